Context: an optimization exercise on an open-source flow, tuned for small area. The choices shown serve that exercise and are no tape-out recipe.
In this exercise RTL edits were held to simulation tests only and were not proved equivalent to the original.
Order is by start time. A run may have started before the one above it ended, and the first run may already hold edits.
The series may have gaps, and a smaller design here may also do less where the tests do not look.
No activity file was given, so power comes from the tool's default toggle rates.

<file path="design.v">
module xarn_dir (
    input  wire        clk,
    input  wire        rst,
    input  wire        in_k,
    input  wire [7:0]  in_d,
    output reg         out_k,
    output reg  [7:0]  out_d,
    input  wire        active,
    input  wire [4:0]  my_addr,
    input  wire        has_keeper,
    input  wire [3:0]  keeper_mtag,
    input  wire        rb_full,
    input  wire [71:0] rb_frame,      
    output reg         rb_pop,
    output reg         acc_valid,
    output reg  [3:0]  acc_mtag,
    output reg  [3:0]  acc_op,
    output reg  [2:0]  acc_tag,
    output reg  [23:0] acc_addr,
    output reg  [31:0] acc_data,
    output reg         crc_err_evt,
    output reg         consumed_evt,
    output reg         addr_set,      
    output reg  [4:0]  addr_val,
    output reg         enum_full_evt
);
    localparam [3:0] OP_IDLE = 4'd0, OP_READ = 4'd1, OP_WRITE = 4'd2, OP_BWRITE = 4'd3,
                     OP_ENUM = 4'd4, OP_CLAIM = 4'd5, OP_PREPARE = 4'd7, OP_COMMIT = 4'd8,
                     OP_TIMESET = 4'd9;
    localparam [3:0] POS_NONE = 4'd15;
    localparam [7:0] K28_5 = 8'hBC, K30_7 = 8'hFE;
    localparam [1:0] M_RAW = 2'd0, M_FWD = 2'd1, M_IDLE = 2'd2, M_INS = 2'd3;
    function [15:0] crc_byte;
        input [15:0] c;
        input [7:0]  b;
        integer i;
        reg [15:0] x;
        begin
            x = c;
            for (i = 7; i >= 0; i = i - 1)
                x = {x[14:0], 1'b0} ^ ((x[15] ^ b[i]) ? 16'h1021 : 16'h0000);
            crc_byte = x;
        end
    endfunction
    reg  [3:0] next_pos;      
    wire       is_comma = in_k && (in_d == K28_5);
    wire [3:0] cur_pos  = is_comma ? 4'd0 :
                          (next_pos != POS_NONE && next_pos != 4'd0) ? next_pos : POS_NONE;
    always @(posedge clk) begin
        if (rst)
            next_pos <= POS_NONE;
        else if (cur_pos == POS_NONE || cur_pos == 4'd11)
            next_pos <= 4'd0;     
        else
            next_pos <= cur_pos + 4'd1;
    end
    reg       r1_k, r2_k, r3_k, r4_k;
    reg [7:0] r1_d, r2_d, r3_d, r4_d;
    reg [3:0] r1_p, r2_p, r3_p, r4_p;
    always @(posedge clk) begin
        if (rst) begin
            r1_k <= 1'b0; r1_d <= 8'd0; r1_p <= POS_NONE;
            r2_k <= 1'b0; r2_d <= 8'd0; r2_p <= POS_NONE;
            r3_k <= 1'b0; r3_d <= 8'd0; r3_p <= POS_NONE;
            r4_k <= 1'b0; r4_d <= 8'd0; r4_p <= POS_NONE;
        end else begin
            r1_k <= in_k; r1_d <= in_d; r1_p <= cur_pos;
            r2_k <= r1_k; r2_d <= r1_d; r2_p <= r1_p;
            r3_k <= r2_k; r3_d <= r2_d; r3_p <= r2_p;
            r4_k <= r3_k; r4_d <= r3_d; r4_p <= r3_p;
        end
    end
    reg        f_act;         
    reg        f_kerr;        
    reg [15:0] crc_in;
    reg [4:0]  f_dest;
    reg [3:0]  f_mtag;
    reg [3:0]  f_op;
    reg [2:0]  f_tag;
    reg [23:0] f_addr;
    reg [31:0] f_data;
    reg        f_consume;     
    reg        f_enum_take;   
    reg        f_enum_drop;   
    reg        f_enum_full;   
    reg        crc_hi_ok;
    reg        crc_hi_void;
    reg [1:0]  mode;          
    reg [71:0] ins_frame;     
    reg [7:0]  mod_b8;        
    reg        end_void;      
    reg        end_bad;       
    wire [4:0] p_dest = f_dest;
    wire [3:0] p_mtag = {f_mtag[3:1], r1_d[7]};
    wire [3:0] p_op   = r1_d[6:3];
    wire p_addressed = (p_op == OP_READ || p_op == OP_WRITE || p_op == OP_CLAIM) &&
                       (p_dest == my_addr) && (my_addr != 5'd0);
    wire p_reserved  = (p_op >= 4'd10) && (p_op <= 4'd14);
    wire p_free      = (p_op == OP_IDLE) || p_addressed || p_reserved;
    wire is_bcast_op = (f_op == OP_BWRITE || f_op == OP_ENUM || f_op == OP_PREPARE ||
                        f_op == OP_COMMIT || f_op == OP_TIMESET);
    wire bcast_valid = is_bcast_op && (f_dest == 5'd31);
    wire is_enum     = (f_op == OP_ENUM) && (f_dest == 5'd31);
    wire       e_restart = f_data[31];
    wire       e_may_drop = e_restart && (!has_keeper || f_mtag == keeper_mtag);
    wire       e_unassigned = (my_addr == 5'd0) || e_may_drop;
    wire [4:0] e_counter = r1_d[4:0];
    wire       e_take = e_unassigned && (e_counter >= 5'd1) && (e_counter <= 5'd30);
    wire       c_void = crc_hi_void && r1_k && (r1_d == K30_7);
    wire       c_pass = !f_kerr && crc_hi_ok && !r1_k && (r1_d == crc_in[7:0]);
    always @(posedge clk) begin
        if (rst) begin
            f_act <= 1'b0; f_kerr <= 1'b0; crc_in <= 16'hFFFF;
            f_dest <= 5'd0; f_mtag <= 4'd0; f_op <= 4'd0; f_tag <= 3'd0;
            f_addr <= 24'd0; f_data <= 32'd0; f_consume <= 1'b0;
            f_enum_take <= 1'b0; f_enum_drop <= 1'b0; f_enum_full <= 1'b0;
            crc_hi_ok <= 1'b0; crc_hi_void <= 1'b0;
            mode <= M_RAW; ins_frame <= 72'd0; mod_b8 <= 8'd0;
            end_void <= 1'b0; end_bad <= 1'b0;
            rb_pop <= 1'b0;
            acc_valid <= 1'b0; acc_mtag <= 4'd0; acc_op <= 4'd0; acc_tag <= 3'd0;
            acc_addr <= 24'd0; acc_data <= 32'd0;
            crc_err_evt <= 1'b0; consumed_evt <= 1'b0;
            addr_set <= 1'b0; addr_val <= 5'd0; enum_full_evt <= 1'b0;
        end else begin
            rb_pop <= 1'b0;
            acc_valid <= 1'b0;
            crc_err_evt <= 1'b0;
            consumed_evt <= 1'b0;
            addr_set <= 1'b0;
            enum_full_evt <= 1'b0;
            if (r1_p >= 4'd1 && r1_p <= 4'd9) begin
                crc_in <= crc_byte(crc_in, r1_d);
                if (r1_k)
                    f_kerr <= 1'b1;
            end
            case (r1_p)
                4'd0: begin
                    f_act  <= active;
                    f_kerr <= 1'b0;
                    crc_in <= 16'hFFFF;
                end
                4'd1: begin
                    f_dest <= r1_d[7:3];
                    f_mtag <= {r1_d[2:0], 1'b0};
                end
                4'd2: begin
                    f_mtag    <= p_mtag;
                    f_op      <= p_op;
                    f_tag     <= r1_d[2:0];
                    f_consume <= p_addressed;
                    if (!f_act) begin
                        mode <= M_RAW;
                    end else if (p_free && rb_full) begin
                        mode      <= M_INS;
                        ins_frame <= rb_frame;
                        rb_pop    <= 1'b1;
                    end else if (p_addressed || p_reserved) begin
                        mode      <= M_IDLE;
                        ins_frame <= 72'd0;
                    end else begin
                        mode <= M_FWD;
                    end
                end
                4'd3: f_addr[23:16] <= r1_d;
                4'd4: f_addr[15:8]  <= r1_d;
                4'd5: f_addr[7:0]   <= r1_d;
                4'd6: f_data[31:24] <= r1_d;
                4'd7: f_data[23:16] <= r1_d;
                4'd8: f_data[15:8]  <= r1_d;
                4'd9: begin
                    f_data[7:0] <= r1_d;
                    f_enum_take <= is_enum && e_take;
                    f_enum_drop <= is_enum && e_unassigned;
                    f_enum_full <= is_enum && e_unassigned && (e_counter == 5'd31);
                    if (f_act && is_enum && e_take)
                        mod_b8 <= {r1_d[7:5], e_counter + 5'd1};
                    else
                        mod_b8 <= r1_d;
                end
                4'd10: begin
                    crc_hi_ok   <= !r1_k && (r1_d == crc_in[15:8]);
                    crc_hi_void <= r1_k && (r1_d == K30_7);
                end
                4'd11: begin
                    end_void <= f_act && c_void;
                    end_bad  <= f_act && !c_void && !c_pass;
                    if (f_act && !c_void && !c_pass)
                        crc_err_evt <= 1'b1;
                    if (f_act && !c_void && c_pass) begin
                        if (f_consume || bcast_valid) begin
                            acc_valid <= 1'b1;
                            acc_mtag  <= f_mtag;
                            acc_op    <= f_op;
                            acc_tag   <= f_tag;
                            acc_addr  <= f_addr;
                            acc_data  <= f_data;
                        end
                        if (f_consume)
                            consumed_evt <= 1'b1;
                        if (f_enum_take) begin
                            addr_set <= 1'b1;
                            addr_val <= f_data[4:0];
                        end else if (f_enum_drop) begin
                            addr_set <= 1'b1;
                            addr_val <= 5'd0;
                        end
                        if (f_enum_full)
                            enum_full_evt <= 1'b1;
                    end
                end
                default: ;
            endcase
        end
    end
    reg [15:0] crc_out;
    reg [7:0]  o_byte;
    always @(*) begin
        case (r4_p)
            4'd1: o_byte = (mode == M_INS || mode == M_IDLE) ? ins_frame[71:64] : r4_d;
            4'd2: o_byte = (mode == M_INS || mode == M_IDLE) ? ins_frame[63:56] : r4_d;
            4'd3: o_byte = (mode == M_INS || mode == M_IDLE) ? ins_frame[55:48] : r4_d;
            4'd4: o_byte = (mode == M_INS || mode == M_IDLE) ? ins_frame[47:40] : r4_d;
            4'd5: o_byte = (mode == M_INS || mode == M_IDLE) ? ins_frame[39:32] : r4_d;
            4'd6: o_byte = (mode == M_INS || mode == M_IDLE) ? ins_frame[31:24] : r4_d;
            4'd7: o_byte = (mode == M_INS || mode == M_IDLE) ? ins_frame[23:16] : r4_d;
            4'd8: o_byte = (mode == M_INS || mode == M_IDLE) ? ins_frame[15:8]  : r4_d;
            4'd9: o_byte = (mode == M_INS || mode == M_IDLE) ? ins_frame[7:0]   :
                           (mode == M_FWD) ? mod_b8 : r4_d;
            default: o_byte = r4_d;
        endcase
    end
    always @(posedge clk) begin
        if (rst) begin
            out_k   <= 1'b0;
            out_d   <= 8'd0;
            crc_out <= 16'hFFFF;
        end else begin
            if (r4_p == 4'd0)
                crc_out <= 16'hFFFF;
            else if (r4_p >= 4'd1 && r4_p <= 4'd9)
                crc_out <= crc_byte(crc_out, o_byte);
            if (mode == M_RAW || r4_p == POS_NONE || r4_p == 4'd0) begin
                out_k <= r4_k;
                out_d <= r4_d;
            end else if (r4_p <= 4'd9) begin
                out_k <= (mode == M_FWD) ? r4_k : 1'b0;
                out_d <= o_byte;
            end else if (mode == M_FWD && (end_void || end_bad)) begin
                out_k <= 1'b1;
                out_d <= K30_7;
            end else begin
                out_k <= 1'b0;
                out_d <= (r4_p == 4'd10) ? crc_out[15:8] : crc_out[7:0];
            end
        end
    end
endmodule
module xarn_node (
    input  wire        clk,
    input  wire        rst,
    input  wire        in_a_k,
    input  wire [7:0]  in_a_d,
    input  wire        in_b_k,
    input  wire [7:0]  in_b_d,
    output wire        out_a_k,
    output wire [7:0]  out_a_d,
    output wire        out_b_k,
    output wire [7:0]  out_b_d,
    input  wire        active,
    input  wire        has_keeper,
    input  wire [3:0]  keeper_mtag,
    input  wire        resp_valid,
    output wire        resp_ready,
    input  wire        resp_port,
    input  wire [3:0]  resp_mtag,
    input  wire [2:0]  resp_tag,
    input  wire [3:0]  resp_code,
    input  wire [3:0]  resp_op,
    input  wire [15:0] resp_addr,
    input  wire [31:0] resp_data,
    output wire        acc_a_valid,
    output wire [3:0]  acc_a_mtag,
    output wire [3:0]  acc_a_op,
    output wire [2:0]  acc_a_tag,
    output wire [23:0] acc_a_addr,
    output wire [31:0] acc_a_data,
    output wire        acc_b_valid,
    output wire [3:0]  acc_b_mtag,
    output wire [3:0]  acc_b_op,
    output wire [2:0]  acc_b_tag,
    output wire [23:0] acc_b_addr,
    output wire [31:0] acc_b_data,
    output reg  [4:0]  dev_addr,
    output reg         enum_full,
    input  wire        enum_full_clr,
    input  wire        snap_clr,
    output reg  [47:0] crc_err_a,
    output reg  [47:0] crc_err_b,
    output reg  [47:0] frames_in
);
    reg        rb_a_full, rb_b_full;
    reg [3:0]  rb_a_mtag, rb_b_mtag;
    reg [2:0]  rb_a_tag,  rb_b_tag;
    reg [3:0]  rb_a_code, rb_b_code;
    reg [3:0]  rb_a_op,   rb_b_op;
    reg [15:0] rb_a_addr, rb_b_addr;
    reg [31:0] rb_a_data, rb_b_data;
    wire       rb_a_pop, rb_b_pop;
    assign resp_ready = resp_port ? !rb_b_full : !rb_a_full;
    wire push_a = resp_valid && resp_ready && !resp_port;
    wire push_b = resp_valid && resp_ready &&  resp_port;
    always @(posedge clk) begin
        if (rst) begin
            rb_a_full <= 1'b0; rb_b_full <= 1'b0;
            rb_a_mtag <= 4'd0; rb_a_tag <= 3'd0; rb_a_code <= 4'd0; rb_a_op <= 4'd0;
            rb_a_addr <= 16'd0; rb_a_data <= 32'd0;
            rb_b_mtag <= 4'd0; rb_b_tag <= 3'd0; rb_b_code <= 4'd0; rb_b_op <= 4'd0;
            rb_b_addr <= 16'd0; rb_b_data <= 32'd0;
        end else begin
            if (push_a) begin
                rb_a_full <= 1'b1;
                rb_a_mtag <= resp_mtag; rb_a_tag <= resp_tag; rb_a_code <= resp_code;
                rb_a_op <= resp_op; rb_a_addr <= resp_addr; rb_a_data <= resp_data;
            end else if (rb_a_pop) begin
                rb_a_full <= 1'b0;
            end
            if (push_b) begin
                rb_b_full <= 1'b1;
                rb_b_mtag <= resp_mtag; rb_b_tag <= resp_tag; rb_b_code <= resp_code;
                rb_b_op <= resp_op; rb_b_addr <= resp_addr; rb_b_data <= resp_data;
            end else if (rb_b_pop) begin
                rb_b_full <= 1'b0;
            end
        end
    end
    wire [71:0] rb_a_frame = {dev_addr, rb_a_mtag, 4'hF, rb_a_tag,
                              rb_a_code, rb_a_op, rb_a_addr, rb_a_data};
    wire [71:0] rb_b_frame = {dev_addr, rb_b_mtag, 4'hF, rb_b_tag,
                              rb_b_code, rb_b_op, rb_b_addr, rb_b_data};
    wire       ab_crc_err, ab_consumed, ab_addr_set, ab_full;
    wire       ba_crc_err, ba_consumed, ba_addr_set, ba_full;
    wire [4:0] ab_addr_val, ba_addr_val;
    xarn_dir u_ab (
        .clk(clk), .rst(rst),
        .in_k(in_a_k), .in_d(in_a_d), .out_k(out_b_k), .out_d(out_b_d),
        .active(active), .my_addr(dev_addr), .has_keeper(has_keeper), .keeper_mtag(keeper_mtag),
        .rb_full(rb_b_full), .rb_frame(rb_b_frame), .rb_pop(rb_b_pop),
        .acc_valid(acc_a_valid), .acc_mtag(acc_a_mtag), .acc_op(acc_a_op), .acc_tag(acc_a_tag),
        .acc_addr(acc_a_addr), .acc_data(acc_a_data),
        .crc_err_evt(ab_crc_err), .consumed_evt(ab_consumed),
        .addr_set(ab_addr_set), .addr_val(ab_addr_val), .enum_full_evt(ab_full)
    );
    xarn_dir u_ba (
        .clk(clk), .rst(rst),
        .in_k(in_b_k), .in_d(in_b_d), .out_k(out_a_k), .out_d(out_a_d),
        .active(active), .my_addr(dev_addr), .has_keeper(has_keeper), .keeper_mtag(keeper_mtag),
        .rb_full(rb_a_full), .rb_frame(rb_a_frame), .rb_pop(rb_a_pop),
        .acc_valid(acc_b_valid), .acc_mtag(acc_b_mtag), .acc_op(acc_b_op), .acc_tag(acc_b_tag),
        .acc_addr(acc_b_addr), .acc_data(acc_b_data),
        .crc_err_evt(ba_crc_err), .consumed_evt(ba_consumed),
        .addr_set(ba_addr_set), .addr_val(ba_addr_val), .enum_full_evt(ba_full)
    );
    always @(posedge clk) begin
        if (rst) begin
            dev_addr  <= 5'd0;
            enum_full <= 1'b0;
        end else begin
            if (ab_addr_set)
                dev_addr <= ab_addr_val;
            else if (ba_addr_set)
                dev_addr <= ba_addr_val;
            if (ab_full || ba_full)
                enum_full <= 1'b1;
            else if (enum_full_clr)
                enum_full <= 1'b0;
        end
    end
    reg  [47:0] live_crc_a, live_crc_b, live_frames;
    wire [47:0] nxt_crc_a  = live_crc_a  + {47'd0, ab_crc_err};
    wire [47:0] nxt_crc_b  = live_crc_b  + {47'd0, ba_crc_err};
    wire [47:0] nxt_frames = live_frames + {47'd0, ab_consumed} + {47'd0, ba_consumed};
    always @(posedge clk) begin
        if (rst) begin
            live_crc_a <= 48'd0; live_crc_b <= 48'd0; live_frames <= 48'd0;
            crc_err_a  <= 48'd0; crc_err_b  <= 48'd0; frames_in   <= 48'd0;
        end else if (snap_clr) begin
            crc_err_a  <= nxt_crc_a;
            crc_err_b  <= nxt_crc_b;
            frames_in  <= nxt_frames;
            live_crc_a <= 48'd0; live_crc_b <= 48'd0; live_frames <= 48'd0;
        end else begin
            live_crc_a  <= nxt_crc_a;
            live_crc_b  <= nxt_crc_b;
            live_frames <= nxt_frames;
        end
    end
endmodule
</file>
<file path="run.sh">
#!/bin/bash
# synth_recipe.tcl (not shown) runs the flow's synth.tcl, then flattens the netlist and writes it again
# the make line also repeats each setting of config.mk as NAME=value (left out here)
make -C /OpenROAD-flow-scripts/flow DESIGN_CONFIG=/design/flow/config.mk WORK_HOME=/design/flow/orfs CLKGATE_MAP_FILE= SYNTH_SCRIPT=/design/flow/synth_recipe.tcl finish
</file>
<file path="config.mk">
export PLATFORM = sky130hd
export DESIGN_NAME = xarn_node
export DESIGN_NICKNAME = xarn_node
export VERILOG_FILES = /design/flow/design.v
export SDC_FILE = /design/flow/constraint.sdc
export NUM_CORES = 4
export LEC_CHECK = 0
export CAP_MARGIN = 20
export CORE_MARGIN = 2
export CORE_UTILIZATION = 40
export PLACE_DENSITY = 0.6
export SLEW_MARGIN = 20
</file>
<file path="constraint.sdc">
create_clock -name core_clock -period 8.0 [get_ports {clk}]
set_input_delay 1.6000 -clock core_clock [delete_from_list [all_inputs] [get_ports {clk}]]
set_output_delay 1.6000 -clock core_clock [all_outputs]
set_load 0.01 [all_outputs]
</file>
==> run_results.csv, run 1 <==
group,metric,value,unit
place,hpwl,83400,µm
layout,area_growth,20.2,%
critical_path,critPathLaunch,"resp_port",
run,drv_cap,0,
die,start_util,40.4,%
logic_synthesis,synth_seq_cells,1088,
critical_path,crit_arrival,2.85,ns
grt,antenna_found_initial,0,
layout,finalNetCount,5191,
logic_synthesis,yosysTopAreaCellShare,51.0,%
place,place_inst,6358,
timing,fmax,225,MHz
drt,met1_length,57500,µm
logic_synthesis,synth_fp_nets,4982,
logic_synthesis,synth_commonest_cells,"1088 x dfxtp_1, 899 x nand2_1, 534 x nor2_1",
drt,num_vias,34800,
critical_path,max_stage_delay,0.55,ns
logic_synthesis,synth_seq_area_share,51.0,%
grt,grt_overflow,0,
cts,cts_buffers,112,
critical_path,cp_top_family,"buffers and inverters",
timing,skew,0.0571,ns
logic_synthesis,synth-edff-count,0,
critical_path,critPathMaxFanout,3,
cts,cts_max_level,3,
timing,setup_violations,0,
logic_synthesis,synth.distinct_cells,104,
layout,post-route-util,48.6,%
cts,root_buffer,"clkbuf_16",
timing,final_max_slew_viol_count,0,
critical_path,cp_common_cell,"clkdlybuf4s50_1",
place,globalplace.congestion,0.900,
logic_synthesis,yosys.cell_count.top_type,"dfxtp_1",
drt,wire_per_inst,19.2,µm
layout,num-fill-cells,10100,
place,io_buffer_count,397,
cts,clkTransAtPathRegs,0.06,ns
critical_path,cp-end-kind,"output port",
place,pre_cts_slack,3.36,ns
grt,grt_pass1_wl,192000,µm
die,dieWidth,331,µm
power,power_density,234,nW/µm²
die,ioPinCount,398,
drt,vias_per_cell,5.29,
logic_synthesis,synth_top_cell_by_area,"dfxtp_1",
timing,layout_setup_ws,3.55,ns
logic_synthesis,syn_area,42700,µm²
drt,met2WireLength,57800,µm
layout,drive_gt1_share,6.53,%
drt,drt_iter0_drc,2781,
drt,routed.top_layer,"met4",
power,irDropWorstVdd,0.000168,V
critical_path,worst_setup_path_start_kind,"input port",
logic_synthesis,synthTopCellsByArea,"dfxtp_1 51%, nand2_1 7.9%, a21oi_1 5.6%",
hold_path,hp-class,"flip-flop to flip-flop",
timing,max_slew_margin,22.1,%
layout,stdcell_count,6564,
hold_path,hp-start,"u_ab.r3_p[1]",
logic_synthesis,ys.warnings.count,2,
grt,track_usage,22.2,%
drt,wl,126000,µm
drt,dr.pass1.iters,5,
critical_path,cp.required,6.40,ns
timing,hold_violations,0,
cts,cts_sinks,1088,
timing,worst_pin_slew,1.16,ns
cts,holdBufCountCts,0,
outcome,status,"timing/DRC/antenna clean",
logic_synthesis,yosys_most_used_dff,"dfxtp_1",
layout,n_antenna_cell,0,
power,power.total,12000,µW
logic_synthesis,synthCells,4873,
die,dieArea,109000,µm²
grt,grt_pass1_vias,32600,
logic_synthesis,synth-async-reset-ratio,0,%
critical_path,critPathKind,"input port to output port",
power,p_leak,0.0176,µW
drt,drc,0,
critical_path,cp_cell_sequence,"clkdlybuf4s50_1, mux2i_1, clkdlybuf4s50_1",
timing,fin_crit_sh,55.6,%
cts,cts_tree,"done",
die,chipHeight,331,µm
critical_path,r2r-start,"dev_addr[1]",
drt,wl_met3,6780,µm
timing,grt_setup_unrepaired,"false",
die,num_rows,119,
cts,clock_latency,0.72,ns
cts,ctsResizeCount,0,
timing,finalCriticalPeriod,4.45,ns
logic_synthesis,synth_area_per_cell,8.76,µm²
critical_path,slowest_stage,"clkdlybuf4s50_1",
cts,post_cts.repair.setup_buffers,0,
critical_path,crit_buf_inv,2,
timing,setup_tns,0,ns
drt,ant_nets,0,
die,core,106000,µm²
grt,grt_max_degree,176,
cts,cts_buffer_depth,3,
[final timing paths]
kind                              to  slack (ns)  depth (start not counted)
setup / recovery          resp_ready        3.55                          3
hold / removal          u_ab.r4_p[1]        0.41                          1
setup reg to reg  u_ba.ins_frame[25]        4.46                          8
hold reg to reg         u_ab.r4_p[1]        0.41                          1
[cell usage in the layout (no fill, tap or decap), drive strengths merged, types with 19 or more instances in the layout]
cell type      instances
or2                   35
o21ai                 98
inv                   31
nor3                  51
xnor2                124
buf                   55
dfxtp               1088
clkdlybuf4s50        395
nand2b                28
a21oi                477
and2                  25
nor2b                 90
nand2                899
a22o                 138
a211oi               167
o211ai                30
a22oi                 19
nand4                 50
clkinv                21
and3                  41
nand3                113
xor2                 130
mux2i                 88
clkbuf               172
nor2                 536
[per-stage QoR]
stage          hold WS, ns  area (µm²)
2_1_floorplan        0.389       42700
3_5_place_dp         0.393       47400
3_3_place_gp         0.392       47400
4_1_cts              0.404       51300
5_1_grt              0.416       51300
6_report             0.407       51300
[flip-flops by register name, indices dropped and copies added (netlist names), 29 cells and up]
name and cells:
u_ba.acc_data 32, u_ab.ins_frame 69, u_ba.f_data 29, crc_err_b 48, live_crc_b 48, u_ab.f_data 29, rb_b_data 32, crc_err_a 48
live_crc_a 48, live_frames 48, u_ba.ins_frame 69, frames_in 48, u_ab.acc_data 32, rb_a_data 32
[layer usage]
metal | track usage [%] | up-vias
met1 | 30.5 | 16600
li1 | - | 17100
met3 | 3.64 | 197
met4 | 7.18 | 0
met5 | 0 | -
met2 | 35.6 | 929
[report_power, final]
group | switching, µW | internal (µW)
combinational | 524 | 348
clock | 2230 | 3200
sequential | 132 | 5560
total | 2880 | 9110
[kinds of logic (layout without fill, tap and decap cells)]
group | Yosys count | in the layout | synth area share [%]
xor+xnor | 262 | 262 | 5.80
simple gates | 1970 | 1970 | 20.6
fa+ha+maj | 16 | 16 | 0.487
compound gates | 1045 | 1045 | 15.8
flops | 1088 | 1088 | 51.0
buf+inv | 385 | 685 | 3.73
mux | 107 | 107 | 2.62
[layout make-up]
class	count	area (µm²)	share of cell area [%]
Clock inverter	34	518	1.01
Clock buffer	171	3340	6.52
Multi-Input combinational cell	3400	19400	37.8
Timing Repair Buffer	451	4430	8.63
Sequential cell	1088	21800	42.5
Tap cell	1391	1740	3.39
Inverter	29	109	0.212
==> run 2, diff against run 1 <==
==> design.v (replaced) <==
module xarn_dir (
    input  wire        clk,
    input  wire        rst,
    input  wire        fill_ok,       
    input  wire        in_k,
    input  wire [7:0]  in_d,
    output reg         out_k,
    output reg  [7:0]  out_d,
    input  wire        active,
    input  wire [4:0]  my_addr,
    input  wire        has_keeper,
    input  wire [3:0]  keeper_mtag,
    input  wire        rb_full,
    input  wire [2:0]  rb_mtag_hi,    
    input  wire [63:0] rb_body,       
    output wire        rb_pop,        
    output reg         acc_valid,
    output wire [3:0]  acc_mtag,
    output wire [3:0]  acc_op,
    output wire [2:0]  acc_tag,
    output wire [23:0] acc_addr,
    output wire [31:0] acc_data,
    output reg         crc_err_evt,
    output wire        consumed_evt,
    output wire        addr_set,      
    output wire [4:0]  addr_val,
    output wire        enum_full_evt
);
    localparam [3:0] OP_IDLE = 4'd0, OP_READ = 4'd1, OP_WRITE = 4'd2, OP_BWRITE = 4'd3,
                     OP_ENUM = 4'd4, OP_CLAIM = 4'd5, OP_PREPARE = 4'd7, OP_COMMIT = 4'd8,
                     OP_TIMESET = 4'd9;
    localparam [3:0] POS_NONE = 4'd15;
    localparam [7:0] K28_5 = 8'hBC, K30_7 = 8'hFE;
    localparam [1:0] M_RAW = 2'd0, M_FWD = 2'd1, M_IDLE = 2'd2, M_INS = 2'd3;
    function [15:0] crc_byte;
        input [15:0] c;
        input [7:0]  b;
        integer i;
        reg [15:0] x;
        begin
            x = c;
            for (i = 7; i >= 0; i = i - 1)
                x = {x[14:0], 1'b0} ^ ((x[15] ^ b[i]) ? 16'h1021 : 16'h0000);
            crc_byte = x;
        end
    endfunction
    function [3:0] pos_next;
        input [3:0] p;
        input       comma;
        begin
            if (comma)
                pos_next = 4'd0;
            else if (p <= 4'd10)
                pos_next = p + 4'd1;
            else
                pos_next = POS_NONE;
        end
    endfunction
    reg       k0, k1, k2, k3;
    reg [7:0] d0, d1, d2, d3, d4, d5, d6, d7, d8, d9, d10;
    reg [2:0] d11;
    reg [3:0] ipos;           
    reg [3:0] opos;           
    reg       f_act;          
    reg       f_kerr;         
    reg [15:0] crc_in;
    reg       f_consume;      
    reg       f_eu;           
    reg       f_inc;          
    reg [1:0] mode;           
    reg       tail_k;         
    wire [4:0] p_dest = d1[7:3];
    wire [3:0] p_op   = d0[6:3];
    wire p_addressed = (p_op == OP_READ || p_op == OP_WRITE || p_op == OP_CLAIM) &&
                       (p_dest == my_addr) && (my_addr != 5'd0);
    wire p_reserved  = (p_op >= 4'd10) && (p_op <= 4'd14);
    wire p_free      = (p_op == OP_IDLE) || p_addressed || p_reserved;
    wire at_choice   = (ipos == 4'd2);
    wire p_ins       = f_act && p_free && rb_full;
    wire       e_enum = (d7[6:3] == OP_ENUM) && (d8[7:3] == 5'd31);
    wire       e_unassigned = (my_addr == 5'd0) ||
                              (d3[7] && (!has_keeper || {d8[2:0], d7[7]} == keeper_mtag));
    wire [4:0] e_counter = d0[4:0];
    wire       e_range = (e_counter != 5'd0) && (e_counter != 5'd31);
    wire [15:0] crc_nx = crc_byte(crc_in, d0);
    wire at_end  = (ipos == 4'd11);
    wire c_void  = k0 && (d0 == K30_7) && k1 && (d1 == K30_7);
    wire c_pass  = !f_kerr && !k0 && (crc_nx == 16'd0);
    wire c_bcast = (d10[7:3] == 5'd31) &&
                   (d9[6:3] == OP_BWRITE || d9[6:3] == OP_ENUM || d9[6:3] == OP_PREPARE ||
                    d9[6:3] == OP_COMMIT || d9[6:3] == OP_TIMESET);
    always @(posedge clk) begin
        d0 <= in_d; d1 <= d0;
        d2[2:0] <= d1[2:0];
        d2[7:3] <= (at_choice && p_ins) ? my_addr : d1[7:3];
        d3 <= d2; d4 <= d3; d5 <= d4; d6 <= d5; d7 <= d6; d8 <= d7; d9 <= d8; d10 <= d9;
        d11 <= d10[2:0];
        crc_in <= (ipos == 4'd0) ? 16'hFFFF : crc_nx;
        f_kerr <= (ipos == 4'd0) ? 1'b0 : (f_kerr | k0);
        if (ipos == 4'd0)
            f_act <= active;
        if (at_choice)
            f_consume <= p_addressed;
        if (ipos == 4'd9) begin
            f_eu  <= e_enum && e_unassigned;
            f_inc <= f_act && e_enum && e_unassigned && e_range;
        end
        if (at_end)
            tail_k <= f_act && !c_pass;
    end
    always @(posedge clk) begin
        if (rst) begin
            k0 <= 1'b0; k1 <= 1'b0; k2 <= 1'b0; k3 <= 1'b0;
            ipos <= POS_NONE; opos <= POS_NONE;
            mode <= M_RAW;
            acc_valid <= 1'b0;
            crc_err_evt <= 1'b0;
        end else begin
            k0 <= in_k; k1 <= k0; k2 <= k1; k3 <= k2;
            ipos <= pos_next(ipos, in_k && (in_d == K28_5));
            opos <= pos_next(opos, k2 && (d2 == K28_5));
            if (at_choice) begin
                if (!f_act)
                    mode <= M_RAW;
                else if (p_ins)
                    mode <= M_INS;
                else if (p_addressed || p_reserved)
                    mode <= M_IDLE;
                else
                    mode <= M_FWD;
            end
            acc_valid   <= at_end && f_act && c_pass && (f_consume || c_bcast);
            crc_err_evt <= at_end && f_act && !c_pass && !c_void;
        end
    end
    assign rb_pop = (ipos == 4'd3) && (mode == M_INS);
    assign acc_mtag = {d11, d10[7]};
    assign acc_op   = d10[6:3];
    assign acc_tag  = d10[2:0];
    assign acc_addr = {d9, d8, d7};
    assign acc_data = {d6, d5, d4, d3};
    assign consumed_evt  = acc_valid && f_consume;
    assign addr_set      = acc_valid && f_eu;
    assign addr_val      = f_inc ? d3[4:0] : 5'd0;
    assign enum_full_evt = acc_valid && f_eu && (d3[4:0] == 5'd31);
    reg [63:0] ins;           
    reg [15:0] crc_out;
    wire o_body = (opos >= 4'd1) && (opos <= 4'd9);
    wire o_crc  = (opos == 4'd10) || (opos == 4'd11);
    wire o_repl = mode[1];
    reg [7:0] o_byte;
    always @(*) begin
        if (o_crc)
            o_byte = crc_out[15:8];
        else if (o_body && o_repl)
            o_byte = (mode == M_IDLE) ? 8'd0 :
                     (opos == 4'd1) ? {d3[7:3], rb_mtag_hi} : ins[63:56];
        else if (opos == 4'd9 && f_inc)
            o_byte = {d3[7:5], d3[4:0] + 5'd1};
        else
            o_byte = d3;
    end
    wire o_raw   = (mode == M_RAW) || !(o_body || o_crc);
    wire o_void  = o_crc && (mode == M_FWD) && tail_k;
    always @(posedge clk) begin
        crc_out <= (opos == 4'd0) ? 16'hFFFF : crc_byte(crc_out, o_byte);
        ins[63:8] <= (opos == 4'd1) ? rb_body[63:8] : ins[55:0];
        ins[7:0]  <= rb_body[7:0];
    end
    always @(posedge clk) begin
        if (rst || !fill_ok) begin
            out_k <= 1'b0;
            out_d <= 8'd0;
        end else if (o_raw) begin
            out_k <= k3;
            out_d <= d3;
        end else if (o_void) begin
            out_k <= 1'b1;
            out_d <= K30_7;
        end else begin
            out_k <= (mode == M_FWD) && !o_crc && k3;
            out_d <= o_byte;
        end
    end
endmodule
module xarn_node (
    input  wire        clk,
    input  wire        rst,
    input  wire        in_a_k,
    input  wire [7:0]  in_a_d,
    input  wire        in_b_k,
    input  wire [7:0]  in_b_d,
    output wire        out_a_k,
    output wire [7:0]  out_a_d,
    output wire        out_b_k,
    output wire [7:0]  out_b_d,
    input  wire        active,
    input  wire        has_keeper,
    input  wire [3:0]  keeper_mtag,
    input  wire        resp_valid,
    output wire        resp_ready,
    input  wire        resp_port,
    input  wire [3:0]  resp_mtag,
    input  wire [2:0]  resp_tag,
    input  wire [3:0]  resp_code,
    input  wire [3:0]  resp_op,
    input  wire [15:0] resp_addr,
    input  wire [31:0] resp_data,
    output wire        acc_a_valid,
    output wire [3:0]  acc_a_mtag,
    output wire [3:0]  acc_a_op,
    output wire [2:0]  acc_a_tag,
    output wire [23:0] acc_a_addr,
    output wire [31:0] acc_a_data,
    output wire        acc_b_valid,
    output wire [3:0]  acc_b_mtag,
    output wire [3:0]  acc_b_op,
    output wire [2:0]  acc_b_tag,
    output wire [23:0] acc_b_addr,
    output wire [31:0] acc_b_data,
    output reg  [4:0]  dev_addr,
    output reg         enum_full,
    input  wire        enum_full_clr,
    input  wire        snap_clr,
    output reg  [47:0] crc_err_a,
    output reg  [47:0] crc_err_b,
    output reg  [47:0] frames_in
);
    reg        rb_a_full, rb_b_full;
    reg [62:0] rb_a, rb_b;    
    wire       rb_a_pop, rb_b_pop;
    assign resp_ready = resp_port ? !rb_b_full : !rb_a_full;
    wire push_a = resp_valid && !rb_a_full && !resp_port;
    wire push_b = resp_valid && !rb_b_full &&  resp_port;
    wire [62:0] resp_w = {resp_mtag, resp_tag, resp_code, resp_op, resp_addr, resp_data};
    always @(posedge clk) begin
        if (rst) begin
            rb_a_full <= 1'b0;
            rb_b_full <= 1'b0;
        end else begin
            if (push_a)
                rb_a_full <= 1'b1;
            else if (rb_a_pop)
                rb_a_full <= 1'b0;
            if (push_b)
                rb_b_full <= 1'b1;
            else if (rb_b_pop)
                rb_b_full <= 1'b0;
        end
    end
    always @(posedge clk) begin
        if (push_a) rb_a <= resp_w;
        if (push_b) rb_b <= resp_w;
    end
    wire [63:0] rb_a_body = {rb_a[59], 4'hF, rb_a[58:0]};
    wire [63:0] rb_b_body = {rb_b[59], 4'hF, rb_b[58:0]};
    reg [2:0] fill;
    always @(posedge clk) begin
        if (rst)
            fill <= 3'd0;
        else if (!fill[2])
            fill <= fill + 3'd1;
    end
    wire       ab_crc_err, ab_consumed, ab_addr_set, ab_full;
    wire       ba_crc_err, ba_consumed, ba_addr_set, ba_full;
    wire [4:0] ab_addr_val, ba_addr_val;
    xarn_dir u_ab (
        .clk(clk), .rst(rst), .fill_ok(fill[2]),
        .in_k(in_a_k), .in_d(in_a_d), .out_k(out_b_k), .out_d(out_b_d),
        .active(active), .my_addr(dev_addr), .has_keeper(has_keeper), .keeper_mtag(keeper_mtag),
        .rb_full(rb_b_full), .rb_mtag_hi(rb_b[62:60]), .rb_body(rb_b_body), .rb_pop(rb_b_pop),
        .acc_valid(acc_a_valid), .acc_mtag(acc_a_mtag), .acc_op(acc_a_op), .acc_tag(acc_a_tag),
        .acc_addr(acc_a_addr), .acc_data(acc_a_data),
        .crc_err_evt(ab_crc_err), .consumed_evt(ab_consumed),
        .addr_set(ab_addr_set), .addr_val(ab_addr_val), .enum_full_evt(ab_full)
    );
    xarn_dir u_ba (
        .clk(clk), .rst(rst), .fill_ok(fill[2]),
        .in_k(in_b_k), .in_d(in_b_d), .out_k(out_a_k), .out_d(out_a_d),
        .active(active), .my_addr(dev_addr), .has_keeper(has_keeper), .keeper_mtag(keeper_mtag),
        .rb_full(rb_a_full), .rb_mtag_hi(rb_a[62:60]), .rb_body(rb_a_body), .rb_pop(rb_a_pop),
        .acc_valid(acc_b_valid), .acc_mtag(acc_b_mtag), .acc_op(acc_b_op), .acc_tag(acc_b_tag),
        .acc_addr(acc_b_addr), .acc_data(acc_b_data),
        .crc_err_evt(ba_crc_err), .consumed_evt(ba_consumed),
        .addr_set(ba_addr_set), .addr_val(ba_addr_val), .enum_full_evt(ba_full)
    );
    always @(posedge clk) begin
        if (rst) begin
            dev_addr  <= 5'd0;
            enum_full <= 1'b0;
        end else begin
            if (ab_addr_set)
                dev_addr <= ab_addr_val;
            else if (ba_addr_set)
                dev_addr <= ba_addr_val;
            if (ab_full || ba_full)
                enum_full <= 1'b1;
            else if (enum_full_clr)
                enum_full <= 1'b0;
        end
    end
    reg  [47:0] live_crc_a, live_crc_b, live_frames;
    wire [47:0] nxt_crc_a  = live_crc_a  + {47'd0, ab_crc_err};
    wire [47:0] nxt_crc_b  = live_crc_b  + {47'd0, ba_crc_err};
    wire [47:0] nxt_frames = live_frames + {47'd0, ab_consumed} + {47'd0, ba_consumed};
    always @(posedge clk) begin
        if (rst) begin
            live_crc_a <= 48'd0; live_crc_b <= 48'd0; live_frames <= 48'd0;
            crc_err_a  <= 48'd0; crc_err_b  <= 48'd0; frames_in   <= 48'd0;
        end else if (snap_clr) begin
            crc_err_a  <= nxt_crc_a;
            crc_err_b  <= nxt_crc_b;
            frames_in  <= nxt_frames;
            live_crc_a <= 48'd0; live_crc_b <= 48'd0; live_frames <= 48'd0;
        end else begin
            live_crc_a  <= nxt_crc_a;
            live_crc_b  <= nxt_crc_b;
            live_frames <= nxt_frames;
        end
    end
endmodule
==> run 2 against run 1 <==
  * Still clean on timing, DRC and antenna
  * Utilization is 2.2 points higher
  * Clock power fell by 24%
  * Worst hold slack worse by 0.067 ns
  * Synthesized cell count down 46%
  * Register-to-register slack improved by 0.02 ns
  * Cell area fell by 27%
  * Total power shrank 14%
  * Sequential cell count decreased by 227
  * Via count shrank 42%
  * Largest cell class unchanged
==> run_results.csv, run 2 <==
group,metric,value,unit
logic_synthesis,synth-async-reset-ratio,0,%
logic_synthesis,synth.distinct_cells,74,
critical_path,crit_arrival,2.93,ns
timing,setup_violations,0,
critical_path,max_stage_delay,0.57,ns
cts,cts_max_level,3,
critical_path,cp_common_cell,"clkdlybuf4s50_1",
place,globalplace.congestion,0.854,
timing,grt_setup_unrepaired,"false",
logic_synthesis,synth_seq_area_share,62.4,%
drt,vias_per_cell,4.97,
grt,antenna_found_initial,8,
critical_path,critPathMaxFanout,4,
grt,grt_busiest_layer,"met2",
cts,post_cts.repair.setup_buffers,0,
place,hpwl,50100,µm
cts,ctsResizeCount,0,
place,place_inst,3907,
layout,drive_gt1_share,10.2,%
drt,dr.pass1.iters,5,
layout,area_growth,26.2,%
layout,mostFrequentLayoutCell,"dfxtp_1",
die,core,74100,µm²
critical_path,slowest_stage,"clkdlybuf4s50_1",
die,dieWidth,277,µm
layout,fin_area,37600,µm²
cts,cts_sinks,861,
cts,root_buffer,"clkbuf_16",
logic_synthesis,ys.warnings.count,2,
logic_synthesis,synth_commonest_cells,"725 x dfxtp_1, 398 x nor2_1, 159 x nand2_1",
die,num_rows,100,
layout,finalNetCount,3152,
logic_synthesis,synth_area_per_cell,11.3,µm²
timing,final_max_slew_viol_count,0,
timing,finalCriticalPeriod,4.53,ns
outcome,status,"timing/DRC/antenna clean",
timing,fin_crit_sh,56.6,%
logic_synthesis,synthCells,2643,
power,power_density,274,nW/µm²
grt,grt_pass1_vias,20100,
power,p_leak,0.0138,µW
place,place_area,34700,µm²
grt,grtUsageMet1,23.1,%
layout,mostFrequentLayoutCells,"725 x dfxtp_1, 397 x nor2_1, 395 x clkdlybuf4s50_1, 159 x nand2_1, 143 x a211oi_1",
drt,drc,0,
logic_synthesis,synth-edff-count,136,
timing,max_slew_margin,27.3,%
grt,grt_overflow,0,
logic_synthesis,yosys.cell_count.top_type,"dfxtp_1",
logic_synthesis,synth_top_cell_by_area,"dfxtp_1",
grt,grt_max_degree,127,
grt,grtUsageMet3,4.19,%
drt,drt_iter0_drc,1112,
critical_path,crit_buf_inv,2,
logic_synthesis,yosysTopAreaCellShare,48.7,%
cts,cts_buffers,90,
drt,wl,72000,µm
critical_path,worst_setup_path_start_kind,"input port",
critical_path,cp-end-kind,"output port",
logic_synthesis,synth_seq_cells,861,
timing,fin_hold_ws,0.339,ns
critical_path,critPathKind,"input port to output port",
place,io_buffer_count,397,
drt,wire_per_inst,17.7,µm
die,ioPinCount,398,
layout,reg_top3,"u_ab.ins x64, u_ba.ins x64",
cts,clock_latency,0.64,ns
layout,stdcell_count,4073,
die,chipHeight,277,µm
timing,hold_violations,0,
critical_path,cp.required,6.40,ns
drt,ant_nets,0,
grt,grt_pass1_wl,112000,µm
timing,fmax,221,MHz
power,irDropWorstVdd,0.000214,V
grt,track_usage,18.2,%
logic_synthesis,yosys_most_used_dff,"dfxtp_1",
drt,num_vias,20300,
logic_synthesis,synthTopCellsByArea,"dfxtp_1 49%, edfxtp_1 14%, nor2_1 5.0%",
run,drv_cap,0,
cts,cts_tree,"done",
timing,skew,0.0393,ns
layout,num-fill-cells,6489,
grt,use_met2,30.3,%
critical_path,cp_top_family,"buffers and inverters",
cts,cts_buffer_depth,3,
hold_path,hp-class,"flip-flop to flip-flop",
cts,holdBufCountCts,0,
timing,worst_pin_slew,1.08,ns
logic_synthesis,syn_area,29800,µm²
timing,setup_tns,0,ns
die,dieArea,76700,µm²
critical_path,cp_cell_sequence,"clkdlybuf4s50_1, mux2i_1, clkdlybuf4s50_1",
cts,clkTransAtPathRegs,0.06,ns
logic_synthesis,synth_fp_nets,2765,
power,power.total,10300,µW
die,start_util,40.2,%
[run 2: layer usage]
| metal | vias up | wire (µm) |
|---|---|---|
| met3 | 144 | 3970 |
| met5 | - | 61 |
| li1 | 9952 | - |
| met1 | 9662 | 31900 |
| met2 | 486 | 33500 |
| met4 | 10 | 2490 |
[run 2: kinds of logic (layout without fill, tap and decap cells)]
kind of cell | count (synthesis) | count (layout) | synth area share [%]
AND/OR/NAND/NOR | 915 | 915 | 14.6
flip-flops | 861 | 861 | 62.4
AO/OA/AOI/OAI | 306 | 306 | 7.21
XOR/XNOR | 237 | 237 | 7.06
multiplexers | 154 | 154 | 5.68
buffers and inverters | 141 | 599 | 1.87
adder cells (fa/ha/maj) | 29 | 29 | 1.24
other | 0 | 3 | 0
[run 2: area by class of cell]
type / instances / area, µm² / area share [%]
multi-input combinational: 1641 / 10700 / 28.4
clock buffer: 128 / 2510 / 6.68
sequential: 861 / 18600 / 49.4
antenna: 3 / 7.51 / 0.0199
inverter: 25 / 93.8 / 0.249
clock inverter: 35 / 435 / 1.16
tap: 969 / 1210 / 3.22
timing repair buffer: 411 / 4090 / 10.9
[run 2: final timing paths]
kind,end,slack (ns),depth (start not counted),start
worst min register to register,u_ab.ins[5],0.34,0,rb_b[5]
worst max register to register,u_ab.crc_out[5],4.48,10,u_ab.opos[1]
worst max-delay path,resp_ready,3.47,3,resp_port
worst min-delay path,u_ab.ins[5],0.34,0,rb_b[5]
[run 2: power breakdown]
| part | switching (µW) | internal (µW) | total [µW] |
|---|---|---|---|
| logic | 608 | 639 | 1250 |
| clock network | 1720 | 2400 | 4120 |
| registers | 193 | 4750 | 4940 |
| total | 2520 | 7790 | 10300 |
[run 2: metrics by stage]
step,utilization [%],setup slack [ns]
after floorplan,-,1.19
after global placement,46.8,3.48
after detailed placement,46.8,3.48
after CTS,50.8,3.47
after global routing,50.8,3.44
final,50.8,3.47
==> run 3, diff against run 2 <==
--- a/design.v
+++ b/design.v
@@ -300,21 +300,50 @@
         end
     end
-    reg  [47:0] live_crc_a, live_crc_b, live_frames;
-    wire [47:0] nxt_crc_a  = live_crc_a  + {47'd0, ab_crc_err};
-    wire [47:0] nxt_crc_b  = live_crc_b  + {47'd0, ba_crc_err};
-    wire [47:0] nxt_frames = live_frames + {47'd0, ab_consumed} + {47'd0, ba_consumed};
+    wire [47:0] live_crc_a, live_crc_b, live_frames;
+    wire [47:0] snap_crc_a, snap_crc_b, snap_frames;
+    xarn_count u_crc_a (.clk(clk), .rst(rst), .snap(snap_clr), .inc0(ab_crc_err), .inc1(1'b0),
+                        .live(live_crc_a), .snapshot(snap_crc_a));
+    xarn_count u_crc_b (.clk(clk), .rst(rst), .snap(snap_clr), .inc0(ba_crc_err), .inc1(1'b0),
+                        .live(live_crc_b), .snapshot(snap_crc_b));
+    xarn_count u_frames (.clk(clk), .rst(rst), .snap(snap_clr), .inc0(ab_consumed), .inc1(ba_consumed),
+                        .live(live_frames), .snapshot(snap_frames));
+    always @(*) begin
+        crc_err_a = snap_crc_a;
+        crc_err_b = snap_crc_b;
+        frames_in = snap_frames;
+    end
+endmodule
+module xarn_count (
+    input  wire        clk,
+    input  wire        rst,
+    input  wire        snap,
+    input  wire        inc0,
+    input  wire        inc1,
+    output reg  [47:0] live,
+    output reg  [47:0] snapshot
+);
+    wire [48:1] c;
+    assign c[1] = (inc0 & inc1) | (live[0] & (inc0 ^ inc1));
+    genvar i;
+    generate
+        for (i = 1; i < 48; i = i + 1) begin : g_carry
+            if (i == 7)
+                assign c[8] = c[1] & (&live[7:1]);
+            else if (i % 8 == 7)
+                assign c[i+1] = c[i-7] & (&live[i:i-7]);
+            else
+                assign c[i+1] = c[i] & live[i];
+        end
+    endgenerate
+    wire [47:0] nxt = {live[47:1] ^ c[47:1], live[0] ^ inc0 ^ inc1};
     always @(posedge clk) begin
         if (rst) begin
-            live_crc_a <= 48'd0; live_crc_b <= 48'd0; live_frames <= 48'd0;
-            crc_err_a  <= 48'd0; crc_err_b  <= 48'd0; frames_in   <= 48'd0;
-        end else if (snap_clr) begin
-            crc_err_a  <= nxt_crc_a;
-            crc_err_b  <= nxt_crc_b;
-            frames_in  <= nxt_frames;
-            live_crc_a <= 48'd0; live_crc_b <= 48'd0; live_frames <= 48'd0;
+            live     <= 48'd0;
+            snapshot <= 48'd0;
+        end else if (snap) begin
+            snapshot <= nxt;
+            live     <= 48'd0;
         end else begin
-            live_crc_a  <= nxt_crc_a;
-            live_crc_b  <= nxt_crc_b;
-            live_frames <= nxt_frames;
+            live     <= nxt;
         end
     end
==> flow/run.sh (new file) <==
#!/bin/bash
# Layout flow: the standard ORFS flow, with smaller port buffers and a
# clock tree built from smaller clock buffers in smaller clusters, without
# dummy loads. Synthesis is the standard one, unchanged. Each step's output
# goes to its own log here.
set -euo pipefail

export BUFFER_PORTS_ARGS="-buffer_cell sky130_fd_sc_hd__buf_1"
export CTS_ARGS="-sink_clustering_enable -repair_clock_nets -buf_list sky130_fd_sc_hd__clkbuf_8 -sink_clustering_size 14 -sink_clustering_max_diameter 60 -dont_use_dummy_load"

bash standard.sh synth      > synth.log 2>&1
bash standard.sh floorplan  > floorplan.log 2>&1
bash standard.sh place      > place.log 2>&1
bash standard.sh cts        > cts.log 2>&1
bash standard.sh grt        > grt.log 2>&1
bash standard.sh route      > route.log 2>&1
bash standard.sh finish     > finish.log 2>&1
test -f out/final.def
==> standard.sh (new file) <==
#!/bin/bash
# synth_recipe.tcl (not shown) runs the flow's synth.tcl, then flattens the netlist and writes it again
# the make line also repeats each setting of config.mk as NAME=value (left out here)
make -C /OpenROAD-flow-scripts/flow DESIGN_CONFIG=/design/flow/config.mk WORK_HOME=/design/flow/orfs CLKGATE_MAP_FILE= SYNTH_SCRIPT=/design/flow/synth_recipe.tcl "${@:-finish}"
--- a/config.mk
+++ b/config.mk
@@ -8,5 +8,5 @@
 export CAP_MARGIN = 20
 export CORE_MARGIN = 2
-export CORE_UTILIZATION = 40
-export PLACE_DENSITY = 0.6
+export CORE_UTILIZATION = 55
+export PLACE_DENSITY = 0.7
 export SLEW_MARGIN = 20
removed: run.sh
==> run 3 against run 2 <==
  * Still clean
  * Maximum frequency up 13%
  * Non-clock buffer count shrank 2
  * Via count decreased by 6.7%
  * Routed wire length fell by 11%
  * Sequential cell count unchanged
  * Cell area down 13%
  * Clock power down 49%
  * Synthesized cell count is 4.2% lower
  * Area after synthesis decreased by 0.16%
  * Register-to-register slack worse by 0.50 ns
  * Global-route usage increased by 4.4 points
  * Critical path depth up 14
  * Critical path type is now flip-flop to flip-flop
  * Largest cell class unchanged
  * Largest power group unchanged
  * Highest routed layer is now met4
==> run_results.csv, run 3 <==
group,metric,value,unit
outcome,status,"timing/DRC/antenna clean",
drt,ant_nets,0,
timing,fmax,249,MHz
drt,vias_per_cell,5.23,
timing,setup_violations,0,
cts,post_cts.repair.setup_buffers,0,
power,irDropWorstVdd,0.000152,V
hold_path,hp-class,"flip-flop to flip-flop",
logic_synthesis,synth_top_cell_by_area,"dfxtp_1",
grt,grt_pass1_vias,18800,
run,drv_cap,0,
layout,mostFrequentLayoutCells,"725 x dfxtp_1, 395 x buf_1, 252 x nand2_1, 242 x nor2_1, 146 x ha_1",
timing,hold_violations,0,
die,ioPinCount,398,
logic_synthesis,yosysTopAreaCellShare,48.8,%
cts,cts_tree,"done",
timing,max_slew_margin,32.5,%
power,p_leak,0.0138,µW
cts,cts_buffer_depth,3,
layout,mostFrequentLayoutCell,"dfxtp_1",
critical_path,crit_arrival,4.53,ns
place,io_buffer_count,397,
logic_synthesis,ys.warnings.count,3,
die,chipHeight,237,µm
cts,cts_max_level,3,
timing,finalCriticalPeriod,4.02,ns
die,start_util,55.4,%
drt,num_vias,18900,
critical_path,critPathMaxFanout,2,
cts,holdBufCountCts,0,
grt,antenna_found_initial,8,
drt,wl_met3,3660,µm
timing,skew,0.0778,ns
timing,setup_tns,0,ns
place,hpwl,45000,µm
layout,drive_gt1_share,6.43,%
logic_synthesis,yosys_most_used_dff,"dfxtp_1",
logic_synthesis,syn_area,29800,µm²
drt,met2WireLength,31000,µm
critical_path,cp.required,8.52,ns
grt,grt_pass1_wl,101000,µm
logic_synthesis,synth-async-reset-ratio,0,%
logic_synthesis,synth_area_per_cell,11.8,µm²
cts,ctsResizeCount,0,
drt,met1_length,27700,µm
logic_synthesis,synthTopCellsByArea,"dfxtp_1 49%, edfxtp_1 14%, ha_1 6.1%",
logic_synthesis,yosys.cell_count.top_type,"dfxtp_1",
die,dieArea,56000,µm²
drt,drc,0,
grt,grt_max_degree,78,
layout,reg_top3,"u_ab.ins x64, u_ba.ins x64",
logic_synthesis,synth_fp_nets,2771,
power,power_density,245,nW/µm²
cts,clock_latency,0.69,ns
die,num_rows,85,
cts,cts_sinks,861,
place,globalplace.congestion,0.857,
drt,drt_iter0_drc,915,
logic_synthesis,synth_seq_cells,861,
logic_synthesis,synth_seq_area_share,62.5,%
timing,grt_setup_unrepaired,"false",
grt,track_usage,22.7,%
grt,grt_overflow,0,
timing,worst_pin_slew,0.999,ns
timing,fin_crit_sh,50.2,%
drt,dr.pass1.iters,5,
logic_synthesis,synth_commonest_cells,"725 x dfxtp_1, 252 x nand2_1, 244 x nor2_1",
logic_synthesis,synth.distinct_cells,75,
drt,wire_per_inst,17.7,µm
logic_synthesis,synth-edff-count,136,
cts,clkTransAtPathRegs,0.09,ns
drt,wl,63900,µm
critical_path,worst_setup_path_start_kind,"flip-flop",
drt,routed.top_layer,"met4",
layout,area_growth,10.4,%
critical_path,critPathKind,"flip-flop to flip-flop",
die,dieWidth,237,µm
critical_path,cp-end-kind,"flip-flop",
power,power.total,8060,µW
logic_synthesis,synthCells,2531,
layout,finalNetCount,3152,
cts,root_buffer,"clkbuf_8",
cts,cts_buffers,72,
timing,final_max_slew_viol_count,0,
die,core,53700,µm²
==> run 3: kinds of logic after synthesis <==
| family | after synthesis | share of synthesized area, % |
|---|---|---|
| simple gates | 858 | 14.0 |
| mux | 211 | 7.37 |
| fa+ha+maj | 147 | 6.20 |
| buf+inv | 128 | 1.71 |
| compound gates | 203 | 4.52 |
| xor+xnor | 123 | 3.72 |
| flops | 861 | 62.5 |
==> run 3: final timing paths <==
path | slack, ns | from | endpoint | cells after the start
setup / recovery | 3.98 | u_ab.f_consume | u_frames.snapshot[46] | 17
hold / removal | 0.33 | u_ab.d4[4] | u_ab.d5[4] | 0
setup reg to reg | 3.98 | u_ab.f_consume | u_frames.snapshot[46] | 17
hold reg to reg | 0.33 | u_ab.d4[4] | u_ab.d5[4] | 0
==> run 3: worst max-delay path, cell delays in order (launching register included) <==
cell and delay, ns:
edfxtp_1 0.45, nand2_1 0.15, fa_1 0.54, inv_1 0.14, nand4_1 0.15, nor4_1 0.43
nand2_1 0.16, nor3_1 0.37, and2_1 0.22, ha_1 0.17, ha_1 0.15, ha_1 0.14
ha_1 0.13, ha_1 0.14, ha_1 0.14, ha_1 0.23, mux2i_1 0.14, nor2_1 0.06
==> run 3: per-stage QoR <==
step	setup WS (ns)	util, %	area (µm²)	hold slack (ns)	instances
after floorplan	1.19	-	29800	0.322	2531
after global placement	3.64	59.3	31800	0.326	3534
after detailed placement	3.49	59.3	31800	0.328	3534
after CTS	4.00	61.1	32800	0.329	3606
after global routing	3.69	61.2	32900	0.338	3611
final	3.98	61.2	32900	0.334	3613
==> run 3: where the power goes <==
part / total, µW / internal (µW) / switching [µW]
logic: 1080 / 493 / 583
clock network: 2090 / 807 / 1280
registers: 4890 / 4710 / 182
==> run 3: area by class of cell <==
cell class	count	area (µm²)
inverter	26	97.6
sequential	861	18600
timing repair buffer	409	1590
multi-input combinational	1542	10700
fill	4451	20800
clock buffer	72	991
tap	696	871
antenna	7	17.5
==> run 3: per-layer routing <==
| metal | track usage [%] | vias up |
|---|---|---|
| li1 | - | 9370 |
| met1 | 28.9 | 8975 |
| met2 | 38.4 | 446 |
| met3 | 5.34 | 101 |
| met4 | 6.60 | 0 |
| met5 | 0 | - |
==> run 4, diff against run 3 <==
==> run.sh (new file) <==
#!/bin/bash
# synth_recipe.tcl (not shown) runs the flow's synth.tcl, then flattens the netlist and writes it again
# the make line also repeats each setting of config.mk as NAME=value (left out here)
make -C /OpenROAD-flow-scripts/flow DESIGN_CONFIG=/design/flow/config.mk WORK_HOME=/design/flow/orfs CLKGATE_MAP_FILE= SYNTH_SCRIPT=/design/flow/synth_recipe.tcl finish
--- a/config.mk
+++ b/config.mk
@@ -9,4 +9,7 @@
 export CORE_MARGIN = 2
 export CORE_UTILIZATION = 55
+export CTS_BUF_LIST = sky130_fd_sc_hd__clkbuf_8
+export CTS_CLUSTER_DIAMETER = 60
+export CTS_CLUSTER_SIZE = 14
 export PLACE_DENSITY = 0.7
 export SLEW_MARGIN = 20
removed: flow/run.sh
removed: standard.sh
==> run 4 against run 3 <==
  * Area after synthesis is the same
  * Non-clock buffer count fell by 1
  * Worst hold slack better by 0.0099 ns
  * Register-to-register slack better by 0.04 ns
  * Sequential cell count unchanged
  * Routed wire length rose by 1.9%
  * Combinational power rose by 6%
  * Utilization is 5.0 points higher
  * Via count grew 0.78%
  * Largest power group unchanged
==> run_results.csv, run 4 <==
group,metric,value,unit
layout,post-route-util,66.2,%
critical_path,critPathMaxFanout,4,
place,pre_cts_slack,3.46,ns
layout,reg_top3,"u_ab.ins x64, u_ba.ins x64",
logic_synthesis,synth_seq_cells,861,
logic_synthesis,synth.distinct_cells,75,
logic_synthesis,synth_comb_area_leader,"simple AND/OR/NAND/NOR gates",
critical_path,cp-end-kind,"output port",
die,start_util,55.4,%
grt,grt_overflow,0,
critical_path,slowest_stage,"clkdlybuf4s50_1",
grt,antenna_found_initial,6,
logic_synthesis,synth-compound-area-share,4.52,%
logic_synthesis,synth_seq_area_share,62.5,%
logic_synthesis,synth_fa_ha_area_share,6.20,%
power,clkPwrFrac,27.3,%
layout,mostFrequentLayoutCells,"725 x dfxtp_1, 395 x clkdlybuf4s50_1, 252 x nand2_1, 242 x nor2_1, 146 x ha_1",
timing,fin_hold_ws,0.344,ns
layout,multi_input_area,10700,µm²
die,core,53700,µm²
drt,vias_per_cell,5.22,
logic_synthesis,muxShareOfSynthArea,7.37,%
cts,cts_tree,"done",
logic_synthesis,syn_area,29800,µm²
critical_path,reg2reg_depth,17,
layout,drive_gt1_share,6.72,%
timing,final_max_slew_viol_count,0,
place,hpwl,45400,µm
grt,grt_pass1_wl,102000,µm
timing,fmax,221,MHz
power,intPower,6170,µW
layout,num-fill-cells,4175,
logic_synthesis,synth_area_per_cell,11.8,µm²
die,chipHeight,237,µm
power,irDropWorstVdd,0.000176,V
logic_synthesis,synth_xor_area_share,3.72,%
logic_synthesis,synth_top_cell_by_area,"dfxtp_1",
logic_synthesis,yosys.cell_count.top_type,"dfxtp_1",
cts,cts_max_level,3,
die,ioPinCount,398,
timing,finalCriticalPeriod,4.52,ns
timing,max_slew_margin,34.0,%
drt,drt_iter0_drc,1146,
timing,grt_setup_unrepaired,"false",
logic_synthesis,synthTopCellsByArea,"dfxtp_1 49%, edfxtp_1 14%, ha_1 6.1%",
cts,cts_buffer_depth,3,
cts,cts_sinks,861,
timing,worst_pin_slew,0.976,ns
critical_path,cp.required,6.40,ns
logic_synthesis,yosysTopAreaCellShare,48.8,%
logic_synthesis,synth_commonest_cells,"725 x dfxtp_1, 252 x nand2_1, 244 x nor2_1",
logic_synthesis,synth_fp_nets,2771,
timing,setup_tns,0,ns
logic_synthesis,synth-edff-count,136,
drt,num_vias,19000,
logic_synthesis,yosys.area_share.simple,14.0,%
place,globalplace.congestion,0.853,
layout,finalNetCount,3151,
critical_path,cp_common_cell,"clkdlybuf4s50_1",
cts,ctsResizeCount,0,
cts,cts_buffers,72,
critical_path,crit_arrival,2.92,ns
critical_path,critPathKind,"input port to output port",
critical_path,cp_cell_sequence,"clkdlybuf4s50_1, mux2i_1, clkdlybuf4s50_1",
power,power_frac_seq,58.8,%
grt,track_usage,23.0,%
cts,holdBufCountCts,0,
logic_synthesis,synthCells,2531,
cts,clkTransAtPathRegs,0.09,ns
hold_path,hp-class,"flip-flop to flip-flop",
power,comb_power_share,13.9,%
power,p_sw_share,25.7,%
timing,layout_setup_ws,3.48,ns
hold_path,min_path_cells,0,
die,num_rows,85,
layout,area_growth,19.5,%
logic_synthesis,synth-async-reset-ratio,0,%
critical_path,ff2ff_setup_slack,4.02,ns
cts,clock_latency,0.69,ns
drt,dr.pass1.iters,5,
timing,hold_violations,0,
grt,grt_pass1_vias,18800,
die,dieArea,56000,µm²
timing,fin_crit_sh,56.5,%
logic_synthesis,yosys_most_used_dff,"dfxtp_1",
drt,wl,65100,µm
cts,post_cts.repair.setup_buffers,0,
outcome,status,"timing/DRC/antenna clean",
layout,mostFrequentLayoutCell,"dfxtp_1",
run,drv_cap,0,
critical_path,max_stage_delay,0.56,ns
drt,wire_per_inst,17.9,µm
power,power_density,234,nW/µm²
die,dieWidth,237,µm
timing,setup_violations,0,
power,p_switching,2130,µW
drt,drc,0,
timing,skew,0.0301,ns
grt,grt_max_degree,84,
logic_synthesis,ys.warnings.count,3,
drt,ant_nets,0,
critical_path,worst_setup_path_start_kind,"input port",
power,p_leak,0.0149,µW
cts,root_buffer,"clkbuf_8",
place,io_buffer_count,397,
layout,regArea,18600,µm²
## run 4: worst paths after layout
| path | start | to |
|---|---|---|
| worst max-delay path | resp_port | resp_ready |
| worst min-delay path | rb_b[6] | u_ab.ins[6] |
| worst min register to register | rb_b[6] | u_ab.ins[6] |
| worst max register to register | u_ab.f_consume | u_frames.snapshot[46] |
## run 4: final cells by class
type,instances,share of cell area (%)
Clock inverter,33,0.503
Multi-Input combinational cell,1542,30.1
Clock buffer,76,2.94
Sequential cell,861,52.3
Inverter,26,0.274
Antenna cell,5,0.0352
Timing Repair Buffer,408,11.4
Tap cell,696,2.45
## run 4: power groups by stage
stage	combinational [µW]	clock, µW	sequential, µW
after global routing	1280	2510	4920
final	1150	2270	4890
after detailed placement	1150	0	4990
after floorplan	839	0	4960
after global placement	1120	0	4980
after CTS	1160	2350	4890
## run 4: critical path, delay by kind of cell
kind	cells	cell delay, ns
buffers and inverters	2	1.12
muxes	1	0.21
## run 4: cell families after synthesis
| logic type | count (synthesis) |
|---|---|
| mux | 211 |
| xor+xnor | 123 |
| fa+ha+maj | 147 |
| flops | 861 |
| compound gates | 203 |
| simple gates | 858 |
| buf+inv | 128 |
## run 4: stage by stage
stage,power [µW],instances,cell area (µm²)
floorplan,5800,2531,29800
global placement,6100,3533,34300
detailed placement,6140,3533,34300
CTS,8400,3642,35500
global route,8720,3645,35600
finish,8310,3647,35600
## run 4: layer usage
metal | part of all wire (%) | vias to the layer above | track usage, %
met5 | 0 | - | 0
li1 | - | 9408 | -
met1 | 43 | 9006 | 28.9
met3 | 6.1 | 119 | 5.82
met2 | 48 | 507 | 39.0
met4 | 2.9 | 0 | 7.40
==> run 5, diff against run 4 <==
==> flow/run.sh (new file) <==
#!/bin/bash
# Layout flow: the standard ORFS flow with three changes.
# 1. After the standard synthesis (run unchanged), the combinational logic is
#    re-mapped by ABC for area (flow/remap.ys); every register keeps its cell,
#    name and connections.
# 2. Port buffers are sky130_fd_sc_hd__buf_1.
# 3. The clock tree uses clkbuf_8 in clusters of up to 14 sinks, without
#    dummy loads.
# Each step's output goes to its own log here.
set -euo pipefail

WORK=$(pwd)
RES=$WORK/orfs/results/sky130hd/xarn_node/base
LIB=$FLOW_HOME/platforms/sky130hd/lib/sky130_fd_sc_hd__tt_025C_1v80.lib
YOSYS=$(command -v yosys || echo $FLOW_HOME/../tools/install/yosys/bin/yosys)

export BUFFER_PORTS_ARGS="-buffer_cell sky130_fd_sc_hd__buf_1"
export CTS_ARGS="-sink_clustering_enable -repair_clock_nets -buf_list sky130_fd_sc_hd__clkbuf_8 -sink_clustering_size 14 -sink_clustering_max_diameter 60 -dont_use_dummy_load"

bash standard.sh synth > synth.log 2>&1

# combinational re-map
mkdir -p remap
cp $RES/1_2_yosys.v remap/netlist_std.v
python3 flow/libmodels.py $LIB remap/models.v > remap_models.log 2>&1
sed "s#lib.lib#$LIB#g" flow/remap.ys > remap/remap.ys
cp flow/remap.abc remap/
(cd remap && $YOSYS -s remap.ys) > remap.log 2>&1
cp remap/netlist_remap.v $RES/1_2_yosys.v
rm -f $RES/1_synth.odb $RES/1_synth.sdc
bash standard.sh synth > synth_odb.log 2>&1

bash standard.sh floorplan  > floorplan.log 2>&1
bash standard.sh place      > place.log 2>&1
bash standard.sh cts        > cts.log 2>&1
bash standard.sh grt        > grt.log 2>&1
bash standard.sh route      > route.log 2>&1
bash standard.sh finish     > finish.log 2>&1
test -f out/final.def
==> flow/libmodels.py (new file) <==
# Verilog models of a liberty file's cells for Yosys: each combinational
# cell as assigns of its pin functions, each other cell as a blackbox.
import re
import sys

txt = open(sys.argv[1]).read()


def conv(f):
    f = f.strip().strip('"')
    f = re.sub(r"([A-Za-z_][A-Za-z0-9_]*)'", r"(!\1)", f)
    f = f.replace('+', '|').replace('!', '~')
    f = re.sub(r'([A-Za-z0-9_)])\s+(?=[A-Za-z_(~])', r'\1 & ', f)
    return f


out = []
for c in re.split(r'\n\s*cell\s*\(', txt)[1:]:
    name = re.match(r'\s*"?(\w+)"?', c).group(1)
    pins = []
    for m in re.finditer(r'(?<![a-z_])pin\s*\(\s*"?(\w+)"?\s*\)\s*\{', c):
        pn = m.group(1)
        if pn in [p for p, _, _ in pins]:
            continue
        body = c[m.end():]
        nxt = re.search(r'(?<![a-z_])pin\s*\(', body)
        body = body[:nxt.start()] if nxt else body
        d = re.search(r'direction\s*:\s*"?(\w+)"?', body).group(1)
        fm = re.search(r'\bfunction\s*:\s*("[^"]*")', body)
        pins.append((pn, d, fm.group(1) if fm else None))
    seq = re.search(r'\n\s*(ff|latch|statetable)\s*\(', c) is not None
    decl = ['%s %s;' % ({'input': 'input', 'output': 'output'}.get(d, 'inout'), p)
            for p, d, _ in pins]
    ports = ', '.join(p for p, _, _ in pins)
    if seq or any(d == 'output' and f is None for _, d, f in pins):
        out.append('(* blackbox *)\nmodule %s(%s);\n  %s\nendmodule' % (name, ports, '\n  '.join(decl)))
    else:
        body = ['assign %s = %s;' % (p, conv(f)) for p, d, f in pins if d == 'output']
        out.append('module %s(%s);\n  %s\n  %s\nendmodule' % (name, ports, '\n  '.join(decl), '\n  '.join(body)))
open(sys.argv[2], 'w').write('\n'.join(out) + '\n')
==> flow/remap.abc (new file) <==
strash; &get -n; &fraig -x; &deepsyn -T 60; &put; &get -n; &dch -f; &nf -R 1000; &put
==> flow/remap.ys (new file) <==
# Re-map the combinational logic of the standard synthesis netlist for area.
# Registers stay the cells, names and connections the standard synthesis gave.
read_verilog models.v
read_verilog netlist_std.v
hierarchy -top xarn_node
flatten
delete t:$scopeinfo
# the flattened cells' pin wires must not name nets, so ports and register
# outputs keep their names
rename -hide w:_*_.*
techmap
opt -fast
opt_clean
abc -liberty lib.lib -dont_use *lpflow* -dont_use *probe* -dont_use *clkdly* -dont_use *dlygate* -dont_use *dlymetal* -script remap.abc
opt_clean
hilomap -singleton -hicell sky130_fd_sc_hd__conb_1 HI -locell sky130_fd_sc_hd__conb_1 LO
splitnets
opt_clean -purge
insbuf -buf sky130_fd_sc_hd__buf_4 A X
hierarchy -top xarn_node
check
stat -liberty lib.lib
write_verilog -noattr -nohex -nodec netlist_remap.v
==> standard.sh (new file) <==
#!/bin/bash
# synth_recipe.tcl (not shown) runs the flow's synth.tcl, then flattens the netlist and writes it again
# the make line also repeats each setting of config.mk as NAME=value (left out here)
make -C /OpenROAD-flow-scripts/flow DESIGN_CONFIG=/design/flow/config.mk WORK_HOME=/design/flow/orfs CLKGATE_MAP_FILE= SYNTH_SCRIPT=/design/flow/synth_recipe.tcl "${@:-finish}"
--- a/config.mk
+++ b/config.mk
@@ -9,7 +9,4 @@
 export CORE_MARGIN = 2
 export CORE_UTILIZATION = 55
-export CTS_BUF_LIST = sky130_fd_sc_hd__clkbuf_8
-export CTS_CLUSTER_DIAMETER = 60
-export CTS_CLUSTER_SIZE = 14
 export PLACE_DENSITY = 0.7
 export SLEW_MARGIN = 20
removed: run.sh
==> run 5 against run 4 <==
  * Still clean
  * Worst hold slack improved by 0.00099 ns
  * Clock power down 8%
  * Sequential share of layout area grew 8.5 points
  * Global-route usage fell by 0.25 points
  * Sequential cell count unchanged
  * Count of clock-buffer cells in the layout decreased by 4
  * Worst setup slack lost 2.6 ns
  * Via count fell by 4.2%
  * Maximum frequency fell by 36%
  * Combinational power down 26%
  * Highest routed layer is now met5
==> run_results.csv, run 5 <==
group,metric,value,unit
critical_path,max_stage_delay,0.42,ns
timing,finalCriticalPeriod,7.11,ns
drt,ant_nets,0,
timing,setup_violations,0,
critical_path,cp-end-kind,"flip-flop",
logic_synthesis,synthCells,2351,
logic_synthesis,ys.warnings.count,3,
logic_synthesis,synth_area_per_cell,11.5,µm²
die,core,48800,µm²
hold_path,hp-class,"flip-flop to flip-flop",
cts,cts_buffers,72,
die,chipHeight,226,µm
cts,cts_max_level,3,
critical_path,ff2ff_setup_slack,0.89,ns
drt,vias_per_cell,5.22,
drt,drc,0,
timing,worst_pin_slew,1.06,ns
layout,reg_top3,"u_ab.ins x64, u_ba.ins x64",
grt,grt_pass1_vias,17400,
cts,clock_latency,0.66,ns
hold_path,min_path_cells,0,
timing,fin_crit_sh,88.9,%
layout,mostFrequentLayoutCell,"dfxtp_1",
critical_path,cp.required,8.52,ns
place,hpwl,42200,µm
drt,num_vias,18200,
die,start_util,55.5,%
cts,cts_sinks,861,
die,ioPinCount,398,
timing,setup_tns,0,ns
critical_path,crit_arrival,7.63,ns
timing,max_slew_margin,28.9,%
drt,drt_iter0_drc,1092,
grt,grt_max_degree,103,
die,dieArea,51100,µm²
critical_path,cp_common_cell,"nand3_1",
timing,hold_violations,0,
critical_path,critPathLaunch,"u_ab.f_consume",
critical_path,critPathMaxFanout,4,
timing,fmax,141,MHz
power,p_leak,0.0112,µW
grt,grt_overflow,0,
layout,area_growth,12.7,%
die,dieWidth,226,µm
critical_path,worst_setup_path_start_kind,"flip-flop",
layout,mostFrequentLayoutCells,"725 x dfxtp_1, 396 x buf_1, 272 x nand2_1, 259 x nor2_1, 192 x o21ai_0",
logic_synthesis,synth_fp_nets,2444,
grt,grt_pass1_wl,91600,µm
layout,drive_gt1_share,3.36,%
die,num_rows,81,
timing,skew,0.0440,ns
hold_path,hp-start,"rb_b[6]",
timing,grt_setup_unrepaired,"false",
timing,final_max_slew_viol_count,0,
grt,antenna_found_initial,4,
outcome,status,"timing/DRC/antenna clean",
drt,wl,59100,µm
cts,cts_tree,"done",
critical_path,r2r_end,"u_frames.snapshot[47]",
cts,holdBufCountCts,0,
power,irDropWorstVdd,0.000230,V
grt,track_usage,22.8,%
cts,clkTransAtPathRegs,0.09,ns
drt,dr.pass1.iters,5,
critical_path,slowest_stage,"edfxtp_1",
cts,cts_buffer_depth,3,
drt,wire_per_inst,16.9,µm
cts,post_cts.repair.setup_buffers,0,
place,globalplace.congestion,0.875,
cts,root_buffer,"clkbuf_8",
run,drv_cap,0,
place,io_buffer_count,397,
timing,fin_hold_ws,0.345,ns
logic_synthesis,syn_area,27100,µm²
power,power_density,255,nW/µm²
critical_path,critPathKind,"flip-flop to flip-flop",
layout,finalNetCount,2925,
hold_path,min_to,"u_ab.ins[6]",
critical_path,reg2reg_depth,35,
critical_path,r2r-start,"u_ab.f_consume",
==> run 5: what timing repair did <==
action | 4_1_cts | 5_1_grt
endpoints found under the hold margin | 0 | 0
gates resized for setup | 0 | 5
endpoints found under the setup margin | 0 | 7
==> run 5: layer usage <==
layer	vias up	global-route usage [%]	share of wire (%)
li1	8982	-	-
met2	487	37.8	48
met3	98	5.15	6.3
met1	8662	29.9	44
met5	-	0	0.044
met4	4	6.64	2.3
==> run 5: report_power, final <==
part           leakage, µW  switching [µW]  total [µW]  internal [µW]
registers          0.00725             165        4860           4700
logic              0.00339             508         856            348
clock network     0.000518            1270        2080            808
==> run 5: area by class of cell <==
type | count | area [µm²]
Inverter | 69 | 259
Sequential cell | 861 | 18600
Multi-Input combinational cell | 1421 | 8320
Timing Repair Buffer | 407 | 1580
Tap cell | 664 | 831
Antenna cell | 1 | 2.50
Clock buffer | 72 | 991
Fill cell | 4066 | 18300
==> run 5: through the flow <==
stage	util, %	instance area, µm²	worst slack [ns]	total power [µW]	std cells
floorplan	-	27100	1.13	5560	2351
global placement	60.5	29600	1.03	5780	3422
detailed placement	60.5	29600	0.708	5820	3422
CTS	62.6	30600	0.680	7870	3494
global route	62.6	30600	0.00893	8180	3494
finish	62.6	30600	0.889	7800	3495
==> run 5: worst max path at each step <==
stage / end
finish: u_frames.snapshot[47]
global route: u_frames.snapshot[47]
CTS: u_frames.snapshot[47]
detailed placement: u_frames.snapshot[47]
global placement: u_frames.snapshot[47]
floorplan: u_ba.ins[10]
==> run 5: worst max-delay path, delay by kind of cell (launching register included) <==
kind            cells  cell delay, ns
xor+xnor            1            0.16
flops               1            0.42
simple gates       32            6.10
compound gates      2            0.30
==> run 6, diff against run 5 <==
--- a/flow/run.sh
+++ b/flow/run.sh
@@ -5,5 +5,5 @@
 #    name and connections.
 # 2. Port buffers are sky130_fd_sc_hd__buf_1.
-# 3. The clock tree uses clkbuf_8 in clusters of up to 14 sinks, without
+# 3. The clock tree uses clkbuf_8 in clusters of up to 16 sinks, without
 #    dummy loads.
 # Each step's output goes to its own log here.
@@ -16,5 +16,5 @@
 
 export BUFFER_PORTS_ARGS="-buffer_cell sky130_fd_sc_hd__buf_1"
-export CTS_ARGS="-sink_clustering_enable -repair_clock_nets -buf_list sky130_fd_sc_hd__clkbuf_8 -sink_clustering_size 14 -sink_clustering_max_diameter 60 -dont_use_dummy_load"
+export CTS_ARGS="-sink_clustering_enable -repair_clock_nets -buf_list sky130_fd_sc_hd__clkbuf_8 -sink_clustering_size 16 -sink_clustering_max_diameter 80 -dont_use_dummy_load"
 
 bash standard.sh synth > synth.log 2>&1
==> run 6 against run 5 <==
  * Still clean
  * Routed wire length grew 0.11%
  * Cell area down 0.56%
  * Clock skew grew 0.036 ns
  * Total power decreased by 2.2%
  * Worst setup slack improved by 0.030 ns
  * Maximum frequency increased by 0.42%
  * Combinational power hardly changed
  * Non-clock buffer count unchanged
  * Utilization shrank 0.35 points
  * Critical path type unchanged
  * Largest power group unchanged
  * Highest routed layer unchanged
==> run_results.csv, run 6 <==
group,metric,value,unit
timing,skew,0.0797,ns
layout,mostFrequentLayoutCells,"725 x dfxtp_1, 396 x buf_1, 272 x nand2_1, 257 x nor2_1, 192 x o21ai_0",
layout,mostFrequentLayoutCell,"dfxtp_1",
critical_path,r2r-start,"u_ab.f_consume",
logic_synthesis,syn_area,27100,µm²
logic_synthesis,synth_area_per_cell,11.5,µm²
critical_path,crit_arrival,7.64,ns
place,globalplace.congestion,0.875,
layout,area_growth,12.1,%
cts,cts_max_level,2,
cts,clock_latency,0.72,ns
grt,grt_max_degree,103,
critical_path,cp.required,8.56,ns
layout,reg_top3,"u_ab.ins x64, u_ba.ins x64",
power,p_leak,0.0111,µW
timing,setup_tns,0,ns
drt,wl,59200,µm
critical_path,slowest_stage,"edfxtp_1",
grt,grt_overflow,0,
grt,track_usage,22.6,%
die,start_util,55.5,%
critical_path,worst_setup_path_start_kind,"flip-flop",
outcome,status,"timing/DRC/antenna clean",
critical_path,critPathLaunch,"u_ab.f_consume",
drt,ant_nets,0,
hold_path,hp-class,"flip-flop to flip-flop",
timing,worst_pin_slew,1.09,ns
cts,clkTransAtPathRegs,0.10,ns
drt,drc,0,
cts,cts_sinks,861,
cts,cts_buffers,59,
die,chipHeight,226,µm
die,ioPinCount,398,
drt,wire_per_inst,17.0,µm
logic_synthesis,synthCells,2351,
place,io_buffer_count,397,
die,core,48800,µm²
drt,drt_iter0_drc,1030,
drt,vias_per_cell,5.20,
timing,grt_setup_unrepaired,"false",
timing,fmax,141,MHz
logic_synthesis,ys.warnings.count,3,
layout,post-route-util,62.2,%
grt,grt_pass1_vias,17300,
timing,finalCriticalPeriod,7.08,ns
power,irDropWorstVdd,0.000202,V
grt,grt_pass1_wl,91300,µm
grt,antenna_found_initial,6,
power,power_density,251,nW/µm²
cts,cts_tree,"done",
critical_path,cp_common_cell,"nand3_1",
timing,final_max_slew_viol_count,0,
logic_synthesis,synth_fp_nets,2444,
drt,num_vias,18100,
layout,finalNetCount,2912,
die,num_rows,81,
cts,post_cts.repair.setup_buffers,0,
hold_path,hp-start,"rb_b[6]",
timing,hold_violations,0,
die,dieArea,51100,µm²
timing,fin_crit_sh,88.5,%
cts,root_buffer,"clkbuf_8",
place,hpwl,42200,µm
critical_path,max_stage_delay,0.43,ns
critical_path,critPathKind,"flip-flop to flip-flop",
critical_path,critPathMaxFanout,4,
timing,max_slew_margin,26.8,%
timing,setup_violations,0,
critical_path,cp-end-kind,"flip-flop",
run,drv_cap,0,
cts,cts_buffer_depth,3,
layout,drive_gt1_share,2.98,%
drt,dr.pass1.iters,8,
die,dieWidth,226,µm
-- run 6: worst paths after layout --
path / to / slack, ns / cells past startpoint
hold reg to reg: u_ab.ins[6] / 0.35 / 0
setup reg to reg: u_frames.snapshot[47] / 0.92 / 35
setup / recovery: u_frames.snapshot[47] / 0.92 / 35
hold / removal: u_ab.ins[6] / 0.35 / 0
-- run 6: layout make-up --
cell class / instances / area, µm²
clock buffers: 59 / 812
inverters: 69 / 259
flip-flops and latches: 861 / 18600
fillers: 4069 / 18400
multi-input cells: 1421 / 8320
well taps: 664 / 831
repair buffers: 407 / 1580
diodes: 2 / 5.00
-- run 6: where the power goes --
| group | switching, µW | internal (µW) | total, µW | leakage [µW] |
|---|---|---|---|---|
| Combinational | 510 | 348 | 858 | 0.00339 |
| Clock | 1240 | 659 | 1900 | 0.000424 |
| Sequential | 166 | 4700 | 4870 | 0.00725 |
| Total | 1920 | 5710 | 7630 | 0.0111 |
-- run 6: worst max-delay path, delay by kind of cell, from the launching register on --
family	cells	cell delay (ns)
flops	1	0.43
xor+xnor	1	0.16
compound gates	2	0.30
simple gates	32	6.05
-- run 6: stage by stage --
step	hold slack (ns)	cell area, µm²	power, µW	cells	setup slack, ns
after CTS	0.351	30400	7690	3481	0.649
final	0.348	30400	7630	3483	0.919
after floorplan	0.322	27100	5560	2351	1.13
after detailed placement	0.328	29600	5820	3422	0.708
after global placement	0.325	29600	5780	3422	1.03
after global routing	0.356	30400	7990	3481	0.0380
-- run 6: metal layers --
layer	wire length, µm	part of all wire, %	up-vias	global-route usage (%)
met4	1500	2.5	4	7.05
met2	28100	47	474	37.6
met1	25900	44	8593	30.0
met5	26	0.044	-	0
met3	3640	6.1	89	4.19
li1	-	-	8948	-
-- run 6: repair_timing --
item,4_1_cts,5_1_grt
endpoints found under the setup margin,0,8
hold buffers,0,0
gates resized for setup,0,7
==> run 7, diff against run 6 <==
--- a/design.v
+++ b/design.v
@@ -21,5 +21,5 @@
     output wire [23:0] acc_addr,
     output wire [31:0] acc_data,
-    output reg         crc_err_evt,
+    output wire        crc_err_evt,   
     output wire        consumed_evt,
     output wire        addr_set,      
@@ -67,5 +67,4 @@
     reg       f_consume;      
     reg       f_eu;           
-    reg       f_inc;          
     reg [1:0] mode;           
     reg       tail_k;         
@@ -81,6 +80,4 @@
     wire       e_unassigned = (my_addr == 5'd0) ||
                               (d3[7] && (!has_keeper || {d8[2:0], d7[7]} == keeper_mtag));
-    wire [4:0] e_counter = d0[4:0];
-    wire       e_range = (e_counter != 5'd0) && (e_counter != 5'd31);
     wire [15:0] crc_nx = crc_byte(crc_in, d0);
     wire at_end  = (ipos == 4'd11);
@@ -102,8 +99,6 @@
         if (at_choice)
             f_consume <= p_addressed;
-        if (ipos == 4'd9) begin
-            f_eu  <= e_enum && e_unassigned;
-            f_inc <= f_act && e_enum && e_unassigned && e_range;
-        end
+        if (ipos == 4'd9)
+            f_eu <= e_enum && e_unassigned;
         if (at_end)
             tail_k <= f_act && !c_pass;
@@ -115,5 +110,4 @@
             mode <= M_RAW;
             acc_valid <= 1'b0;
-            crc_err_evt <= 1'b0;
         end else begin
             k0 <= in_k; k1 <= k0; k2 <= k1; k3 <= k2;
@@ -131,5 +125,4 @@
             end
             acc_valid   <= at_end && f_act && c_pass && (f_consume || c_bcast);
-            crc_err_evt <= at_end && f_act && !c_pass && !c_void;
         end
     end
@@ -140,8 +133,11 @@
     assign acc_addr = {d9, d8, d7};
     assign acc_data = {d6, d5, d4, d3};
-    assign consumed_evt  = acc_valid && f_consume;
+    assign crc_err_evt   = at_end && f_act && !c_pass && !c_void;
+    assign consumed_evt  = at_end && f_act && c_pass && f_consume;
+    wire   e_full        = (d3[4:0] == 5'd31);
+    wire   e_take        = f_eu && (d3[4:0] != 5'd0) && !e_full;
     assign addr_set      = acc_valid && f_eu;
-    assign addr_val      = f_inc ? d3[4:0] : 5'd0;
-    assign enum_full_evt = acc_valid && f_eu && (d3[4:0] == 5'd31);
+    assign addr_val      = e_full ? 5'd0 : d3[4:0];
+    assign enum_full_evt = acc_valid && f_eu && e_full;
     reg [63:0] ins;           
     reg [15:0] crc_out;
@@ -156,5 +152,5 @@
             o_byte = (mode == M_IDLE) ? 8'd0 :
                      (opos == 4'd1) ? {d3[7:3], rb_mtag_hi} : ins[63:56];
-        else if (opos == 4'd9 && f_inc)
+        else if (opos == 4'd9 && e_take)
             o_byte = {d3[7:5], d3[4:0] + 5'd1};
         else
@@ -323,27 +319,27 @@
     output reg  [47:0] snapshot
 );
+    wire [47:0] base = snap ? 48'd0 : live;
     wire [48:1] c;
-    assign c[1] = (inc0 & inc1) | (live[0] & (inc0 ^ inc1));
+    assign c[1] = (inc0 & inc1) | (base[0] & (inc0 ^ inc1));
     genvar i;
     generate
         for (i = 1; i < 48; i = i + 1) begin : g_carry
             if (i == 7)
-                assign c[8] = c[1] & (&live[7:1]);
+                assign c[8] = c[1] & (&base[7:1]);
             else if (i % 8 == 7)
-                assign c[i+1] = c[i-7] & (&live[i:i-7]);
+                assign c[i+1] = c[i-7] & (&base[i:i-7]);
             else
-                assign c[i+1] = c[i] & live[i];
+                assign c[i+1] = c[i] & base[i];
         end
     endgenerate
-    wire [47:0] nxt = {live[47:1] ^ c[47:1], live[0] ^ inc0 ^ inc1};
+    wire [47:0] nxt = {base[47:1] ^ c[47:1], base[0] ^ inc0 ^ inc1};
     always @(posedge clk) begin
         if (rst) begin
             live     <= 48'd0;
             snapshot <= 48'd0;
-        end else if (snap) begin
-            snapshot <= nxt;
-            live     <= 48'd0;
         end else begin
-            live     <= nxt;
+            live <= nxt;
+            if (snap)
+                snapshot <= live;
         end
     end
==> run 7 against run 6 <==
  * Count of clock-buffer cells in the layout did not move
  * First-iteration DRC count decreased by 10%
  * Total power increased by 1.4%
  * Clock skew shrank 0.049 ns
  * Utilization increased by 1.5 points
  * Non-clock buffer count increased by 70
  * Global-route usage up 0.77 points
  * Sequential cell count down 4
==> run_results.csv, run 7 <==
group,metric,value,unit
outcome,status,"timing/DRC/antenna clean",
hold_path,min_to,"u_ab.ins[6]",
critical_path,slowest_stage,"dfxtp_1",
critical_path,cp_top_family,"simple AND/OR/NAND/NOR gates",
grt,track_usage,23.4,%
timing,finalCriticalPeriod,7.57,ns
die,core,47700,µm²
drt,num_vias,18000,
cts,cts_tree,"done",
drt,wire_per_inst,18.5,µm
grt,grt_max_degree,108,
layout,area_growth,14.5,%
drt,ant_nets,0,
hold_path,hp-class,"flip-flop to flip-flop",
drt,drc,0,
timing,final_max_slew_viol_count,0,
hold_path,hp-start,"rb_b[6]",
cts,holdBufCountCts,0,
layout,finalNetCount,2739,
timing,worst_pin_slew,0.999,ns
die,dieWidth,224,µm
layout,mostFrequentLayoutCells,"720 x dfxtp_1, 396 x buf_1, 170 x a21oi_1, 146 x a22o_1, 134 x edfxtp_1",
place,place_inst,3199,
place,hpwl,42200,µm
die,start_util,55.7,%
place,globalplace.congestion,0.883,
cts,cts_sinks,857,
grt,grt_overflow,0,
logic_synthesis,synth_area_per_cell,12.6,µm²
critical_path,reg2reg_depth,41,
timing,skew,0.0304,ns
cts,root_buffer,"clkbuf_8",
power,power_density,254,nW/µm²
die,chipHeight,224,µm
logic_synthesis,synth_fp_nets,2201,
logic_synthesis,syn_area,26600,µm²
layout,stdcell_count,3264,
timing,grt_setup_unrepaired,"true",
die,num_rows,80,
grt,grt_pass1_vias,17100,
timing,setup_violations,0,
critical_path,crit_arrival,8.12,ns
drt,dr.pass1.iters,5,
layout,reg_top3,"u_ab.ins x64, u_ba.ins x64",
grt,grt_pass1_wl,92900,µm
die,ioPinCount,398,
cts,cts_buffers,59,
critical_path,crit_buf_inv,2,
timing,max_slew_margin,32.7,%
critical_path,r2r-start,"u_ba.crc_in[14]",
timing,fmax,132,MHz
hold_path,min_path_cells,0,
die,dieArea,50100,µm²
layout,fin_area,30500,µm²
run,drv_cap,0,
critical_path,cp_common_cell,"and2_4",
logic_synthesis,ys.warnings.count,3,
critical_path,cp.required,8.54,ns
timing,hold_violations,0,
cts,clock_latency,0.68,ns
critical_path,critPathMaxFanout,5,
grt,antenna_found_initial,10,
critical_path,max_stage_delay,0.34,ns
logic_synthesis,synthCells,2108,
layout,mostFrequentLayoutCell,"dfxtp_1",
power,p_leak,0.0115,µW
critical_path,r2r_end,"u_frames.live[47]",
cts,clkTransAtPathRegs,0.10,ns
critical_path,cp-end-kind,"flip-flop",
critical_path,ff2ff_setup_slack,0.43,ns
cts,cts_max_level,2,
place,place_area,29500,µm²
layout,drive_gt1_share,6.88,%
drt,wl,60400,µm
layout,post-route-util,63.8,%
critical_path,critPathKind,"flip-flop to flip-flop",
drt,vias_per_cell,5.51,
timing,fin_crit_sh,94.7,%
power,irDropWorstVdd,0.000199,V
cts,cts_buffer_depth,3,
critical_path,worst_setup_path_start_kind,"flip-flop",
drt,drt_iter0_drc,925,
place,io_buffer_count,397,
[run 7: through the flow]
stage,setup TNS [ns],worst slack [ns],power [µW],hold slack (ns)
final,0,0.427,7730,0.319
after global routing,-0.0713,-0.0475,8090,0.323
after CTS,0,0.0346,7790,0.319
after detailed placement,-5.85,-0.906,5920,0.327
after global placement,-2.28,-0.548,5910,0.324
after floorplan,0,0.0207,5560,0.323
[run 7: worst max path at each step]
stage,slack [ns],to,startpoint,cells past startpoint
3_3_place_gp,-0.55,u_frames.live[47],u_ba.crc_in[1],41
4_1_cts,0.03,u_frames.live[47],u_ba.crc_in[1],41
3_5_place_dp,-0.91,u_frames.live[47],u_ba.crc_in[1],41
6_report,0.43,u_frames.live[47],u_ba.crc_in[14],41
5_1_grt,-0.05,u_frames.live[47],u_ba.crc_in[14],41
2_1_floorplan,0.02,u_crc_b.live[47],snap_clr,34
[run 7: area by class of cell]
class                           instances  area, µm²
Antenna cell                            5       12.5
Fill cell                            3760      17300
Timing Repair Buffer                  477       2110
Multi-Input combinational cell       1226       8150
Clock buffer                           59        812
Inverter                               25       98.8
Sequential cell                       857      18500
Tap cell                              615        769
[run 7: where the power goes]
part           switching (µW)  leakage, µW  internal [µW]
registers                 161      0.00722           4680
clock network            1230     0.000424            659
logic                     569      0.00382            431
[run 7: metal layers]
metal / global-route usage [%] / wire (µm) / up-vias
met5: 0 / 67 / -
met4: 7.91 / 1870 / 10
met3: 5.86 / 3900 / 115
met2: 38.9 / 28300 / 499
met1: 29.9 / 26300 / 8566
li1: - / - / 8783
[run 7: what timing repair did]
| action | in CTS | in global routing |
|---|---|---|
| pin swaps | 1 | 9 |
| setup buffers | 0 | 1 |
| gates resized for setup | 21 | 31 |
| setup endpoints to repair | 9 | 13 |
==> run 8, diff against run 7 <==
--- a/design.v
+++ b/design.v
@@ -21,5 +21,5 @@
     output wire [23:0] acc_addr,
     output wire [31:0] acc_data,
-    output wire        crc_err_evt,   
+    output reg         crc_err_evt,
     output wire        consumed_evt,
     output wire        addr_set,      
@@ -110,4 +110,5 @@
             mode <= M_RAW;
             acc_valid <= 1'b0;
+            crc_err_evt <= 1'b0;
         end else begin
             k0 <= in_k; k1 <= k0; k2 <= k1; k3 <= k2;
@@ -125,4 +126,5 @@
             end
             acc_valid   <= at_end && f_act && c_pass && (f_consume || c_bcast);
+            crc_err_evt <= at_end && f_act && !c_pass && !c_void;
         end
     end
@@ -133,6 +135,5 @@
     assign acc_addr = {d9, d8, d7};
     assign acc_data = {d6, d5, d4, d3};
-    assign crc_err_evt   = at_end && f_act && !c_pass && !c_void;
-    assign consumed_evt  = at_end && f_act && c_pass && f_consume;
+    assign consumed_evt  = acc_valid && f_consume;
     wire   e_full        = (d3[4:0] == 5'd31);
     wire   e_take        = f_eu && (d3[4:0] != 5'd0) && !e_full;
@@ -319,27 +320,27 @@
     output reg  [47:0] snapshot
 );
-    wire [47:0] base = snap ? 48'd0 : live;
     wire [48:1] c;
-    assign c[1] = (inc0 & inc1) | (base[0] & (inc0 ^ inc1));
+    assign c[1] = (inc0 & inc1) | (live[0] & (inc0 ^ inc1));
     genvar i;
     generate
         for (i = 1; i < 48; i = i + 1) begin : g_carry
             if (i == 7)
-                assign c[8] = c[1] & (&base[7:1]);
+                assign c[8] = c[1] & (&live[7:1]);
             else if (i % 8 == 7)
-                assign c[i+1] = c[i-7] & (&base[i:i-7]);
+                assign c[i+1] = c[i-7] & (&live[i:i-7]);
             else
-                assign c[i+1] = c[i] & base[i];
+                assign c[i+1] = c[i] & live[i];
         end
     endgenerate
-    wire [47:0] nxt = {base[47:1] ^ c[47:1], base[0] ^ inc0 ^ inc1};
+    wire [47:0] nxt = {live[47:1] ^ c[47:1], live[0] ^ inc0 ^ inc1};
     always @(posedge clk) begin
         if (rst) begin
             live     <= 48'd0;
             snapshot <= 48'd0;
+        end else if (snap) begin
+            snapshot <= nxt;
+            live     <= 48'd0;
         end else begin
-            live <= nxt;
-            if (snap)
-                snapshot <= live;
+            live     <= nxt;
         end
     end
==> run 8 against run 7 <==
  * Critical endpoint is now u_frames.snapshot[47]
  * Clock power hardly changed
  * Still clean on timing, DRC and antenna
  * Largest cell class unchanged
  * Sequential power hardly changed
  * Count of clock-buffer cells in the layout stayed put
  * Clock skew is 0.045 ns higher
  * Critical path type unchanged
==> run_results.csv, run 8 <==
group,metric,value,unit
timing,max_slew_margin,29.3,%
layout,reg_top3,"u_ab.ins x64, u_ba.ins x64",
logic_synthesis,synthCells,2425,
logic_synthesis,synth_fp_nets,2518,
drt,vias_per_cell,5.16,
timing,fmax,141,MHz
outcome,status,"timing/DRC/antenna clean",
timing,finalCriticalPeriod,7.12,ns
cts,cts_sinks,859,
grt,antenna_found_initial,7,
hold_path,hp-start,"u_ba.d2[0]",
drt,wire_per_inst,16.5,µm
place,pre_cts_slack,0.258,ns
place,io_buffer_count,397,
power,p_leak,0.0111,µW
grt,grt_pass1_wl,90900,µm
cts,root_buffer,"clkbuf_8",
die,chipHeight,226,µm
die,start_util,55.4,%
run,drv_cap,0,
critical_path,critPathKind,"flip-flop to flip-flop",
hold_path,min_to,"u_ba.d3[0]",
cts,clkTransAtPathRegs,0.10,ns
timing,setup_violations,0,
critical_path,ff2ff_setup_slack,0.88,ns
layout,multi_input_area,8320,µm²
critical_path,crit_arrival,7.67,ns
logic_synthesis,ys.warnings.count,3,
cts,post_cts.repair.setup_buffers,0,
place,place_area,29500,µm²
drt,dr.pass1.iters,6,
die,dieArea,50900,µm²
layout,mostFrequentLayoutCell,"dfxtp_1",
critical_path,max_stage_delay,0.43,ns
layout,stdcell_count,3561,
critical_path,worst_setup_path_start_kind,"flip-flop",
place,hpwl,41100,µm
timing,worst_pin_slew,1.06,ns
timing,grt_setup_unrepaired,"false",
grt,use_met2,36.5,%
drt,ant_nets,0,
hold_path,hp-class,"flip-flop to flip-flop",
drt,drc,0,
cts,clock_latency,0.72,ns
critical_path,r2r_end,"u_frames.snapshot[47]",
timing,hold_violations,0,
cts,cts_buffers,59,
layout,finalNetCount,2988,
cts,cts_max_level,2,
power,power.total,7590,µW
die,num_rows,81,
critical_path,reg2reg_depth,36,
grt,grt_max_degree,118,
die,dieWidth,226,µm
hold_path,min_path_cells,0,
grt,grtUsageMet1,30.5,%
grt,grt_pass1_vias,17500,
critical_path,cp.required,8.55,ns
critical_path,cp-end-kind,"flip-flop",
grt,grt_busiest_layer,"met2",
cts,cts_tree,"done",
cts,cts_buffer_depth,3,
drt,num_vias,18400,
die,core,48700,µm²
grt,track_usage,22.5,%
die,ioPinCount,398,
power,power_density,250,nW/µm²
drt,wl,58700,µm
critical_path,slowest_stage,"edfxtp_1",
cts,holdBufCountCts,0,
layout,drive_gt1_share,3.32,%
layout,area_growth,12.2,%
grt,grt_overflow,0,
place,globalplace.congestion,0.875,
layout,mostFrequentLayoutCells,"725 x dfxtp_1, 414 x nor2_1, 396 x buf_1, 264 x nand2_1, 180 x o21ai_0",
layout,regArea,18500,µm²
timing,skew,0.0751,ns
timing,final_max_slew_viol_count,0,
critical_path,r2r-start,"u_ba.f_consume",
critical_path,cp_common_cell,"nand3_1",
power,irDropWorstVdd,0.000248,V
critical_path,critPathMaxFanout,4,
layout,fin_area,30300,µm²
timing,fin_crit_sh,89.0,%
logic_synthesis,synth_area_per_cell,11.1,µm²
logic_synthesis,syn_area,27000,µm²
place,place_inst,3498,
layout,num-fill-cells,4047,
timing,setup_tns,0,ns
drt,drt_iter0_drc,1094,
grt,grtUsageMet3,4.62,%
timing,layout_setup_ws,0.884,ns
[run 8: metrics by stage]
stage | utilization (%) | hold slack, ns
floorplan | - | 0.323
global placement | 60.4 | 0.324
detailed placement | 60.4 | 0.329
CTS | 62.1 | 0.340
global route | 62.2 | 0.348
finish | 62.2 | 0.334
[run 8: cell type report]
cell class	count	area share (%)
well taps	664	2.74
repair buffers	409	5.22
diodes	4	0.0330
multi-input cells	1503	27.4
inverters	63	0.780
clock buffers	59	2.68
flip-flops and latches	859	61.1
[run 8: metal layers]
metal / vias to the layer above / part of all wire, %
met4: 8 / 2.4
met3: 90 / 5.8
met1: 8742 / 45
met5: - / 0.090
met2: 406 / 47
li1: 9115 / -
[run 8: repair_timing]
action / CTS / global route
resized for setup: 0 / 15
endpoints found under the setup margin: 0 / 18
hold endpoints to repair: 0 / 0
[run 8: worst max path at each step]
stage	start	to	slack (ns)	depth (start not counted)
finish	u_ba.f_consume	u_frames.snapshot[47]	0.88	36
detailed placement	u_ba.f_consume	u_frames.snapshot[47]	0.26	36
CTS	u_ba.f_consume	u_frames.snapshot[47]	0.24	36
global placement	u_ba.f_consume	u_frames.snapshot[47]	0.61	36
global route	u_ab.f_consume	u_frames.snapshot[47]	0.02	36
floorplan	u_ba.f_consume	u_frames.live[47]	1.45	36
[run 8: critical path: cells and delay by family, from the launching register on]
family	cells	cell delay, ns
AO/OA/AOI/OAI	2	0.40
XOR/XNOR	1	0.15
flip-flops	1	0.43
AND/OR/NAND/NOR	33	5.96
[run 8: power by group]
| group | internal, µW | switching, µW | total [µW] |
|---|---|---|---|
| registers | 4690 | 171 | 4860 |
| logic | 339 | 495 | 833 |
| clock network | 659 | 1240 | 1900 |

-- afterwards: timing with drivers on the ports --
In the flow no input, the clock included, has a driving cell. The finished layouts below were timed again as built, in two steps.
Step 1 sets driving cells, clkbuf_16 on the clock port and buf_2 on the other inputs (assumed; they add their load-dependent delay and slew).
Step 2, shift: input delay + t, output delay - t, t = (earliest + latest rising clock arrival at the registers) / 2. This alone moves slack from input paths to output paths.
Slacks: ideal ports / drivers / drivers and shift; pairs: ideal ports / drivers.
| run | t, ns | setup WS [ns] | worst setup path after step 2 | latest minus earliest clock arrival (ns) |
|---|---|---|---|---|
| run 1 | 0.764 | 3.550 / 3.527 / 3.300 | input to register | 0.060 / 0.059 |
| run 2 | 0.680 | 3.469 / 3.428 / 3.428 | input to output | 0.042 / 0.042 |
| run 3 | 0.713 | 3.982 / 3.982 / 3.515 | input to register | 0.079 / 0.078 |
| run 4 | 0.734 | 3.478 / 3.445 / 3.445 | input to output | 0.033 / 0.033 |
| run 5 | 0.691 | 0.889 / 0.889 / 0.889 | register to register | 0.044 / 0.044 |
| run 6 | 0.740 | 0.919 / 0.919 / 0.919 | register to register | 0.081 / 0.081 |
| run 7 | 0.724 | 0.427 / 0.427 / -0.094 | input to register | 0.031 / 0.032 |
| run 8 | 0.731 | 0.884 / 0.884 / 0.884 | register to register | 0.078 / 0.078 |
Met with ideal ports but missed after step 2: setup timing in run 7. For run 7, which loses most, drivers alone change the setup slack by 0.000 ns; drivers and shift together by -0.521 ns.
